Background: an optimization exercise with open tools, aiming at small area, a short achievable clock period and few clock cycles per item. Do not read the settings as production practice. RTL that was checked went through simulation tests only; none was proved equivalent to the original. Order is by start time. A run may have started before the one above it ended, and the first run may already hold edits. The series may have gaps, and a smaller design here may also do less where the tests do not look. Function not checked in runs 1 and 2: the RTL went through the layout flow alone.

`flow/config.mk`:
```
export PLATFORM = sky130hd
export DESIGN_NAME = jet_sample
export DESIGN_NICKNAME = jet_sample
export VERILOG_FILES = /design/flow/design.v
export SDC_FILE = /design/flow/constraint.sdc
export NUM_CORES = 4
export LEC_CHECK = 0
export CAP_MARGIN = 20
export CORE_MARGIN = 2
export CORE_UTILIZATION = 40
export SLEW_MARGIN = 20
```
`flow/constraint.sdc`:
```
create_clock -name core_clock -period 28.0 [get_ports {clk}]
set_input_delay 5.6000 -clock core_clock [delete_from_list [all_inputs] [get_ports {clk}]]
set_output_delay 5.6000 -clock core_clock [all_outputs]
set_load 0.01 [all_outputs]
```
`flow/design.v`:
```
module jet_sample (
    input  wire        clk,
    input  wire        rst,
    input  wire        in_valid,
    output wire        in_ready,
    input  wire [39:0] tap0,
    input  wire [39:0] tap1,
    input  wire [39:0] tap2,
    input  wire [39:0] tap3,
    input  wire [7:0]  fx,
    input  wire [7:0]  fy,
    input  wire [3:0]  outside,       
    input  wire        edge_clamp,    
    input  wire [1:0]  matrix,        
    input  wire        range_full,    
    input  wire [1:0]  alpha_mode,    
    input  wire        occ_opaque,    
    input  wire [10:0] plane_alpha,   
    output reg         out_valid,
    output reg  [9:0]  r_code,
    output reg  [9:0]  g_code,
    output reg  [9:0]  b_code,
    output reg  [19:0] alpha_p        
);
    assign in_ready = 1'b1;
    reg        v1;
    reg [39:0] t0_q, t1_q, t2_q, t3_q;
    reg [7:0]  fx_q, fy_q;
    reg [3:0]  out_q;
    reg        edge_q, rng_q, occ_q;
    reg [1:0]  mx_q, am_q;
    reg [10:0] pa_q;
    always @(posedge clk) begin
        if (rst)
            v1 <= 1'b0;
        else
            v1 <= in_valid;
    end
    always @(posedge clk) begin
        if (in_valid) begin
            t0_q   <= tap0;
            t1_q   <= tap1;
            t2_q   <= tap2;
            t3_q   <= tap3;
            fx_q   <= fx;
            fy_q   <= fy;
            out_q  <= outside;
            edge_q <= edge_clamp;
            mx_q   <= matrix;
            rng_q  <= range_full;
            am_q   <= alpha_mode;
            occ_q  <= occ_opaque;
            pa_q   <= plane_alpha;
        end
    end
    wire [8:0]  ifx = 9'd256 - {1'b0, fx_q};
    wire [8:0]  ify = 9'd256 - {1'b0, fy_q};
    wire [16:0] w0  = ifx * ify;
    wire [16:0] w1  = {1'b0, fx_q} * ify;
    wire [16:0] w2  = ifx * {1'b0, fy_q};
    wire [16:0] w3  = fx_q * fy_q;
    wire [9:0] a0 = (edge_q || !out_q[0]) ? t0_q[9:0] : 10'd0;
    wire [9:0] a1 = (edge_q || !out_q[1]) ? t1_q[9:0] : 10'd0;
    wire [9:0] a2 = (edge_q || !out_q[2]) ? t2_q[9:0] : 10'd0;
    wire [9:0] a3 = (edge_q || !out_q[3]) ? t3_q[9:0] : 10'd0;
    wire [25:0] yb  = w0 * t0_q[39:30] + w1 * t1_q[39:30] + w2 * t2_q[39:30] + w3 * t3_q[39:30];
    wire [25:0] cbb = w0 * t0_q[29:20] + w1 * t1_q[29:20] + w2 * t2_q[29:20] + w3 * t3_q[29:20];
    wire [25:0] crb = w0 * t0_q[19:10] + w1 * t1_q[19:10] + w2 * t2_q[19:10] + w3 * t3_q[19:10];
    wire [25:0] ab  = w0 * a0 + w1 * a1 + w2 * a2 + w3 * a3;
    reg [15:0] cy, rv, gu, gv, bu;
    always @(*) begin
        case ({mx_q, rng_q})
            3'b00_1: begin cy = 16'd16384; rv = 16'd25802; gu = 16'd3069; gv = 16'd7670;  bu = 16'd30402; end
            3'b00_0: begin cy = 16'd19133; rv = 16'd29459; gu = 16'd3504; gv = 16'd8757;  bu = 16'd34711; end
            3'b01_1: begin cy = 16'd16384; rv = 16'd24160; gu = 16'd2696; gv = 16'd9361;  bu = 16'd30825; end
            3'b01_0: begin cy = 16'd19133; rv = 16'd27584; gu = 16'd3078; gv = 16'd10688; bu = 16'd35194; end
            3'b10_1: begin cy = 16'd16384; rv = 16'd22970; gu = 16'd5638; gv = 16'd11700; bu = 16'd29032; end
            3'b10_0: begin cy = 16'd19133; rv = 16'd26226; gu = 16'd6438; gv = 16'd13359; bu = 16'd33148; end
            3'b11_1: begin cy = 16'd16384; rv = 16'd0;     gu = 16'd0;    gv = 16'd0;     bu = 16'd0;     end
            default: begin cy = 16'd19133; rv = 16'd0;     gu = 16'd0;    gv = 16'd0;     bu = 16'd0;     end
        endcase
    end
    wire signed [27:0] oy  = rng_q ? 28'sd0 : (28'sd64 <<< 16);
    wire signed [27:0] ys  = $signed({2'b00, yb})  - oy;
    wire signed [27:0] cbs = $signed({2'b00, cbb}) - oy;
    wire signed [27:0] crs = $signed({2'b00, crb}) - oy;
    wire signed [27:0] cbd = $signed({2'b00, cbb}) - (28'sd512 <<< 16);
    wire signed [27:0] crd = $signed({2'b00, crb}) - (28'sd512 <<< 16);
    wire signed [16:0] cy_s = $signed({1'b0, cy});
    wire signed [16:0] rv_s = $signed({1'b0, rv});
    wire signed [16:0] gu_s = $signed({1'b0, gu});
    wire signed [16:0] gv_s = $signed({1'b0, gv});
    wire signed [16:0] bu_s = $signed({1'b0, bu});
    wire signed [47:0] yy    = cy_s * ys;
    wire signed [47:0] sum_r = (mx_q == 2'd3) ? cy_s * crs : yy + rv_s * crd;
    wire signed [47:0] sum_g = (mx_q == 2'd3) ? yy         : yy - gu_s * cbd - gv_s * crd;
    wire signed [47:0] sum_b = (mx_q == 2'd3) ? cy_s * cbs : yy + bu_s * cbd;
    function [9:0] code30;
        input signed [47:0] x;
        reg   signed [47:0] q;
        begin
            q = (x + (48'sd1 <<< 29)) >>> 30;
            if (q < 0)
                code30 = 10'd0;
            else if (q > 48'sd1023)
                code30 = 10'd1023;
            else
                code30 = q[9:0];
        end
    endfunction
    wire [9:0] r_n = code30(sum_r);
    wire [9:0] g_n = code30(sum_g);
    wire [9:0] b_n = code30(sum_b);
    wire [49:0] ab_scaled = ab * 24'd8396808;
    wire [19:0] ab_rnd    = (ab_scaled + (50'd1 << 29)) >> 30;
    wire [19:0] alpha_t   = (ab_rnd > 20'h80000) ? 20'h80000 : ab_rnd;
    wire        force_one = (am_q == 2'd2) || (occ_q && pa_q == 11'h400);
    wire [19:0] alpha     = force_one ? 20'h80000 : alpha_t;
    wire [30:0] alpha_pa  = alpha * pa_q;
    wire [19:0] ap_n      = (alpha_pa + 31'd512) >> 10;
    always @(posedge clk) begin
        if (rst)
            out_valid <= 1'b0;
        else
            out_valid <= v1;
    end
    always @(posedge clk) begin
        if (v1) begin
            r_code  <= r_n;
            g_code  <= g_n;
            b_code  <= b_n;
            alpha_p <= ap_n;
        end
    end
endmodule
```
`flow/run.sh`:
```
#!/bin/bash
# synth_recipe.tcl (not shown) runs the flow's synth.tcl, then flattens the netlist and writes it again
# the make line also repeats each setting of config.mk as NAME=value (left out here)
make -C /OpenROAD-flow-scripts/flow DESIGN_CONFIG=/design/flow/config.mk WORK_HOME=/design/flow/orfs CLKGATE_MAP_FILE= SYNTH_SCRIPT=/design/flow/synth_recipe.tcl finish
```
==> summary.txt, run 1 <==
Cells and area
  – Nets: 26900
  – Fill cells: 46300
  – Final Util: 0.428
  – Fraction of layout cells with a size suffix above 1: 0.0302
  – Area Growth Syn to Fin: 6.33%

Drt
  – DRC: 0
  – Detailed-route via count: 136000
  – Total routed wirelength: 592000 microns
  – DRT Pass-1 Iters: 6
  – Initial drt markers: 9876
  – Avg Vias per Cell: 5.19
  – Wire per inst: 22.6 microns
  – Routed Antenna Nets: 0

Floorplanning
  – I/O pins: 253
  – Die height: 693 microns
  – CORE AREA: 472000 sq um
  – Die area: 480000 sq um
  – # rows: 252
  – Initial core utilization: 0.402
  – Die W: 693 microns

Clock tree
  – CTS Buffer Depth: 3
  – CTS Hold Bufs: 0
  – Clock root buffer: clkbuf_16
  – Clock Latency Late Sink: 800 ps
  – CTS tree: built
  – Sink Count: 250
  – Clock transition at the registers of the reported paths: 80 ps
  – H-tree depth: 2
  – CTS buffer count: 41

Worst setup path
  – Worst Path Arrival: 27310 ps
  – CP max FO: 19
  – CP most frequent cell: fa_1
  – Type of the worst setup path: reg2reg
  – Slowest stage delay, CP: 720 ps
  – R2r setup slk: 1200 ps
  – Startpoint Class: flop
  – Crit end category: flop
  – Critical path required time: 28510 ps
  – Worst path slowest cell: edfxtp_1

Logic synthesis
  – Top cells by area, synth: fa_1 52%, ha_1 12%, inv_1 11%
  – Seq/Total Area, Yosys: 0.0395
  – Area leader, netlist: fa_1
  – Synth top area share: 0.521
  – Yosys cell types: 117
  – YS warnings: 1
  – Most used DFF post-synth: edfxtp_1
  – Register bit total from synthesis: 250
  – Synthesized Nets: 27100
  – Top post-synthesis cells by count: 5350 x inv_1, 4940 x fa_1, 2395 x nand2_1
  – Post-Syn Area: 190000 sq um
  – Syn avg cell area: 9.44 sq um
  – Asr flop ratio synth: 0
  – Count leader, synth: inv_1
  – Cells after synthesis: 20100
  – EDFF count, synth: 248

GRT
  – Grt total ovfl: 0
  – First-pass GRT wire length: 916000 microns
  – Largest net degree at the start of global routing: 59
  – Overall routing resource usage: 0.253
  – Initial antenna violation count: 44
  – Vias in the first global route: 148000

Outcome
  – Status: complete, no violations

Worst hold path
  – Worst Hold Class: reg2reg

Timing
  – Tmin final: 26800 ps
  – Max Clock Freq: 0.0373 GHz
  – Final Cycle Share: 0.957
  – Rel. slew slack: 0.199
  – Final hold vios: 0
  – Worst-Margin Slew: 1200 ps
  – Number of setup violations in the final report: 0
  – Final Skew: 106 ps
  – Setup TNS: 0 ps
  – Unrepaired setup endpoints after global routing: no
  – Max-slew violations: 0

Place
  – GPL Wtd Cong: 0.956
  – Hpwl dp: 503000 microns
  – I/O Buffers: 251

Flow run
  – Max cap viols: 0
## flip-flops by register name, indices dropped and copies added (netlist names), 10 cells and up
name,cells
t0_q,40
t1_q,40
t2_q,40
t3_q,40
alpha_p,20
pa_q,11
b_code,10
g_code,10
r_code,10
## timing repair
action                                  in CTS  in global routing
setup buffers                                0                  0
endpoints found under the setup margin       0                 11
resized for setup                            0                  4
## path summary, 6_finish.rpt
check                from    endpoint  depth (start not counted)
hold / removal         v1  alpha_p[0]                          0
setup / recovery  fy_q[2]   g_code[6]                         87
setup reg to reg  fy_q[2]   g_code[6]                         87
hold reg to reg        v1  alpha_p[0]                          0
## metrics by stage
step | cell area (sq um) | worst slack, ps | cells | hold WS [ps]
floorplan | 190000 | 4340 | 20100 | 661
global placement | 200000 | 1140 | 26100 | 651
detailed placement | 200000 | 771 | 26100 | 648
CTS | 202000 | 742 | 26100 | 638
global route | 202000 | 4.87 | 26100 | 651
finish | 202000 | 1200 | 26200 | 640
## layout make-up
type                    instances  area (sq um)  share of cell area
inverters                    5360         20100              0.0998
well taps                    6223          7790              0.0386
flip-flops and latches        250          7490              0.0371
clock inverters                27           289             0.00143
clock buffers                  48          1060             0.00527
diodes                         33          82.6            0.000409
multi-input cells           13700        160000               0.793
repair buffers                560          4860              0.0241
## kinds of logic (layout without fill, tap and decap cells)
logic type / count (synthesis) / in the layout / synth area share
other: 1 / 34 / 0.0000198
and+or+nand+nor: 5137 / 5137 / 0.125
buffers and inverters: 6170 / 5995 / 0.122
DFF: 250 / 250 / 0.0395
AOI/OAI and AO/OA: 1229 / 1229 / 0.0442
xor gates and xnor gates: 446 / 446 / 0.0212
adders and majority gates: 6824 / 6824 / 0.646
muxes: 37 / 37 / 0.00200
## layer usage
metal | vias up | track usage | routed length [microns]
met5 | - | 0 | 24
met3 | 1007 | 0.0392 | 44700
li1 | 58700 | - | -
met4 | 4 | 0.0907 | 25900
met1 | 71200 | 0.342 | 244000
met2 | 5031 | 0.411 | 277000
## layout by cell type (no fill, tap or decap), types with 102 or more instances in the layout
cell type        count
a21o_1             148
fa_1              4936
xnor2_1            246
edfxtp_1           248
and2_1             973
nand2_1           2394
and3_1             203
o21ai_0            190
clkdlybuf4s50_1    250
xor2_1             106
ha_1              1871
buf_4              307
o211ai_1           102
inv_1             5349
a21oi_1            305
nor3_1             136
nor2_1             956
## critical path: cells and delay by family (launching register included)
family                     cells  cell delay, ps
adders and majority gates     30           13440
buffers and inverters         15            1390
AOI/OAI and AO/OA             22            6070
xor gates and xnor gates       4             960
DFF                            1             720
and+or+nand+nor               15            3780
muxes                          1             150
Power of run 1 is not shown: default switching activity piles up to over one toggle a cycle in this logic, so the estimate is an artifact.
==> run 2: changes to the inputs <==
==> flow/design.v (replaced) <==
module jet_sample (
    input  wire        clk,
    input  wire        rst,
    input  wire        in_valid,
    output wire        in_ready,
    input  wire [39:0] tap0,
    input  wire [39:0] tap1,
    input  wire [39:0] tap2,
    input  wire [39:0] tap3,
    input  wire [7:0]  fx,
    input  wire [7:0]  fy,
    input  wire [3:0]  outside,       
    input  wire        edge_clamp,    
    input  wire [1:0]  matrix,        
    input  wire        range_full,    
    input  wire [1:0]  alpha_mode,    
    input  wire        occ_opaque,    
    input  wire [10:0] plane_alpha,   
    output reg         out_valid,
    output reg  [9:0]  r_code,
    output reg  [9:0]  g_code,
    output reg  [9:0]  b_code,
    output reg  [19:0] alpha_p        
);
    assign in_ready = 1'b1;
    reg v0, v1, v2, v3;
    always @(posedge clk) begin
        if (rst) begin
            v0 <= 1'b0; v1 <= 1'b0; v2 <= 1'b0; v3 <= 1'b0; out_valid <= 1'b0;
        end else begin
            v0 <= in_valid; v1 <= v0; v2 <= v1; v3 <= v2; out_valid <= v3;
        end
    end
    reg [39:0] t0_q, t1_q, t2_q, t3_q;
    reg [7:0]  fx_q, fy_q;
    reg [3:0]  out_q;
    reg        edge_q, rng_q, occ_q;
    reg [1:0]  mx_q, am_q;
    reg [10:0] pa_q;
    always @(posedge clk) begin
        t0_q <= tap0; t1_q <= tap1; t2_q <= tap2; t3_q <= tap3;
        fx_q <= fx; fy_q <= fy; out_q <= outside; edge_q <= edge_clamp;
        mx_q <= matrix; rng_q <= range_full; am_q <= alpha_mode;
        occ_q <= occ_opaque; pa_q <= plane_alpha;
    end
    wire [9:0] a0 = (edge_q || !out_q[0]) ? t0_q[9:0] : 10'd0;
    wire [9:0] a1 = (edge_q || !out_q[1]) ? t1_q[9:0] : 10'd0;
    wire [9:0] a2 = (edge_q || !out_q[2]) ? t2_q[9:0] : 10'd0;
    wire [9:0] a3 = (edge_q || !out_q[3]) ? t3_q[9:0] : 10'd0;
    function [17:0] hlerp;
        input [9:0] l, r;
        input [7:0] f;
        reg signed [10:0] d;
        reg signed [19:0] p;
        begin
            d = $signed({1'b0, r}) - $signed({1'b0, l});
            p = $signed({1'b0, l, 8'd0}) + d * $signed({1'b0, f});
            hlerp = p[17:0];
        end
    endfunction
    reg [17:0] ty, tcb, tcr, ta, by, bcb, bcr, ba;
    reg [7:0]  fy_1;
    reg [1:0]  mx_1;
    reg        rng_1, frc_1;
    reg [10:0] pa_1;
    always @(posedge clk) begin
        ty  <= hlerp(t0_q[39:30], t1_q[39:30], fx_q);
        tcb <= hlerp(t0_q[29:20], t1_q[29:20], fx_q);
        tcr <= hlerp(t0_q[19:10], t1_q[19:10], fx_q);
        ta  <= hlerp(a0, a1, fx_q);
        by  <= hlerp(t2_q[39:30], t3_q[39:30], fx_q);
        bcb <= hlerp(t2_q[29:20], t3_q[29:20], fx_q);
        bcr <= hlerp(t2_q[19:10], t3_q[19:10], fx_q);
        ba  <= hlerp(a2, a3, fx_q);
        fy_1 <= fy_q; mx_1 <= mx_q; rng_1 <= rng_q; pa_1 <= pa_q;
        frc_1 <= (am_q == 2'd2) || (occ_q && pa_q == 11'h400);
    end
    function [25:0] vlerp;
        input [17:0] t, b;
        input [7:0] f;
        reg signed [18:0] d;
        reg signed [27:0] p;
        begin
            d = $signed({1'b0, b}) - $signed({1'b0, t});
            p = $signed({1'b0, t, 8'd0}) + d * $signed({1'b0, f});
            vlerp = p[25:0];
        end
    endfunction
    reg [25:0] yb, cbb, crb, ab;
    reg [1:0]  mx_2;
    reg        rng_2, frc_2;
    reg [10:0] pa_2;
    always @(posedge clk) begin
        yb  <= vlerp(ty, by, fy_1);
        cbb <= vlerp(tcb, bcb, fy_1);
        crb <= vlerp(tcr, bcr, fy_1);
        ab  <= vlerp(ta, ba, fy_1);
        mx_2 <= mx_1; rng_2 <= rng_1; pa_2 <= pa_1; frc_2 <= frc_1;
    end
    reg [15:0] rv, gu, gv, bu;
    reg signed [43:0] kr, kg, kb;    
    wire ident = (mx_2 == 2'd3);
    wire narrow = !rng_2;
    always @(*) begin
        case ({mx_2, rng_2})
            3'b00_1: begin rv = 16'd25802; gu = 16'd3069; gv = 16'd7670;  bu = 16'd30402; end
            3'b00_0: begin rv = 16'd29459; gu = 16'd3504; gv = 16'd8757;  bu = 16'd34711; end
            3'b01_1: begin rv = 16'd24160; gu = 16'd2696; gv = 16'd9361;  bu = 16'd30825; end
            3'b01_0: begin rv = 16'd27584; gu = 16'd3078; gv = 16'd10688; bu = 16'd35194; end
            3'b10_1: begin rv = 16'd22970; gu = 16'd5638; gv = 16'd11700; bu = 16'd29032; end
            3'b10_0: begin rv = 16'd26226; gu = 16'd6438; gv = 16'd13359; bu = 16'd33148; end
            3'b11_1: begin rv = 16'd16384; gu = 16'd0;    gv = 16'd0;     bu = 16'd16384; end
            default: begin rv = 16'd19133; gu = 16'd0;    gv = 16'd0;     bu = 16'd19133; end
        endcase
    end
    wire signed [43:0] cyoy = narrow ? (44'sd19133 * 44'sd4194304) : 44'sd0;
    wire signed [43:0] half = 44'sd536870912;
    wire signed [43:0] rv25 = $signed({28'd0, rv}) <<< 25;
    wire signed [43:0] gu25 = $signed({28'd0, gu}) <<< 25;
    wire signed [43:0] gv25 = $signed({28'd0, gv}) <<< 25;
    wire signed [43:0] bu25 = $signed({28'd0, bu}) <<< 25;
    wire [43:0] yb_e = {18'd0, yb};
    wire [43:0] py   = (yb_e << 14) + (narrow ? ((yb_e << 11) + (yb_e << 9) + (yb_e << 7)
                         + (yb_e << 6) - (yb_e << 2) + yb_e) : 44'd0);
    wire [43:0] pyn  = ident ? 44'd0 : py;
    wire signed [43:0] xr = $signed(pyn) + $signed({28'd0, rv}) * $signed({18'd0, crb})
                            - (ident ? cyoy : cyoy + rv25) + half;
    wire signed [43:0] xg = $signed(py) - $signed({28'd0, gu}) * $signed({18'd0, cbb})
                            - $signed({28'd0, gv}) * $signed({18'd0, crb})
                            - cyoy + gu25 + gv25 + half;
    wire signed [43:0] xb = $signed(pyn) + $signed({28'd0, bu}) * $signed({18'd0, cbb})
                            - (ident ? cyoy : cyoy + bu25) + half;
    function [9:0] clip;
        input signed [43:0] x;
        begin
            if (x[43])
                clip = 10'd0;
            else if (|x[42:40])
                clip = 10'd1023;
            else
                clip = x[39:30];
        end
    endfunction
    wire [49:0] ab_e   = {24'd0, ab};
    wire [49:0] ab_s   = (ab_e << 23) + (ab_e << 13) + (ab_e << 3) + (50'd1 << 29);
    wire [20:0] ab_r   = ab_s[50-1:30];
    wire [19:0] alpha  = (frc_2 || ab_r > 21'h80000) ? 20'h80000 : ab_r[19:0];
    reg [9:0]  r_3, g_3, b_3;
    reg [19:0] al_3;
    reg [10:0] pa_3;
    always @(posedge clk) begin
        r_3 <= clip(xr); g_3 <= clip(xg); b_3 <= clip(xb);
        al_3 <= alpha; pa_3 <= pa_2;
    end
    wire [30:0] apa = al_3 * pa_3 + 31'd512;
    always @(posedge clk) begin
        r_code <= r_3; g_code <= g_3; b_code <= b_3;
        alpha_p <= apa[29:10];
    end
endmodule
==> run 2 against run 1 <==
Net effect: critical path depth down 37; routed wire length down 39%; worst setup slack better by 11000 ps; register-to-register slack better by 11000 ps; cell count down 24%; first-iteration DRC count down 43%; critical endpoint is now g_3[9].
==> summary.txt, run 2 <==
Worst setup path
  – Worst path bufs/invs: 11 (-4)
  – CP most frequent cell: fa_1
  – Slowest stage delay, CP: 600 ps (-120 ps)
  – Critical path required time: 28640 ps (+130 ps)
  – Startpoint Class: flop
  – CP max FO: 44 (+25)
  – Delay-heaviest family, CP: adder cells
  – Type of the worst setup path: reg2reg
  – Crit end category: flop
  – Worst Path Arrival: 16020 ps (-11290 ps)
  – Worst path slowest cell: buf_4

Floorplanning
  – CORE AREA: 342000 sq um (-27%)
  – I/O pins: 253 (unchanged)
  – Die area: 348000 sq um (-28%)
  – Die W: 590 microns (-15%)
  – # rows: 215 (-15%)
  – Die height: 590 microns (-15%)
  – Initial core utilization: 0.401 (-0.00106)

Timing
  – Number of setup violations in the final report: 0 (unchanged)
  – Max Clock Freq: 0.0650 GHz (+74%)
  – Rel. slew slack: 0.265 (+0.0666)
  – Final Cycle Share: 0.549 (-0.408)
  – Final Skew: 96.7 ps (-9.43 ps)
  – Setup TNS: 0 ps (unchanged)
  – Final hold vios: 0 (unchanged)
  – Tmin final: 15380 ps (-11420 ps)
  – Max-slew violations: 0 (unchanged)
  – Unrepaired setup endpoints after global routing: no
  – Worst-Margin Slew: 1100 ps (-95.2 ps)

Clock tree
  – Clock transition at the registers of the reported paths: 70 ps (about the same)
  – H-tree depth: 3 (+1)
  – Clock root buffer: clkbuf_16
  – CTS buffer count: 89 (+120%)
  – # Post-CTS Setup Buffers: 0 (unchanged)
  – Clock Latency Late Sink: 850 ps (+50 ps)
  – Sink Count: 600 (+140%)
  – CTS tree: built
  – Cts repair resizes: 0 (unchanged)
  – CTS Buffer Depth: 4 (+1)
  – CTS Hold Bufs: 0 (unchanged)

Logic synthesis
  – Most used DFF post-synth: dfxtp_1
  – Synthesized Nets: 19700 (-27%)
  – Register bit total from synthesis: 600 (+140%)
  – Syn avg cell area: 9.08 sq um (-3.8%)
  – Seq/Total Area, Yosys: 0.0875 (+0.0481)
  – Complex-gate fraction of the synthesized area: 0.0668 (+0.0225)
  – Mux cell area share after synthesis: 0.000629 (-0.00137)
  – EDFF count, synth: 0 (-100%)
  – Xor/xnor share of the synthesized area: 0.0433 (+0.0221)
  – Top cells by area, synth: fa_1 39%, ha_1 15%, inv_1 9.7%
  – Top post-synthesis cells by count: 3555 x inv_1, 2687 x fa_1, 1693 x ha_1
  – Asr flop ratio synth: 0 (unchanged)
  – Cells after synthesis: 15100 (-25%)
  – Area leader, netlist: fa_1
  – YS warnings: 1 (unchanged)
  – Post-synthesis adder-cell area fraction: 0.546 (-0.0993)
  – Post-Syn Area: 137000 sq um (-28%)
  – Yosys cell types: 99 (-15%)
  – Synth top area share: 0.392 (-0.129)
  – Largest family of logic cells by synthesized area: adder cells
  – Count leader, synth: inv_1
  – Post-synthesis simple-gate area fraction: 0.146 (+0.0206)

Drt
  – Total routed wirelength: 363000 microns (-39%)
  – DRT Pass-1 Iters: 6 (unchanged)
  – Detailed-route via count: 97700 (-28%)
  – Avg Vias per Cell: 4.94 (-4.8%)
  – Routed Antenna Nets: 0 (unchanged)
  – Wire per inst: 18.4 microns (-19%)
  – DRC: 0 (unchanged)
  – Initial drt markers: 5597 (-43%)

Cells and area
  – Area Growth Syn to Fin: 7.88%
  – Commonest non-fill, non-tap cell in the layout: inv_1
  – Fraction of layout cells with a size suffix above 1: 0.0277 (-0.00249)
  – Nets: 19700 (-27%)
  – Final Util: 0.433 (+0.00507)
  – Commonest non-fill, non-tap cells in the layout: 3554 x inv_1, 2687 x fa_1, 1692 x ha_1, 1591 x nand2_1, 1191 x and2_1

GRT
  – First-pass GRT wire length: 586000 microns (-36%)
  – Vias in the first global route: 103000 (-30%)
  – Largest net degree at the start of global routing: 65 (+10%)
  – Overall routing resource usage: 0.215 (-0.0377)
  – Initial antenna violation count: 14 (-68%)
  – Grt total ovfl: 0 (unchanged)

Place
  – I/O Buffers: 251 (unchanged)
  – GPL Wtd Cong: 0.935 (-2.2%)
  – Hpwl dp: 299000 microns (-41%)

Outcome
  – Status: complete, no violations

Flow run
  – Max cap viols: 0 (unchanged)

Worst hold path
  – Worst Hold Class: reg2reg
[run 2: worst reg2reg max path, delay by kind of cell (launching register included)]
family,cells,cell delay [ps]
compound gates,14,3800
xor+xnor,2,640
fa+ha+maj,12,5060
buf+inv,11,3420
flops,1,310
simple gates,11,1980
[run 2: layer usage]
metal  global-route usage  up-vias  routed length (microns)  share of wire
met4               0.0497        0                     8870          0.024
met3               0.0313      387                    23000          0.063
met2                0.341     2462                   162000           0.45
met1                0.309    49100                   170000           0.47
met5                    0        -                        0              0
li1                     -    45700                        -              -
[run 2: kinds of logic (layout without fill, tap and decap cells)]
group | after synthesis | in the layout
adders and majority gates | 4380 | 4380
AOI/OAI and AO/OA | 1418 | 1418
other | 1 | 2
buffers and inverters | 4012 | 4115
xor gates and xnor gates | 674 | 674
DFF | 600 | 600
and+or+nand+nor | 4015 | 4015
muxes | 8 | 8
[run 2: final timing paths]
kind,startpoint,endpoint,slack (ps),cells after the start
worst max-delay path,rng_2,g_3[9],12620,50
worst min-delay path,mx_q[1],mx_1[1],320,0
worst max register to register,rng_2,g_3[9],12620,50
worst min register to register,mx_q[1],mx_1[1],320,0
[run 2: cell type report]
class / instances / area [sq um]
Antenna cell: 1 / 2.50
Clock buffer: 111 / 2460
Clock inverter: 49 / 598
Fill cell: 34100 / 194000
Inverter: 3559 / 13400
Multi-Input combinational cell: 10500 / 110000
Sequential cell: 600 / 12100
Tap cell: 4557 / 5700
Timing Repair Buffer: 396 / 3600
[run 2: through the flow]
stage	instance area [sq um]	instances	worst slack, ps	hold slack [ps]
finish	148000	19800	12620	317
global route	148000	19800	11790	328
CTS	148000	19800	12820	321
detailed placement	145000	19600	12900	312
global placement	145000	19600	13100	310
floorplan	137000	15100	14420	310
Power of run 2 is left out for the same reason.
==> run 3: too many edits to list; what changed since run 2 <==
flow/design.v: 160 -> 30838 lines; modules unchanged: 0
  jet_sample: edited, 160 -> 30838 lines, shown in part
==> module jet_sample, changes in run 3, first 55 of 30905 lines <==
@@ -33,128 +33,30806 @@
     end
     reg [39:0] t0_q, t1_q, t2_q, t3_q;
     reg [7:0]  fx_q, fy_q;
-    reg [3:0]  out_q;
-    reg        edge_q, rng_q, occ_q;
+    reg        rng_q, occ_q;
     reg [1:0]  mx_q, am_q;
     reg [10:0] pa_q;
     always @(posedge clk) begin
-        t0_q <= tap0; t1_q <= tap1; t2_q <= tap2; t3_q <= tap3;
-        fx_q <= fx; fy_q <= fy; out_q <= outside; edge_q <= edge_clamp;
+        t0_q <= {tap0[39:10], tap0[9:0] & {10{edge_clamp | ~outside[0]}}};
+        t1_q <= {tap1[39:10], tap1[9:0] & {10{edge_clamp | ~outside[1]}}};
+        t2_q <= {tap2[39:10], tap2[9:0] & {10{edge_clamp | ~outside[2]}}};
+        t3_q <= {tap3[39:10], tap3[9:0] & {10{edge_clamp | ~outside[3]}}};
+        fx_q <= fx; fy_q <= fy;
         mx_q <= matrix; rng_q <= range_full; am_q <= alpha_mode;
         occ_q <= occ_opaque; pa_q <= plane_alpha;
     end
-    wire [9:0] a0 = (edge_q || !out_q[0]) ? t0_q[9:0] : 10'd0;
-    wire [9:0] a1 = (edge_q || !out_q[1]) ? t1_q[9:0] : 10'd0;
-    wire [9:0] a2 = (edge_q || !out_q[2]) ? t2_q[9:0] : 10'd0;
-    wire [9:0] a3 = (edge_q || !out_q[3]) ? t3_q[9:0] : 10'd0;
-    function [17:0] hlerp;
-        input [9:0] l, r;
-        input [7:0] f;
-        reg signed [10:0] d;
-        reg signed [19:0] p;
-        begin
-            d = $signed({1'b0, r}) - $signed({1'b0, l});
-            p = $signed({1'b0, l, 8'd0}) + d * $signed({1'b0, f});
-            hlerp = p[17:0];
-        end
-    endfunction
-    reg [17:0] ty, tcb, tcr, ta, by, bcb, bcr, ba;
+    wire w0;
+    wire w1;
+    wire w2;
+    wire w3;
+    wire w4;
+    wire w5;
+    wire w6;
+    wire w7;
+    wire w8;
+    wire w9;
+    wire w10;
+    wire w11;
+    wire w12;
+    wire w13;
+    wire w14;
+    wire w15;
+    wire w16;
+    wire w17;
+    wire w18;
removed: flow/run.sh
==> flow/flow/run.sh (new file) <==
#!/bin/bash
# Layout flow: the standard layout (standard.sh) with two changes.
#  - Yosys's synth runs with -noabc, so full adders are extracted from the
#    RTL's own adder structure before any ABC pass (fewer inverters); the
#    registers and the rest of synthesis are as in the standard flow.
#  - repair_timing aims for 21 ns of setup slack on the design's 28 ns
#    clock, i.e. it works on every path longer than 7 ns.
# The clock period, SDC and every other setting are the design's.
set -euo pipefail
bash standard.sh SYNTH_ARGS=-noabc SETUP_SLACK_MARGIN=21 finish > standard.log 2>&1
==> flow/standard.sh (new file) <==
#!/bin/bash
# synth_recipe.tcl (not shown) runs the flow's synth.tcl, then flattens the netlist and writes it again
# the make line also repeats each setting of config.mk as NAME=value (left out here)
make -C /OpenROAD-flow-scripts/flow DESIGN_CONFIG=/design/flow/config.mk WORK_HOME=/design/flow/orfs CLKGATE_MAP_FILE= SYNTH_SCRIPT=/design/flow/synth_recipe.tcl "${@:-finish}"
--- a/flow/config.mk
+++ b/flow/config.mk
@@ -7,5 +7,5 @@
 export LEC_CHECK = 0
 export CAP_MARGIN = 20
 export CORE_MARGIN = 2
-export CORE_UTILIZATION = 40
+export CORE_UTILIZATION = 45
 export SLEW_MARGIN = 20
==> run 3 against run 2 <==
Net effect: routed wire length shrank 10%; non-clock buffer count grew 232; global-route usage increased by 6.7 points; critical path type is now reg2out.
==> summary.txt, run 3 <==
Logic synthesis
  – Register bit total from synthesis: 716 (+19%)
  – Post-synthesis simple-gate area fraction: 0.0742 (-0.0714)
  – Xor/xnor share of the synthesized area: 0.153 (+0.110)
  – Syn avg cell area: 9.84 sq um (+8.4%)
  – Post-synthesis adder-cell area fraction: 0.424 (-0.122)
  – Complex-gate fraction of the synthesized area: 0.136 (+0.0689)
  – Area leader, netlist: fa_1
  – Seq/Total Area, Yosys: 0.144 (+0.0562)
  – Top cells by area, synth: fa_1 33%, dfxtp_1 14%, xnor2_1 13%
  – Top post-synthesis cells by count: 1630 x fa_1, 1512 x xnor2_1, 800 x inv_1
  – Mux cell area share after synthesis: 0.00873 (+0.00810)
  – Largest family of logic cells by synthesized area: adder cells
  – Count leader, synth: fa_1
  – Most used DFF post-synth: dfxtp_1
  – Yosys cell types: 85 (-14%)
  – YS warnings: 1 (unchanged)
  – EDFF count, synth: 0 (unchanged)
  – Asr flop ratio synth: 0 (unchanged)
  – Cells after synthesis: 10100 (-33%)
  – Post-Syn Area: 99700 sq um (-27%)
  – Synthesized Nets: 12700 (-35%)
  – Synth top area share: 0.327 (-0.0648)

Cells and area
  – Biggest registers after layout: dg_3 (54), py_3 (41)
  – Fill cells: 19900 (-42%)
  – Max reg flops: 54
  – Area of the multi-input gates: 80900 sq um (-27%)
  – Final Util: 0.511 (+0.0782)
  – Fraction of layout cells with a size suffix above 1: 0.0954 (+0.0678)
  – Area Growth Syn to Fin: 12.6%
  – Most flops, register: dg_3
  – Seq. cell area: 14600 sq um (+21%)
  – Nets: 12700 (-36%)
  – Commonest non-fill, non-tap cell in the layout: fa_1
  – Commonest non-fill, non-tap cells in the layout: 1534 x fa_1, 1477 x xnor2_1, 793 x inv_1, 764 x ha_1, 716 x a22oi_1

Floorplanning
  – CORE AREA: 220000 sq um (-36%)
  – # rows: 172 (-20%)
  – Die W: 475 microns (-19%)
  – Die area: 225000 sq um (-35%)
  – I/O pins: 253 (unchanged)
  – Die height: 475 microns (-19%)
  – Initial core utilization: 0.453 (+0.0525)

GRT
  – Most Crowded Layer GR: met2
  – Largest net degree at the start of global routing: 152 (+130%)
  – Met1 track demand over resource: 0.364 (+0.0547)
  – M3 GR Usage: 0.0601 (+0.0289)
  – Met2 GRT Util: 0.444 (+0.103)
  – Overall routing resource usage: 0.282 (+0.0667)
  – Vias in the first global route: 80400 (-22%)
  – Grt total ovfl: 0 (unchanged)
  – Initial antenna violation count: 15 (+1)
  – First-pass GRT wire length: 488000 microns (-17%)

Drt
  – Routed Antenna Nets: 0 (unchanged)
  – Initial drt markers: 7432 (+33%)
  – Avg Vias per Cell: 5.87 (+19%)
  – Detailed-route via count: 77000 (-21%)
  – Total routed wirelength: 326000 microns (-10%)
  – DRT Pass-1 Iters: 7 (+1)
  – Wire per inst: 24.9 microns (+35%)
  – DRC: 0 (unchanged)

Timing
  – Max-slew violations: 0 (unchanged)
  – Final Skew: 88.8 ps (-7.96 ps)
  – Rel. slew slack: 0.272 (+0.00643)
  – Unrepaired setup endpoints after global routing: yes
  – Worst-Margin Slew: 1090 ps (-10.7 ps)
  – Final hold vios: 0 (unchanged)
  – Number of setup violations in the final report: 0 (unchanged)
  – Setup TNS: 0 ps (unchanged)
  – Final Cycle Share: 0.250 (-0.300)
  – Tmin final: 6990 ps (-8400 ps)
  – Max Clock Freq: 0.143 GHz (+120%)

Worst setup path
  – Critical path required time: 22400 ps (-6240 ps)
  – Cell-by-cell trace of the critical path: buf_6
  – Crit Reg-Reg Startpoint: dg_3[6]
  – Worst Path Arrival: 1390 ps (-14630 ps)
  – Type of the worst setup path: reg2out
  – CP Launch Point: r_code[1]
  – Worst path slowest cell: dfxtp_4
  – Slowest stage delay, CP: 510 ps (-90 ps)
  – Delay-heaviest family, CP: flip-flops
  – Crit end category: output pin
  – Startpoint Class: flop
  – Worst path bufs/invs: 1 (-10)
  – CP max FO: 1 (-98%)

Place
  – Hpwl dp: 227000 microns (-24%)
  – GPL Wtd Cong: 0.936 (about the same)
  – I/O Buffers: 251 (unchanged)

Clock tree
  – Sink Count: 716 (+19%)
  – Clock root buffer: clkbuf_16
  – H-tree depth: 3 (unchanged)
  – Clock transition at the registers of the reported paths: 60 ps (about the same)
  – CTS buffer count: 85 (-4.5%)
  – CTS Buffer Depth: 3 (-1)
  – Clock Latency Late Sink: 780 ps (-70 ps)
  – CTS tree: built

Flow run
  – Max cap viols: 0 (unchanged)

Worst hold path
  – Hold Startpoint: crb[15]
  – Worst Hold Class: reg2reg

Outcome
  – Status: complete, no violations
run 3: cell types whose count changed after synthesis, sizes merged, moves of 140 or more:
cell and delta:
inv -2752, o22ai +194, clkbuf +181, a21o -140
nand2 -929, fa -1057, xnor2 +1016, a22oi +713
ha -918, and2 -1061
run 3: layout make-up:
class | count | share of cell area
multi-input cells | 7840 | 0.720
diodes | 7 | 0.000156
inverters | 809 | 0.0274
clock buffers | 105 | 0.0210
well taps | 2958 | 0.0329
repair buffers | 628 | 0.0637
repair inverters | 2 | 0.000111
clock inverters | 53 | 0.00498
flip-flops and latches | 716 | 0.130
run 3: kinds of logic after synthesis:
| family | count (synthesis) |
|---|---|
| flops | 716 |
| other cells | 1 |
| compound gates | 1993 |
| mux | 84 |
| fa+ha+maj | 2406 |
| xor+xnor | 1748 |
| simple gates | 1606 |
| buf+inv | 1580 |
run 3: timing repair:
item,4_1_cts,5_1_grt
cloned,12,15
hold buffers,0,0
pin swaps,31,121
endpoints found under the setup margin,136,63
hold endpoints to repair,0,0
setup buffers,63,109
gates resized for setup,370,351
run 3: worst paths after layout:
path               end  slack, ps  cells after the start
max          r_code[1]      21010                      1
min          crb_3[15]        320                      0
max reg2reg  g_code[5]      21070                     25
min reg2reg  crb_3[15]        320                      0
run 3: per-layer routing:
metal  up-vias  share of wire
met5         -        0.00020
met3       942          0.096
met1     38600           0.40
met2      4087           0.45
met4        10          0.057
li1      33300              -
run 3: per-stage QoR:
step,cell area (sq um),setup slack (ps),hold WS [ps],cells
CTS,110000,20960,321,13000
global placement,105000,19680,311,12800
global route,112000,20780,327,13100
finish,112000,21010,316,13100
detailed placement,105000,19510,312,12800
floorplan,99800,21010,310,10100
Testbench counts for the RTL of run 3, summed over its fixed seeds: cycles 16,040, samples 16,000.
Power of run 3 is left out for the same reason.
==> run 4: too many edits to list; what changed since run 3 <==
flow/design.v: 30838 -> 30845 lines; modules unchanged: 0
  jet_sample: edited, 30838 -> 30845 lines, shown in part
==> module jet_sample, changes in run 4, first 58 of 5642 lines <==
@@ -32,7 +32,9 @@
         end
     end
     reg [39:0] t0_q, t1_q, t2_q, t3_q;
-    reg [7:0]  fx_q, fy_q;
+    reg [11:0] fxd_q;      
+    reg        fx7_q;
+    reg [7:0]  fy_q;
     reg        rng_q, occ_q;
     reg [1:0]  mx_q, am_q;
     reg [10:0] pa_q;
@@ -41,7 +43,7 @@
         t1_q <= {tap1[39:10], tap1[9:0] & {10{edge_clamp | ~outside[1]}}};
         t2_q <= {tap2[39:10], tap2[9:0] & {10{edge_clamp | ~outside[2]}}};
         t3_q <= {tap3[39:10], tap3[9:0] & {10{edge_clamp | ~outside[3]}}};
-        fx_q <= fx; fy_q <= fy;
+        fxd_q <= fxd_n; fx7_q <= fx[7]; fy_q <= fy;
         mx_q <= matrix; rng_q <= range_full; am_q <= alpha_mode;
         occ_q <= occ_opaque; pa_q <= plane_alpha;
     end
@@ -15403,6 +15405,7 @@
     wire w15355;
     wire w15356;
     wire w15357;
+    wire [11:0] fxd_n;
     wire [17:0] top_a_n;
     wire [17:0] bot_a_n;
     wire [17:0] top_cr_n;
@@ -15411,6 +15414,7 @@
     wire [17:0] bot_cb_n;
     wire [17:0] top_y_n;
     wire [17:0] bot_y_n;
+    wire [11:0] fyd_n;
     wire [25:0] crb_n;
     wire [25:0] cbb_n;
     wire [25:0] yb_n;
@@ -15423,23 +15427,23 @@
     wire [9:0] b_n;
     wire [19:0] ap_n;
     wire [53:0] dg_n;
-    assign w0 = ~fx_q[0];
-    assign w1 = fx_q[1] & w0;
-    assign w2 = fx_q[2] ^ fx_q[1];
-    assign w3 = fx_q[2] & fx_q[1];
-    assign w4 = fx_q[2] | fx_q[1];
+    assign w0 = ~fx[0];
+    assign w1 = fx[1] & w0;
+    assign w2 = fx[2] ^ fx[1];
+    assign w3 = fx[2] & fx[1];
+    assign w4 = fx[2] | fx[1];
     assign w5 = ~w4;
-    assign w6 = fx_q[3] ? w5 : w3;
-    assign w7 = fx_q[4] ^ fx_q[3];
-    assign w8 = fx_q[4] & fx_q[3];
-    assign w9 = fx_q[4] | fx_q[3];
+    assign w6 = fx[3] ? w5 : w3;
+    assign w7 = fx[4] ^ fx[3];
+    assign w8 = fx[4] & fx[3];
==> flow/flow/run.sh (replaced) <==
#!/bin/bash
# Layout flow: the standard layout (standard.sh) with these changes.
#  - Yosys's synth runs with -noabc, so full adders are extracted from the
#    RTL's own adder structure before any ABC pass (fewer inverters); the
#    registers and the rest of synthesis are as in the standard flow.
#  - repair_timing aims for 21 ns of setup slack on the design's 28 ns
#    clock, i.e. it works on every path longer than 7 ns.
#  - every input and output port still gets its own buffer, but a
#    sky130_fd_sc_hd__buf_1 instead of a delay buffer; repair resizes the
#    ones on critical paths.
# The clock period, SDC and every other setting are the design's.
set -euo pipefail
bash standard.sh SYNTH_ARGS=-noabc SETUP_SLACK_MARGIN=21 \
  "BUFFER_PORTS_ARGS=-buffer_cell sky130_fd_sc_hd__buf_1" finish > standard.log 2>&1
==> run 4 against run 3 <==
Net effect: critical path depth is 23 higher; highest routed layer unchanged; still clean on timing, DRC and antenna; via count fell by 0.73%; critical path type is now reg2reg; sequential cell count is 8 higher; worst setup slack lost 150 ps.
==> summary.txt, run 4 <==
Logic synthesis
  – Largest family of logic cells by synthesized area: adder cells
  – Syn avg cell area: 9.84 sq um (about the same)
  – Asr flop ratio synth: 0 (unchanged)
  – Synth top area share: 0.328 (+0.000497)
  – YS warnings: 1 (unchanged)
  – Complex-gate fraction of the synthesized area: 0.136 (about the same)
  – EDFF count, synth: 0 (unchanged)
  – Synthesized Nets: 12700 (-0.13%)
  – Top cells by area, synth: fa_1 33%, dfxtp_1 15%, xnor2_1 11%
  – Yosys cell types: 85 (unchanged)
  – Post-synthesis simple-gate area fraction: 0.0744 (+0.000201)
  – Xor/xnor share of the synthesized area: 0.154 (about the same)
  – Mux cell area share after synthesis: 0.00789 (-0.000841)
  – Post-synthesis adder-cell area fraction: 0.425 (+0.000545)
  – Area leader, netlist: fa_1
  – Seq/Total Area, Yosys: 0.146 (+0.00183)
  – Count leader, synth: fa_1
  – Post-Syn Area: 99600 sq um (-0.15%)
  – Most used DFF post-synth: dfxtp_1
  – Cells after synthesis: 10100 (-0.16%)
  – Top post-synthesis cells by count: 1630 x fa_1, 1220 x xnor2_1, 801 x inv_1
  – Register bit total from synthesis: 724 (+1.1%)

Cells and area
  – Max reg flops: 54 (unchanged)
  – Fraction of layout cells with a size suffix above 1: 0.105 (+0.00996)
  – Nets: 12700 (+0.32%)
  – Biggest registers after layout: dg_3 (54), py_3 (41)
  – Area Growth Syn to Fin: 11.8%
  – Post-Layout Cell Count: 13200 (+0.33%)
  – Commonest non-fill, non-tap cell in the layout: fa_1
  – Commonest non-fill, non-tap cells in the layout: 1503 x fa_1, 1156 x xnor2_1, 794 x inv_1, 764 x a22oi_1, 758 x ha_1
  – Most flops, register: dg_3

Timing
  – Final Skew: 33.8 ps (-54.9 ps)
  – Final Cycle Share: 0.255 (+0.00543)
  – Number of setup violations in the final report: 0 (unchanged)
  – Worst-Margin Slew: 1030 ps (-64.8 ps)
  – Tmin final: 7140 ps (+152 ps)
  – Rel. slew slack: 0.310 (+0.0384)
  – Setup TNS: 0 ps (unchanged)
  – Unrepaired setup endpoints after global routing: yes
  – Max-slew violations: 0 (unchanged)
  – Max Clock Freq: 0.140 GHz (-2.1%)
  – Final hold vios: 0 (unchanged)

Worst hold path
  – Worst Hold Class: reg2reg
  – Hold Startpoint: crb[0]
  – WHS Path Cells: 0 (unchanged)
  – Hold Path End: crb_3[0]

GRT
  – Largest net degree at the start of global routing: 66 (-57%)
  – Vias in the first global route: 80000 (-0.58%)
  – First-pass GRT wire length: 481000 microns (-1.4%)
  – Grt total ovfl: 0 (unchanged)
  – Initial antenna violation count: 13 (-2)
  – Overall routing resource usage: 0.277 (-0.00496)

Flow run
  – Max cap viols: 0 (unchanged)

Outcome
  – Status: complete, no violations

Floorplanning
  – Die W: 474 microns (about the same)
  – I/O pins: 253 (unchanged)
  – # rows: 172 (unchanged)
  – Die height: 474 microns (about the same)
  – Die area: 225000 sq um (-0.15%)
  – Initial core utilization: 0.453 (-0.000688)
  – CORE AREA: 220000 sq um (unchanged)

Clock tree
  – CTS Buffer Depth: 3 (unchanged)
  – CTS tree: built
  – CTS buffer count: 92 (+8.2%)
  – Clock root buffer: clkbuf_16
  – Sink Count: 724 (+1.1%)
  – CTS Hold Bufs: 0 (unchanged)
  – Clock Latency Late Sink: 750 ps (-30 ps)
  – H-tree depth: 3 (unchanged)
  – Clock transition at the registers of the reported paths: 70 ps (about the same)

Worst setup path
  – Worst Path Arrival: 7800 ps (+6410 ps)
  – Reg-to-Reg End: g_code[9]
  – R2r setup slk: 20860 ps (-210 ps)
  – CP max FO: 6 (+5)
  – Crit end category: flop
  – Startpoint Class: flop
  – Type of the worst setup path: reg2reg
  – Crit Reg-Reg Startpoint: dg_3[6]
  – Critical path required time: 28660 ps (+6260 ps)
  – Reg2reg path depth: 24 (-4.0%)

Place
  – I/O Buffers: 251 (unchanged)
  – Hpwl dp: 220000 microns (-3.2%)
  – Cells after DPL: 12800 (+0.20%)
  – GPL Wtd Cong: 0.916 (-2.1%)

Drt
  – Initial drt markers: 7140 (-3.9%)
  – Wire per inst: 24.2 microns (-2.7%)
  – Routed Antenna Nets: 0 (unchanged)
  – Avg Vias per Cell: 5.81 (-1.1%)
  – DRT Pass-1 Iters: 8 (+1)
  – Detailed-route via count: 76400 (-0.73%)
  – DRC: 0 (unchanged)
  – Total routed wirelength: 319000 microns (-2.4%)
run 4: cell types whose count changed after synthesis, sizes merged, moves of 14 or more:
cell	delta
o21ai	+193
nor2	-64
a22oi	+63
nand2	+85
o22ai	-98
xnor2	-291
or3	-16
a22o	-42
xor2	+288
buf	-44
o31ai	-37
o21a	+48
a21oi	-111
nor2b	-14
run 4: layer usage:
layer / part of all wire / global-route usage
met5: 0.00047 / 0
met4: 0.058 / 0.146
met3: 0.089 / 0.0538
met2: 0.44 / 0.425
met1: 0.41 / 0.369
run 4: worst max-delay path by stage:
| stage | from | end | slack [ps] |
|---|---|---|---|
| CTS | dg_3[47] | b_code[4] | 20900 |
| floorplan | dg_3[24] | g_code[0] | 21010 |
| detailed placement | mx_3[1] | b_code[4] | 19400 |
| finish | dg_3[6] | g_code[9] | 20860 |
| global placement | dg_3[6] | g_code[3] | 19500 |
| global route | bot_cr[0] | crb[25] | 20770 |
run 4: area by class of cell:
type	instances	area (sq um)
Fill cell	20100	109000
Tap cell	2958	3700
Sequential cell	724	14700
Antenna cell	4	10.0
Inverter	804	3030
Timing Repair Buffer	639	5530
Clock inverter	57	619
Clock buffer	113	2470
Multi-Input combinational cell	7862	81200
run 4: through the flow:
step / area [sq um] / hold slack [ps] / util / setup slack, ps
6_report: 111000 / 310 / 0.506 / 20860
4_1_cts: 108000 / 323 / 0.493 / 20900
2_1_floorplan: 99600 / 310 / - / 21010
5_1_grt: 111000 / 328 / 0.506 / 20770
3_5_place_dp: 103000 / 312 / 0.468 / 19400
3_3_place_gp: 103000 / 310 / 0.468 / 19500
run 4: repair_timing:
item | 4_1_cts | 5_1_grt
pin swaps | 36 | 205
cloned | 16 | 15
setup buffers | 65 | 112
setup endpoints to repair | 63 | 58
gates resized for setup | 318 | 396
run 4: worst max-delay path, stage by stage, from the launching register on:
cell	delay (ps)
dfxtp_4	350
buf_12	160
buf_16	160
clkbuf_16	170
a22oi_2	160
xnor2_1	130
fa_2	420
fa_1	610
fa_2	470
fa_2	370
fa_2	540
fa_1	450
ha_4	260
a21oi_4	170
o21ai_4	100
a2111o_1	420
a2111oi_4	370
buf_6	190
nor4_4	60
o31a_1	340
o2111ai_2	260
nand2_2	120
a21oi_4	260
mux2i_4	350
o21a_1	170
run 4: logic make-up (layout without fill, tap and decap cells):
kind of cell / count (synthesis) / after routing
adders and majority gates: 2405 / 2405
xor gates and xnor gates: 1745 / 1745
DFF: 724 / 724
and+or+nand+nor: 1614 / 1614
buffers and inverters: 1534 / 1613
AOI/OAI and AO/OA: 2020 / 2021
other: 1 / 5
muxes: 75 / 76
Testbench counts for the RTL of run 4, summed over its fixed seeds: cycles 16,040, samples 16,000.
Power of run 4 is left out for the same reason.
==> run 5: changes to the inputs <==
==> flow/design.v: back to that of run 3 <==
--- a/flow/config.mk
+++ b/flow/config.mk
@@ -7,5 +7,5 @@
 export LEC_CHECK = 0
 export CAP_MARGIN = 20
 export CORE_MARGIN = 2
-export CORE_UTILIZATION = 45
+export CORE_UTILIZATION = 50
 export SLEW_MARGIN = 20
==> run 5 against run 4 <==
Net effect: worst setup slack improved by 200 ps; clock skew increased by 7.7 ps; critical path type is now reg2out; global-route usage increased by 2.8 points; highest routed layer unchanged.
==> summary.txt, run 5 <==
Logic synthesis
  – Post-Syn Area: 99700 sq um (+0.15%)
  – Cells after synthesis: 10100 (+0.16%)
  – EDFF count, synth: 0 (unchanged)
  – Synth top area share: 0.327 (-0.000497)
  – Asr flop ratio synth: 0 (unchanged)
  – Yosys cell types: 85 (unchanged)
  – Most used DFF post-synth: dfxtp_1
  – Syn avg cell area: 9.84 sq um (about the same)
  – Count leader, synth: fa_1
  – Top cells by area, synth: fa_1 33%, dfxtp_1 14%, xnor2_1 13%
  – YS warnings: 1 (unchanged)
  – Area leader, netlist: fa_1
  – Synthesized Nets: 12700 (+0.13%)
  – Register bit total from synthesis: 716 (-1.1%)
  – Top post-synthesis cells by count: 1630 x fa_1, 1512 x xnor2_1, 800 x inv_1
  – Seq/Total Area, Yosys: 0.144 (-0.00183)

Worst setup path
  – Delay-heaviest family, CP: flip-flops
  – Slowest stage delay, CP: 430 ps (-180 ps)
  – Worst path slowest cell: dfxtp_4
  – Startpoint Class: flop
  – Worst Path Arrival: 1340 ps (-6460 ps)
  – CP max FO: 1 (-5)
  – Critical path required time: 22400 ps (-6260 ps)
  – Crit end category: output pin
  – Cell-by-cell trace of the critical path: buf_2
  – Worst path bufs/invs: 1 (-3)
  – Type of the worst setup path: reg2out

Drt
  – DRC: 0 (unchanged)
  – Initial drt markers: 6807 (-4.7%)
  – Avg Vias per Cell: 5.98 (+3.0%)
  – Detailed-route via count: 76400 (-0.044%)
  – Wire per inst: 24.9 microns (+2.7%)
  – Total routed wirelength: 318000 microns (-0.29%)
  – Routed Antenna Nets: 0 (unchanged)
  – DRT Pass-1 Iters: 8 (unchanged)

Clock tree
  – H-tree depth: 3 (unchanged)
  – Clock transition at the registers of the reported paths: 80 ps (about the same)
  – CTS tree: built
  – CTS Buffer Depth: 3 (unchanged)
  – Clock Latency Late Sink: 760 ps (about the same)
  – Clock root buffer: clkbuf_16
  – Sink Count: 716 (-1.1%)
  – CTS buffer count: 89 (-3.3%)
  – CTS Hold Bufs: 0 (unchanged)

Floorplanning
  – Die height: 451 microns (-5.0%)
  – Die area: 203000 sq um (-9.8%)
  – Initial core utilization: 0.504 (+0.0514)
  – I/O pins: 253 (unchanged)
  – CORE AREA: 198000 sq um (-10%)
  – Die W: 451 microns (-5.0%)
  – # rows: 163 (-5.2%)

Timing
  – Setup TNS: 0 ps (unchanged)
  – Final hold vios: 0 (unchanged)
  – Worst-Margin Slew: 1140 ps (+111 ps)
  – Final Skew: 41.5 ps (+7.68 ps)
  – Unrepaired setup endpoints after global routing: yes
  – Number of setup violations in the final report: 0 (unchanged)
  – Max-slew violations: 0 (unchanged)
  – Rel. slew slack: 0.238 (-0.0724)
  – Max Clock Freq: 0.144 GHz (+2.9%)
  – Final worst slack: 21060 ps (+200 ps)
  – Final Cycle Share: 0.248 (-0.00713)
  – Tmin final: 6940 ps (-200 ps)

Cells and area
  – Most flops, register: dg_3
  – Fraction of layout cells with a size suffix above 1: 0.0862 (-0.0192)
  – Nets: 12700 (-0.46%)
  – Area Growth Syn to Fin: 9.91%
  – Post-Layout Cell Count: 12800 (-2.9%)
  – Commonest non-fill, non-tap cell in the layout: fa_1
  – Biggest registers after layout: dg_3 (54), py_3 (41)
  – Max reg flops: 54 (unchanged)
  – Fill cells: 17500 (-13%)
  – Commonest non-fill, non-tap cells in the layout: 1564 x fa_1, 1480 x xnor2_1, 792 x inv_1, 766 x ha_1, 717 x a22oi_1

GRT
  – Overall routing resource usage: 0.305 (+0.0279)
  – First-pass GRT wire length: 479000 microns (-0.46%)
  – Met1 track demand over resource: 0.395 (+0.0256)
  – Initial antenna violation count: 8 (-5)
  – M3 GR Usage: 0.0495 (-0.00430)
  – Vias in the first global route: 79800 (-0.21%)
  – Most Crowded Layer GR: met2
  – Largest net degree at the start of global routing: 107 (+62%)
  – Grt total ovfl: 0 (unchanged)
  – Met2 GRT Util: 0.485 (+0.0601)

Worst hold path
  – Worst Hold Class: reg2reg

Place
  – Hpwl dp: 223000 microns (+1.6%)
  – Place WS: 19580 ps (+178 ps)
  – Cells after DPL: 12400 (-2.6%)
  – I/O Buffers: 251 (unchanged)
  – GPL Wtd Cong: 0.944 (+3.1%)

Outcome
  – Status: complete, no violations

Flow run
  – Max cap viols: 0 (unchanged)
## run 5: layout make-up
type	count	area [sq um]	share of cell area
Multi-Input combinational cell	7840	80600	0.735
Antenna cell	2	5.00	0.0000457
Tap cell	2640	3300	0.0301
Clock inverter	60	822	0.00750
Inverter	809	3080	0.0281
Clock buffer	102	2360	0.0215
Timing Repair Buffer	608	4910	0.0448
Sequential cell	716	14500	0.132
## run 5: final timing paths
path | start | to | depth (start not counted) | slack, ps
setup / recovery | r_code[9] | r_code[9] | 1 | 21060
hold / removal | cbb[2] | cbb_3[2] | 0 | 300
setup reg to reg | dg_3[24] | g_code[4] | 21 | 21110
hold reg to reg | cbb[2] | cbb_3[2] | 0 | 300
## run 5: per-stage QoR
stage	util	hold WS [ps]	instance area [sq um]
after global placement	0.519	310	103000
after floorplan	-	310	99800
final	0.554	305	110000
after CTS	0.541	304	107000
after global routing	0.554	324	110000
after detailed placement	0.519	312	103000
## run 5: cells by family after synthesis
group                    after synthesis  share of synthesized area
adder cells (fa/ha/maj)             2406                      0.424
multiplexers                          84                    0.00873
buffers and inverters               1580                     0.0598
other                                  1                  0.0000376
AO/OA/AOI/OAI                       1993                      0.136
flip-flops                           716                      0.144
AND/OR/NAND/NOR                     1606                     0.0742
XOR/XNOR                            1748                      0.153
## run 5: routing by layer
metal  up-vias  share of wire
met5         -        0.00014
met4         6          0.066
met3       942          0.081
met2      3869           0.45
met1     38300           0.40
li1      33300              -
## run 5: repair_timing
action,CTS,global route
setup buffers,38,109
pin swaps,20,111
setup endpoints to repair,101,64
gates cloned,5,14
resized for setup,166,375
Testbench counts for the RTL of run 5, summed over its fixed seeds: cycles 16,040, samples 16,000.
Power of run 5 is left out for the same reason.
==> run 6: changes to the inputs <==
--- a/flow/flow/run.sh
+++ b/flow/flow/run.sh
@@ -8,7 +8,10 @@
 #  - every input and output port still gets its own buffer, but a
 #    sky130_fd_sc_hd__buf_1 instead of a delay buffer; repair resizes the
 #    ones on critical paths.
+#  - pin placement constraints (flow/io.tcl): inputs on the left edge,
+#    outputs on the right edge, clock in the middle of the bottom edge.
 # The clock period, SDC and every other setting are the design's.
 set -euo pipefail
 bash standard.sh SYNTH_ARGS=-noabc SETUP_SLACK_MARGIN=21 \
-  "BUFFER_PORTS_ARGS=-buffer_cell sky130_fd_sc_hd__buf_1" finish > standard.log 2>&1
+  "BUFFER_PORTS_ARGS=-buffer_cell sky130_fd_sc_hd__buf_1" \
+  "IO_CONSTRAINTS=$PWD/flow/io.tcl" finish > standard.log 2>&1
==> flow/flow/io.tcl (new file) <==
# Pin placement: the design is a pipeline, so its data inputs go on the left
# edge and its outputs on the right edge, with the clock in the middle of the
# bottom edge, where the clock tree can reach every register in fewer steps.
set data_in {}
set data_out {}
foreach p [get_ports *] {
  set n [get_name $p]
  if { $n == "clk" } { continue }
  if { [get_property $p direction] == "input" } {
    lappend data_in $n
  } else {
    lappend data_out $n
  }
}
set_io_pin_constraint -pin_names {clk} -region bottom:230-245
set_io_pin_constraint -pin_names $data_in -region left:*
set_io_pin_constraint -pin_names $data_out -region right:*
--- a/flow/config.mk
+++ b/flow/config.mk
@@ -7,5 +7,5 @@
 export LEC_CHECK = 0
 export CAP_MARGIN = 20
 export CORE_MARGIN = 2
-export CORE_UTILIZATION = 50
+export CORE_UTILIZATION = 45
 export SLEW_MARGIN = 20
==> run 6 against run 5 <==
Net effect: maximum frequency is essentially flat; die area grew 11%; final area grew 0.21%; clock-buffer cell count grew 13; utilization shrank 5.5 points.
==> summary.txt, run 6 <==
Timing
  – Tmin final: 6940 ps (+0.400 ps)
  – Max Clock Freq: 0.144 GHz (about the same)
  – Worst-Margin Slew: 1090 ps (-46.5 ps)
  – Unrepaired setup endpoints after global routing: yes
  – Setup TNS: 0 ps (unchanged)
  – Final Cycle Share: 0.248 (about the same)
  – Final Skew: 40.7 ps (-0.781 ps)
  – Rel. slew slack: 0.271 (+0.0329)
  – Final hold vios: 0 (unchanged)
  – Number of setup violations in the final report: 0 (unchanged)
  – Max-slew violations: 0 (unchanged)

Worst setup path
  – Worst path bufs/invs: 1 (unchanged)
  – Crit end category: output pin
  – Slowest stage delay, CP: 440 ps (about the same)
  – Crit Reg-Reg Startpoint: dg_3[24]
  – Cell-by-cell trace of the critical path: buf_1
  – Stages on worst setup path: 1 (unchanged)
  – Worst path slowest cell: dfxtp_2
  – CP max FO: 1 (unchanged)
  – Reg2reg path depth: 21 (unchanged)
  – Critical path required time: 22400 ps (about the same)
  – Delay-heaviest family, CP: flip-flops
  – Reg-to-Reg End: g_code[3]
  – Startpoint Class: flop
  – Type of the worst setup path: reg2out
  – R2r setup slk: 21100 ps (about the same)
  – Worst Path Arrival: 1340 ps (about the same)

GRT
  – Overall routing resource usage: 0.282 (-0.0221)
  – Grt total ovfl: 0 (unchanged)
  – Vias in the first global route: 78800 (-1.3%)
  – Initial antenna violation count: 19 (+11)
  – Largest net degree at the start of global routing: 70 (-35%)
  – First-pass GRT wire length: 488000 microns (+1.8%)

Cells and area
  – Area Growth Syn to Fin: 10.1%
  – Biggest registers after layout: dg_3 (54), py_3 (41)
  – Most flops, register: dg_3
  – Final Util: 0.499 (-0.0547)
  – Max reg flops: 54 (unchanged)
  – Fraction of layout cells with a size suffix above 1: 0.0837 (-0.00251)
  – Fill cells: 20200 (+16%)
  – Commonest non-fill, non-tap cells in the layout: 1557 x fa_1, 1478 x xnor2_1, 793 x inv_1, 762 x ha_1, 718 x a22oi_1
  – Nets: 12600 (-0.34%)
  – Commonest non-fill, non-tap cell in the layout: fa_1

Logic synthesis
  – Register bit total from synthesis: 716 (unchanged)
  – Top post-synthesis cells by count: 1630 x fa_1, 1512 x xnor2_1, 800 x inv_1
  – Top cells by area, synth: fa_1 33%, dfxtp_1 14%, xnor2_1 13%
  – Synthesized Nets: 12700 (unchanged)
  – YS warnings: 1 (unchanged)
  – Post-Syn Area: 99700 sq um (unchanged)
  – Asr flop ratio synth: 0 (unchanged)
  – Most used DFF post-synth: dfxtp_1
  – Yosys cell types: 85 (unchanged)
  – Seq/Total Area, Yosys: 0.144 (unchanged)
  – Synth top area share: 0.327 (unchanged)
  – Cells after synthesis: 10100 (unchanged)
  – EDFF count, synth: 0 (unchanged)
  – Syn avg cell area: 9.84 sq um (unchanged)
  – Count leader, synth: fa_1
  – Area leader, netlist: fa_1

Drt
  – DRT Pass-1 Iters: 17 (+9)
  – Initial drt markers: 7943 (+17%)
  – Routed Antenna Nets: 0 (unchanged)
  – Total routed wirelength: 329000 microns (+3.5%)
  – DRC: 0 (unchanged)
  – Avg Vias per Cell: 5.89 (-1.5%)
  – Detailed-route via count: 76900 (+0.60%)
  – Wire per inst: 25.2 microns (+1.3%)

Worst hold path
  – Hold Startpoint: pa_2[10]
  – WHS Path Cells: 0 (unchanged)
  – Worst Hold Class: reg2reg
  – Hold Path End: pa_3[10]

Floorplanning
  – Die height: 475 microns (+5.4%)
  – I/O pins: 253 (unchanged)
  – Initial core utilization: 0.453 (-0.0507)
  – # rows: 172 (+5.5%)
  – Die area: 225000 sq um (+11%)
  – Die W: 475 microns (+5.4%)
  – CORE AREA: 220000 sq um (+11%)

Clock tree
  – CTS buffer count: 85 (-4.5%)
  – Clock Latency Late Sink: 750 ps (about the same)
  – Sink Count: 716 (unchanged)
  – H-tree depth: 3 (unchanged)
  – CTS Hold Bufs: 0 (unchanged)
  – Clock transition at the registers of the reported paths: 60 ps (-20 ps)
  – Clock root buffer: clkbuf_16
  – CTS tree: built
  – CTS Buffer Depth: 3 (unchanged)

Place
  – I/O Buffers: 251 (unchanged)
  – GPL Wtd Cong: 0.958 (+1.4%)
  – Hpwl dp: 229000 microns (+2.6%)

Flow run
  – Max cap viols: 0 (unchanged)

Outcome
  – Status: complete, no violations
-- run 6: cell count changes in the layout (fill, tap and decap cells not counted), moves of 8 or more --
cell,previous run,this run
buf_4,231,181
dfxtp_1,651,639
buf_12,34,45
clkbuf_8,9,19
dfxtp_2,24,33
bufinv_16,15,7
clkbuf_16,103,95
-- run 6: cell type report --
| type | count | area, sq um | share of cell area |
|---|---|---|---|
| Multi-Input combinational cell | 7840 | 80800 | 0.735 |
| Sequential cell | 716 | 14500 | 0.132 |
| Timing Repair Buffer | 568 | 4750 | 0.0432 |
| Tap cell | 2958 | 3700 | 0.0337 |
| Inverter | 809 | 3070 | 0.0280 |
| Clock buffer | 115 | 2440 | 0.0222 |
| Clock inverter | 43 | 573 | 0.00522 |
| Antenna cell | 5 | 12.5 | 0.000114 |
| Timing Repair inverter | 1 | 7.51 | 0.0000683 |
-- run 6: metal layers --
| metal | up-vias | wire [microns] | global-route usage |
|---|---|---|---|
| met5 | - | 54 | 0 |
| li1 | 33200 | - | - |
| met1 | 38400 | 133000 | 0.379 |
| met3 | 952 | 32600 | 0.0537 |
| met4 | 10 | 21000 | 0.151 |
| met2 | 4285 | 142000 | 0.431 |
-- run 6: how the worst max path moves through the flow --
stage,startpoint,endpoint,slack (ps)
finish,out_valid,out_valid,21060
global route,t1_q[10],top_cr[17],20870
global placement,mx_3[0],b_code[4],19080
floorplan,dg_3[19],g_code[0],21010
CTS,mx_3[1],b_code[4],20990
detailed placement,mx_3[0],b_code[4],18990
-- run 6: metrics by stage --
| stage | cell area, sq um | hold slack [ps] | setup WS (ps) | std cells |
|---|---|---|---|---|
| after floorplan | 99800 | 310 | 21010 | 10100 |
| final | 110000 | 323 | 21060 | 13100 |
| after global placement | 103000 | 311 | 19080 | 12700 |
| after global routing | 110000 | 325 | 20870 | 13100 |
| after detailed placement | 103000 | 312 | 18990 | 12700 |
| after CTS | 107000 | 324 | 20990 | 12900 |
-- run 6: cells by family after synthesis --
group	share of synthesized area
AO/OA/AOI/OAI	0.136
multiplexers	0.00873
adder cells (fa/ha/maj)	0.424
buffers and inverters	0.0598
AND/OR/NAND/NOR	0.0742
other	0.0000376
XOR/XNOR	0.153
flip-flops	0.144
-- run 6: timing repair --
item / CTS / global route
cloned: 5 / 10
gates resized for setup: 166 / 334
endpoints found under the setup margin: 102 / 59
setup buffers: 50 / 90
pin swaps: 19 / 122
Power of run 6 is left out for the same reason.
==> run 7: changes to the inputs <==
--- a/flow/flow/run.sh
+++ b/flow/flow/run.sh
@@ -8,10 +8,7 @@
 #  - every input and output port still gets its own buffer, but a
 #    sky130_fd_sc_hd__buf_1 instead of a delay buffer; repair resizes the
 #    ones on critical paths.
-#  - pin placement constraints (flow/io.tcl): inputs on the left edge,
-#    outputs on the right edge, clock in the middle of the bottom edge.
 # The clock period, SDC and every other setting are the design's.
 set -euo pipefail
 bash standard.sh SYNTH_ARGS=-noabc SETUP_SLACK_MARGIN=21 \
-  "BUFFER_PORTS_ARGS=-buffer_cell sky130_fd_sc_hd__buf_1" \
-  "IO_CONSTRAINTS=$PWD/flow/io.tcl" finish > standard.log 2>&1
+  "BUFFER_PORTS_ARGS=-buffer_cell sky130_fd_sc_hd__buf_1" finish > standard.log 2>&1
--- a/flow/config.mk
+++ b/flow/config.mk
@@ -5,7 +5,8 @@
 export SDC_FILE = /design/flow/constraint.sdc
 export NUM_CORES = 4
 export LEC_CHECK = 0
+export ABC_AREA = 1
 export CAP_MARGIN = 20
 export CORE_MARGIN = 2
-export CORE_UTILIZATION = 45
+export CORE_UTILIZATION = 50
 export SLEW_MARGIN = 20
removed: flow/flow/io.tcl
==> run 7 against run 6 <==
Net effect: routed wire length decreased by 0.45%; sequential share of layout area increased by 0.20 points; utilization increased by 3.7 points; critical path depth unchanged; worst hold slack got worse by 7.1 ps; critical endpoint is now g_code[1]; highest routed layer is now met4; non-clock buffer count decreased by 111; global-route usage increased by 3.5 points; clock skew decreased by 3.5 ps; still clean; final area decreased by 2.4%.
==> summary.txt, run 7 <==
Drt
  – DR top layer: met4
  – Initial drt markers: 7358 (-7.4%)
  – WL met2: 147000 microns (+3.6%)
  – Avg Vias per Cell: 5.75 (-2.4%)
  – WL met1: 131000 microns (-2.0%)
  – Total routed wirelength: 327000 microns (-0.45%)
  – DRT Pass-1 Iters: 8 (-9)
  – Wire per inst: 23.7 microns (-6.0%)
  – DRC: 0 (unchanged)
  – Metal3 WL: 26500 microns (-19%)
  – Routed Antenna Nets: 0 (unchanged)
  – Detailed-route via count: 79500 (+3.4%)

Logic synthesis
  – Post-Syn Area: 100000 sq um (+0.71%)
  – Synthesized Nets: 13800 (+8.3%)
  – Most used DFF post-synth: dfxtp_1
  – Top cells by area, synth: fa_1 32%, dfxtp_1 14%, xor2_1 13%
  – Syn avg cell area: 8.98 sq um (-8.8%)
  – YS warnings: 1 (unchanged)
  – Synth top area share: 0.325 (-0.00231)
  – Asr flop ratio synth: 0 (unchanged)
  – Count leader, synth: fa_1
  – Seq/Total Area, Yosys: 0.143 (-0.00101)
  – Yosys cell types: 65 (-24%)
  – Cells after synthesis: 11200 (+10%)
  – EDFF count, synth: 0 (unchanged)
  – Register bit total from synthesis: 716 (unchanged)
  – Top post-synthesis cells by count: 1630 x fa_1, 1525 x xor2_1, 1494 x nand2_1
  – Area leader, netlist: fa_1

Worst setup path
  – Reg-to-Reg End: r_code[7]
  – CP Launch Point: g_code[1]
  – Worst Path Arrival: 1350 ps (about the same)
  – Crit Reg-Reg Startpoint: mx_3[0]
  – Worst path bufs/invs: 1 (unchanged)
  – Critical path required time: 22400 ps (about the same)
  – Reg2reg path depth: 22 (+4.8%)
  – Stages on worst setup path: 1 (unchanged)
  – R2r setup slk: 21150 ps (+50 ps)
  – Slowest stage delay, CP: 330 ps (-110 ps)
  – Type of the worst setup path: reg2out
  – Worst path slowest cell: buf_1
  – Startpoint Class: flop
  – CP max FO: 1 (unchanged)
  – Cell-by-cell trace of the critical path: buf_1
  – Delay-heaviest family, CP: buffers and inverters
  – Critical path endpoint: g_code[1]
  – Crit end category: output pin

Place
  – Hpwl dp: 255000 microns (+11%)
  – DP Area: 104000 sq um (+0.72%)
  – GPL Wtd Cong: 1.02 (+6.0%)
  – I/O Buffers: 251 (unchanged)

Timing
  – Setup TNS: 0 ps (unchanged)
  – Final Cycle Share: 0.248 (+0.000329)
  – Max Clock Freq: 0.144 GHz (-0.13%)
  – Final Skew: 37.3 ps (-3.46 ps)
  – Number of setup violations in the final report: 0 (unchanged)
  – Hold Slack: 316 ps (-7.08 ps)
  – Final hold vios: 0 (unchanged)
  – Worst-Margin Slew: 1280 ps (+188 ps)
  – Unrepaired setup endpoints after global routing: yes
  – Rel. slew slack: 0.145 (-0.126)
  – Tmin final: 6950 ps (+9.20 ps)
  – Max-slew violations: 0 (unchanged)

GRT
  – Grt total ovfl: 0 (unchanged)
  – Largest net degree at the start of global routing: 73 (+4.3%)
  – Initial antenna violation count: 1 (-18)
  – First-pass GRT wire length: 497000 microns (+1.9%)
  – Overall routing resource usage: 0.317 (+0.0348)
  – Vias in the first global route: 80900 (+2.7%)

Cells and area
  – Final Util: 0.537 (+0.0375)
  – Fill cells: 18300 (-9.6%)
  – Max reg flops: 54 (unchanged)
  – Biggest registers after layout: dg_3 (54), py_3 (41)
  – Area Growth Syn to Fin: 6.72%
  – Most flops, register: dg_3
  – Commonest non-fill, non-tap cell in the layout: fa_1
  – Fin area: 107000 sq um (-2.4%)
  – Commonest non-fill, non-tap cells in the layout: 1621 x fa_1, 1525 x xor2_1, 1492 x nand2_1, 1391 x inv_1, 1040 x o22ai_1
  – Nets: 13700 (+8.5%)
  – Fraction of layout cells with a size suffix above 1: 0.0529 (-0.0308)

Clock tree
  – CTS Buffer Depth: 3 (unchanged)
  – CTS buffer count: 86 (+1.2%)
  – Clock Latency Late Sink: 730 ps (-20 ps)
  – H-tree depth: 3 (unchanged)
  – Clock root buffer: clkbuf_16
  – Clock transition at the registers of the reported paths: 60 ps (about the same)
  – Sink Count: 716 (unchanged)
  – CTS tree: built

Worst hold path
  – Worst Hold Class: reg2reg

Outcome
  – Status: complete, no violations

Floorplanning
  – Die W: 452 microns (-4.8%)
  – CORE AREA: 200000 sq um (-9.2%)
  – # rows: 164 (-4.7%)
  – Die area: 205000 sq um (-9.3%)
  – I/O pins: 253 (unchanged)
  – Die height: 452 microns (-4.8%)
  – Initial core utilization: 0.503 (+0.0496)

Flow run
  – Max cap viols: 0 (unchanged)
## run 7: cell types whose count changed after synthesis, moves of 99 or more
cell / previous run / this run
a22o_1: 99 / 0
a22oi_1: 718 / 2
and2_1: 130 / 8
clkbuf_1: 618 / 428
inv_1: 800 / 1397
nand2_1: 665 / 1494
nand3_1: 64 / 340
o22ai_1: 196 / 1040
xnor2_1: 1512 / 106
xor2_1: 236 / 1525
## run 7: cell type report
cell class,instances,area [sq um],area share
Multi-Input combinational cell,8347,78100,0.729
Sequential cell,716,14400,0.134
Inverter,1485,5650,0.0527
Tap cell,2656,3320,0.0310
Timing Repair Buffer,457,2710,0.0252
Clock buffer,110,2360,0.0220
Clock inverter,49,599,0.00559
Antenna cell,5,12.5,0.000117
Timing Repair inverter,1,7.51,0.0000700
## run 7: worst min-delay path by stage
stage | depth (start not counted) | slack (ps) | to | from
after floorplan | 0 | 310 | cbb_3[0] | cbb[0]
after global placement | 0 | 310 | fy_1[0] | fy_q[0]
after detailed placement | 0 | 310 | cbb_3[13] | cbb[13]
after CTS | 0 | 320 | cbb_3[17] | cbb[17]
after global routing | 0 | 320 | cbb_3[17] | cbb[17]
final | 0 | 320 | cbb_3[17] | cbb[17]
## run 7: metal layers
| layer | global-route usage | up-vias |
|---|---|---|
| li1 | - | 35700 |
| met5 | 0 | - |
| met3 | 0.0585 | 982 |
| met2 | 0.498 | 3874 |
| met4 | 0.188 | 0 |
| met1 | 0.409 | 38900 |
## run 7: cells by family (layout without fill, tap and decap cells)
kind of cell    count (synthesis)  count (layout)  share of synthesized area
compound gates               1877            1877                      0.111
flops                         716             716                      0.143
xor+xnor                     1641            1641                      0.144
mux                             7               7                   0.000698
simple gates                 2416            2416                     0.0994
other cells                     1               6                  0.0000373
fa+ha+maj                    2405            2405                      0.421
buf+inv                      2125            2102                     0.0810
## run 7: stage by stage
stage | worst slack [ps] | std cells
2_1_floorplan | 21090 | 11200
3_3_place_gp | 20550 | 13600
3_5_place_dp | 20470 | 13600
4_1_cts | 20920 | 13800
5_1_grt | 20930 | 13800
6_report | 21050 | 13800
## run 7: timing repair
item                                    4_1_cts  5_1_grt
pin swaps                                     0        5
hold buffers                                  0        0
endpoints found under the setup margin       20       56
cloned                                        1        2
setup buffers                                 0       20
resized for setup                            20      117
Power of run 7 is left out for the same reason.
==> run 8: changes to the inputs <==
==> flow/design.v: back to that of run 4 <==
--- a/flow/flow/run.sh
+++ b/flow/flow/run.sh
@@ -8,7 +8,10 @@
 #  - every input and output port still gets its own buffer, but a
 #    sky130_fd_sc_hd__buf_1 instead of a delay buffer; repair resizes the
 #    ones on critical paths.
+#  - pin placement constraints (flow/io.tcl): inputs on the left edge,
+#    outputs on the right edge, clock in the middle of the bottom edge.
 # The clock period, SDC and every other setting are the design's.
 set -euo pipefail
 bash standard.sh SYNTH_ARGS=-noabc SETUP_SLACK_MARGIN=21 \
-  "BUFFER_PORTS_ARGS=-buffer_cell sky130_fd_sc_hd__buf_1" finish > standard.log 2>&1
+  "BUFFER_PORTS_ARGS=-buffer_cell sky130_fd_sc_hd__buf_1" \
+  "IO_CONSTRAINTS=$PWD/flow/io.tcl" finish > standard.log 2>&1
==> flow/flow/io.tcl (new file) <==
# Pin placement: the design is a pipeline, so its data inputs go on the left
# edge and its outputs on the right edge, with the clock in the middle of the
# bottom edge, where the clock tree can reach every register in fewer steps.
set data_in {}
set data_out {}
foreach p [get_ports *] {
  set n [get_name $p]
  if { $n == "clk" } { continue }
  if { [get_property $p direction] == "input" } {
    lappend data_in $n
  } else {
    lappend data_out $n
  }
}
set_io_pin_constraint -pin_names {clk} -region bottom:230-245
set_io_pin_constraint -pin_names $data_in -region left:*
set_io_pin_constraint -pin_names $data_out -region right:*
==> run 8 against run 7 <==
Net effect: routed wire length rose by 1.4%; non-clock buffer count down 18; sequential cell count increased by 8; utilization down 0.058 points; area after synthesis down 0.35%.
==> summary.txt, run 8 <==
Cells and area
  – Most flops, register: dg_3
  – Commonest non-fill, non-tap cells in the layout: 1648 x xor2_1, 1618 x fa_1, 1320 x nand2_1, 1319 x inv_1, 1044 x o22ai_1
  – Area Growth Syn to Fin: 6.88%
  – Max reg flops: 54 (unchanged)
  – Biggest registers after layout: dg_3 (54), py_3 (41)
  – Commonest non-fill, non-tap cell in the layout: xor2_1
  – Fraction of layout cells with a size suffix above 1: 0.0514 (-0.00155)
  – Nets: 13500 (-1.4%)

Place
  – I/O Buffers: 251 (unchanged)
  – GPL Wtd Cong: 1.01 (-0.94%)
  – Hpwl dp: 255000 microns (+0.33%)

Logic synthesis
  – Yosys cell types: 64 (-1.5%)
  – Most used DFF post-synth: dfxtp_1
  – Asr flop ratio synth: 0 (unchanged)
  – Synth top area share: 0.326 (+0.00115)
  – Register bit total from synthesis: 724 (+1.1%)
  – YS warnings: 1 (unchanged)
  – Seq/Total Area, Yosys: 0.145 (+0.00210)
  – Post-Syn Area: 100000 sq um (-0.35%)
  – Syn avg cell area: 9.09 sq um (+1.3%)
  – Count leader, synth: xor2_1
  – Top post-synthesis cells by count: 1656 x xor2_1, 1630 x fa_1, 1327 x inv_1
  – Cells after synthesis: 11000 (-1.6%)
  – Top cells by area, synth: fa_1 33%, xor2_1 14%, dfxtp_1 14%
  – Area leader, netlist: fa_1
  – EDFF count, synth: 0 (unchanged)
  – Synthesized Nets: 13600 (-1.3%)

Floorplanning
  – CORE AREA: 199000 sq um (-0.10%)
  – I/O pins: 253 (unchanged)
  – Die W: 451 microns (-0.17%)
  – Initial core utilization: 0.502 (-0.00126)
  – Die area: 204000 sq um (-0.35%)
  – Die height: 451 microns (-0.17%)
  – # rows: 164 (unchanged)

Drt
  – DRT Pass-1 Iters: 6 (-2)
  – Wire per inst: 24.3 microns (+2.8%)
  – DRC: 0 (unchanged)
  – Total routed wirelength: 332000 microns (+1.4%)
  – Detailed-route via count: 78800 (-0.80%)
  – Initial drt markers: 7525 (+2.3%)
  – Routed Antenna Nets: 0 (unchanged)
  – Avg Vias per Cell: 5.78 (+0.58%)

Clock tree
  – Clock root buffer: clkbuf_16
  – CTS buffer count: 85 (-1.2%)
  – CTS tree: built
  – Sink Count: 724 (+1.1%)
  – Clock transition at the registers of the reported paths: 70 ps (about the same)
  – CTS Hold Bufs: 0 (unchanged)
  – CTS Buffer Depth: 3 (unchanged)
  – Clock Latency Late Sink: 730 ps (about the same)
  – H-tree depth: 3 (unchanged)

Timing
  – Worst-Margin Slew: 1140 ps (-134 ps)
  – Max Clock Freq: 0.144 GHz (-0.15%)
  – Final Cycle Share: 0.249 (+0.000386)
  – Tmin final: 6960 ps (+10.8 ps)
  – Unrepaired setup endpoints after global routing: no
  – Rel. slew slack: 0.235 (+0.0896)
  – Number of setup violations in the final report: 0 (unchanged)
  – Final hold vios: 0 (unchanged)
  – Setup TNS: 0 ps (unchanged)
  – Max-slew violations: 0 (unchanged)
  – Final Skew: 38.1 ps (+0.817 ps)

Worst setup path
  – Worst path bufs/invs: 1 (unchanged)
  – CP max FO: 1 (unchanged)
  – Crit Reg-Reg Startpoint: dg_3[33]
  – Crit end category: output pin
  – Delay-heaviest family, CP: flip-flops
  – Worst path slowest cell: dfxtp_4
  – Critical path required time: 22400 ps (about the same)
  – CP Launch Point: out_valid
  – Stages on worst setup path: 1 (unchanged)
  – Reg2reg path depth: 21 (-4.5%)
  – Type of the worst setup path: reg2out
  – Cell-by-cell trace of the critical path: buf_6
  – Slowest stage delay, CP: 480 ps (+150 ps)
  – Worst Path Arrival: 1360 ps (about the same)
  – Startpoint Class: flop

GRT
  – Largest net degree at the start of global routing: 136 (+86%)
  – Initial antenna violation count: 10 (+9)
  – Vias in the first global route: 80600 (-0.33%)
  – First-pass GRT wire length: 502000 microns (+1.1%)
  – Grt total ovfl: 0 (unchanged)
  – Overall routing resource usage: 0.322 (+0.00485)

Worst hold path
  – Worst Hold Class: reg2reg
  – WHS Path Cells: 0 (unchanged)
  – Hold Startpoint: crb[4]

Outcome
  – Status: complete, no violations

Flow run
  – Max cap viols: 0 (unchanged)
[run 8: worst reg2reg max path: cells and delay by family, from the launching register on]
kind | cells | cell delay [ps]
fa+ha+maj | 10 | 4400
compound gates | 3 | 670
buf+inv | 3 | 570
simple gates | 4 | 560
flops | 1 | 400
xor+xnor | 1 | 150
[run 8: timing repair]
action / CTS / global route
gates resized for setup: 43 / 106
setup buffers: 4 / 26
gates cloned: 1 / 2
endpoints found under the setup margin: 33 / 43
pin swaps: 0 / 14
[run 8: cell type report]
class	instances	area (sq um)
multi-input cells	8249	78200
diodes	3	7.51
repair buffers	439	2550
flip-flops and latches	724	14600
well taps	2656	3320
fillers	18500	92500
repair inverters	1	7.51
clock inverters	48	622
inverters	1407	5360
clock buffers	109	2380
[run 8: final timing paths]
kind	to	slack (ps)
setup / recovery	out_valid	21040
setup reg to reg	g_code[3]	21160
hold / removal	crb_3[4]	320
hold reg to reg	crb_3[4]	320
[run 8: per-layer routing]
layer | vias to the layer above | GRT usage | routed length (microns)
met5 | - | 0.000466 | 0
met1 | 38800 | 0.434 | 138000
met4 | 0 | 0.170 | 21400
li1 | 35200 | - | -
met2 | 3929 | 0.497 | 145000
met3 | 831 | 0.0552 | 26900
[run 8: cells by family after synthesis]
logic type | share of synthesized area
mux | 0.000625
buf+inv | 0.0771
other cells | 0.0000375
flops | 0.145
simple gates | 0.0940
fa+ha+maj | 0.423
xor+xnor | 0.152
compound gates | 0.109
[run 8: metrics by stage]
stage / cells / hold slack (ps) / worst slack (ps) / utilization / instance area, sq um
2_1_floorplan: 11000 / 310 / 21310 / - / 100000
3_3_place_gp: 13400 / 311 / 19600 / 0.517 / 103000
3_5_place_dp: 13400 / 312 / 19710 / 0.517 / 103000
4_1_cts: 13600 / 318 / 21000 / 0.533 / 106000
5_1_grt: 13600 / 329 / 20950 / 0.536 / 107000
6_report: 13600 / 317 / 21040 / 0.536 / 107000
Testbench counts for the RTL of run 8, summed over its fixed seeds: cycles 16,040, samples 16,000.
Power of run 8 is left out for the same reason.
==> run 9: changes to the inputs <==
==> flow/design.v: back to that of run 3 <==
--- a/flow/flow/run.sh
+++ b/flow/flow/run.sh
@@ -8,10 +8,7 @@
 #  - every input and output port still gets its own buffer, but a
 #    sky130_fd_sc_hd__buf_1 instead of a delay buffer; repair resizes the
 #    ones on critical paths.
-#  - pin placement constraints (flow/io.tcl): inputs on the left edge,
-#    outputs on the right edge, clock in the middle of the bottom edge.
 # The clock period, SDC and every other setting are the design's.
 set -euo pipefail
 bash standard.sh SYNTH_ARGS=-noabc SETUP_SLACK_MARGIN=21 \
-  "BUFFER_PORTS_ARGS=-buffer_cell sky130_fd_sc_hd__buf_1" \
-  "IO_CONSTRAINTS=$PWD/flow/io.tcl" finish > standard.log 2>&1
+  "BUFFER_PORTS_ARGS=-buffer_cell sky130_fd_sc_hd__buf_1" finish > standard.log 2>&1
--- a/flow/config.mk
+++ b/flow/config.mk
@@ -8,5 +8,5 @@
 export ABC_AREA = 1
 export CAP_MARGIN = 20
 export CORE_MARGIN = 2
-export CORE_UTILIZATION = 50
+export CORE_UTILIZATION = 55
 export SLEW_MARGIN = 20
removed: flow/flow/io.tcl
==> run 9 against run 8 <==
Net effect: global-route usage grew 2.5 points; sequential share of layout area shrank 0.16 points; register-to-register slack is essentially flat; die area shrank 8.7%; final area is essentially flat; clock skew grew 37 ps; largest cell class unchanged; worst hold slack lost 23 ps; maximum frequency grew 0.41%; clock-buffer cell count shrank 11; first-iteration DRC count shrank 1.6%; via count grew 1.5%.
==> summary.txt, run 9 <==
Floorplanning
  – CORE AREA: 181000 sq um (-9.2%)
  – # rows: 156 (-4.9%)
  – Die height: 431 microns (-4.4%)
  – Die area: 186000 sq um (-8.7%)
  – Initial core utilization: 0.555 (+0.0527)
  – I/O pins: 253 (unchanged)
  – Die W: 431 microns (-4.4%)

Worst setup path
  – Slowest stage delay, CP: 420 ps (-60 ps)
  – Type of the worst setup path: reg2out
  – Worst path slowest cell: dfxtp_1
  – CP max FO: 1 (unchanged)
  – Crit end category: output pin
  – Cell-by-cell trace of the critical path: buf_2
  – Critical path required time: 22400 ps (about the same)
  – Delay-heaviest family, CP: flip-flops
  – Worst Path Arrival: 1330 ps (-30 ps)
  – Startpoint Class: flop
  – Worst path bufs/invs: 1 (unchanged)

Logic synthesis
  – Register bit total from synthesis: 716 (-1.1%)
  – Synth top area share: 0.325 (-0.00115)
  – Post-Syn Area: 100000 sq um (+0.35%)
  – Count leader, synth: fa_1
  – Syn avg cell area: 8.98 sq um (-1.3%)
  – Cells after synthesis: 11200 (+1.6%)
  – Seq/Total Area, Yosys: 0.143 (-0.00210)
  – Area leader, netlist: fa_1
  – EDFF count, synth: 0 (unchanged)
  – Most used DFF post-synth: dfxtp_1
  – Top post-synthesis cells by count: 1630 x fa_1, 1525 x xor2_1, 1494 x nand2_1
  – Asr flop ratio synth: 0 (unchanged)
  – Synthesized Nets: 13800 (+1.3%)
  – Yosys cell types: 65 (+1.6%)
  – Top cells by area, synth: fa_1 32%, dfxtp_1 14%, xor2_1 13%
  – YS warnings: 1 (unchanged)

Timing
  – Unrepaired setup endpoints after global routing: yes
  – Final Skew: 75.4 ps (+37.3 ps)
  – Rel. slew slack: 0.189 (-0.0456)
  – Final hold vios: 0 (unchanged)
  – Number of setup violations in the final report: 0 (unchanged)
  – Final worst slack: 21070 ps (+28.3 ps)
  – Tmin final: 6930 ps (-28.3 ps)
  – Max-slew violations: 0 (unchanged)
  – Worst-Margin Slew: 1210 ps (+68.2 ps)
  – Max Clock Freq: 0.144 GHz (+0.41%)
  – Final Cycle Share: 0.248 (-0.00101)
  – Setup TNS: 0 ps (unchanged)

GRT
  – Vias in the first global route: 81400 (+1.0%)
  – Overall routing resource usage: 0.347 (+0.0249)
  – Grt total ovfl: 0 (unchanged)
  – Largest net degree at the start of global routing: 66 (-51%)
  – First-pass GRT wire length: 493000 microns (-1.9%)
  – Initial antenna violation count: 7 (-3)

Drt
  – DRT Pass-1 Iters: 9 (+3)
  – Wire per inst: 24.0 microns (-1.2%)
  – DRC: 0 (unchanged)
  – Routed Antenna Nets: 0 (unchanged)
  – Detailed-route via count: 80000 (+1.5%)
  – Initial drt markers: 7404 (-1.6%)
  – Avg Vias per Cell: 5.91 (+2.2%)
  – Total routed wirelength: 325000 microns (-1.9%)

Place
  – DP Area: 103000 sq um (about the same)
  – Hpwl dp: 247000 microns (-3.4%)
  – Place WS: 20310 ps (+595 ps)
  – I/O Buffers: 251 (unchanged)
  – GPL Wtd Cong: 1.03 (+2.9%)
  – Cells after DPL: 13300 (-0.84%)

Clock tree
  – CTS Buffer Depth: 3 (unchanged)
  – Clock transition at the registers of the reported paths: 70 ps (about the same)
  – CTS buffer count: 86 (+1.2%)
  – CTS tree: built
  – Clock Latency Late Sink: 750 ps (+20 ps)
  – Clock root buffer: clkbuf_16
  – Sink Count: 716 (-1.1%)
  – H-tree depth: 3 (unchanged)

Worst hold path
  – Worst Hold Class: reg2reg

Flow run
  – Max cap viols: 0 (unchanged)

Cells and area
  – Fin area: 107000 sq um (about the same)
  – Fraction of layout cells with a size suffix above 1: 0.0542 (+0.00280)
  – Max reg flops: 54 (unchanged)
  – Nets: 13700 (+1.4%)
  – Post-Layout Cell Count: 13500 (-0.71%)
  – Area Growth Syn to Fin: 6.59%
  – Commonest non-fill, non-tap cells in the layout: 1624 x fa_1, 1522 x xor2_1, 1492 x nand2_1, 1383 x inv_1, 1039 x o22ai_1
  – Most flops, register: dg_3
  – Commonest non-fill, non-tap cell in the layout: fa_1
  – Biggest registers after layout: dg_3 (54), py_3 (41)

Outcome
  – Status: complete, no violations
==> run 9: metrics by stage <==
step	utilization	hold WS, ps
after floorplan	-	310
after global placement	0.569	311
after detailed placement	0.569	312
after CTS	0.587	313
after global routing	0.591	321
final	0.591	294
==> run 9: area by class of cell <==
type	count	area, sq um
Clock buffer	98	2300
Multi-Input combinational cell	8348	78200
Inverter	1485	5680
Antenna cell	3	7.51
Tap cell	2370	2970
Sequential cell	716	14400
Timing Repair inverter	4	20.0
Timing Repair Buffer	454	2730
Fill cell	16300	74100
Clock inverter	61	801
==> run 9: metal layers <==
metal  wire length [microns]  up-vias  part of all wire  track usage
met5                      30        -          0.000092            0
met4                   22900        4             0.070        0.206
met3                   26700      934             0.082       0.0598
met2                  148000     3949              0.45        0.551
met1                  128000    39400              0.39        0.446
li1                        -    35700                 -            -
==> run 9: repair_timing <==
action | CTS | global route
gates cloned | 2 | 6
setup buffers | 3 | 36
endpoints found under the hold margin | 0 | 0
setup endpoints to repair | 20 | 45
resized for setup | 17 | 102
hold buffers | 0 | 0
pin swaps | 0 | 4
==> run 9: logic make-up after synthesis <==
group	share of synthesized area
XOR/XNOR	0.144
other	0.0000373
adder cells (fa/ha/maj)	0.421
multiplexers	0.000698
buffers and inverters	0.0810
AND/OR/NAND/NOR	0.0994
AO/OA/AOI/OAI	0.111
flip-flops	0.143
==> run 9: worst paths after layout <==
check | start | to | slack (ps) | depth (start not counted)
setup reg to reg | cbb_3[18] | g_code[2] | 21150 | 24
hold reg to reg | crb[20] | crb_3[20] | 290 | 0
setup / recovery | g_code[3] | g_code[3] | 21070 | 1
hold / removal | crb[20] | crb_3[20] | 290 | 0
Testbench counts for the RTL of run 9, summed over its fixed seeds: cycles 16,040, samples 16,000.
Power of run 9 is left out for the same reason.
## Run 10: large edit since run 9, in outline
flow/design.v: 30838 -> 29504 lines; modules unchanged: 0
  jet_sample: edited, 30838 -> 29504 lines, shown in part
==> module jet_sample as of run 10, first 55 of 29504 lines <==
module jet_sample (
    input  wire        clk,
    input  wire        rst,
    input  wire        in_valid,
    output wire        in_ready,
    input  wire [39:0] tap0,
    input  wire [39:0] tap1,
    input  wire [39:0] tap2,
    input  wire [39:0] tap3,
    input  wire [7:0]  fx,
    input  wire [7:0]  fy,
    input  wire [3:0]  outside,       
    input  wire        edge_clamp,    
    input  wire [1:0]  matrix,        
    input  wire        range_full,    
    input  wire [1:0]  alpha_mode,    
    input  wire        occ_opaque,    
    input  wire [10:0] plane_alpha,   
    output reg         out_valid,
    output reg  [9:0]  r_code,
    output reg  [9:0]  g_code,
    output reg  [9:0]  b_code,
    output reg  [19:0] alpha_p        
);
    assign in_ready = 1'b1;
    reg v0, v1, v2, v3;
    always @(posedge clk) begin
        if (rst) begin
            v0 <= 1'b0; v1 <= 1'b0; v2 <= 1'b0; v3 <= 1'b0; out_valid <= 1'b0;
        end else begin
            v0 <= in_valid; v1 <= v0; v2 <= v1; v3 <= v2; out_valid <= v3;
        end
    end
    reg [39:0] t0_q, t1_q, t2_q, t3_q;
    reg [7:0]  fx_q, fy_q;
    reg        rng_q, occ_q;
    reg [1:0]  mx_q, am_q;
    reg [10:0] pa_q;
    always @(posedge clk) begin
        t0_q <= {tap0[39:10], tap0[9:0] & {10{edge_clamp | ~outside[0]}}};
        t1_q <= {tap1[39:10], tap1[9:0] & {10{edge_clamp | ~outside[1]}}};
        t2_q <= {tap2[39:10], tap2[9:0] & {10{edge_clamp | ~outside[2]}}};
        t3_q <= {tap3[39:10], tap3[9:0] & {10{edge_clamp | ~outside[3]}}};
        fx_q <= fx; fy_q <= fy;
        mx_q <= matrix; rng_q <= range_full; am_q <= alpha_mode;
        occ_q <= occ_opaque; pa_q <= plane_alpha;
    end
    wire w0;
    wire w1;
    wire w2;
    wire w3;
    wire w4;
    wire w5;
    wire w6;
    wire w7;
--- a/flow/config.mk
+++ b/flow/config.mk
@@ -8,5 +8,5 @@
 export ABC_AREA = 1
 export CAP_MARGIN = 20
 export CORE_MARGIN = 2
-export CORE_UTILIZATION = 55
+export CORE_UTILIZATION = 50
 export SLEW_MARGIN = 20
==> run 10 against run 9 <==
Net effect: synthesized cell count is 6.2% lower; worst hold slack better by 3.3 ps; maximum frequency hardly changed; register-to-register slack worse by 50 ps; worst setup slack better by 6.0 ps; die area is 8.2% higher; global-route usage is 3.8 points lower; critical endpoint is now r_code[7]; largest cell class unchanged; highest routed layer unchanged.
==> summary.txt, run 10 <==
Logic synthesis
  – Cells after synthesis: 10500 (-6.2%)
  – Asr flop ratio synth: 0 (unchanged)
  – Synth top area share: 0.346 (+0.0211)
  – Syn avg cell area: 9.42 sq um (+4.9%)
  – Synthesized Nets: 13200 (-4.4%)
  – YS warnings: 1 (unchanged)
  – Post-Syn Area: 98800 sq um (-1.6%)
  – EDFF count, synth: 0 (unchanged)
  – Top post-synthesis cells by count: 1708 x fa_1, 1560 x xor2_1, 1264 x inv_1
  – Count leader, synth: fa_1
  – Yosys cell types: 59 (-9.2%)
  – Area leader, netlist: fa_1
  – Top cells by area, synth: fa_1 35%, dfxtp_1 15%, xor2_1 14%
  – Seq/Total Area, Yosys: 0.145 (+0.00232)
  – Register bit total from synthesis: 716 (unchanged)
  – Most used DFF post-synth: dfxtp_1

Drt
  – Routed Antenna Nets: 0 (unchanged)
  – Initial drt markers: 6539 (-12%)
  – Total routed wirelength: 319000 microns (-2.1%)
  – Detailed-route via count: 76400 (-4.5%)
  – DRT Pass-1 Iters: 6 (-3)
  – Wire per inst: 24.2 microns (+0.86%)
  – Avg Vias per Cell: 5.81 (-1.6%)
  – DRC: 0 (unchanged)

Worst setup path
  – Type of the worst setup path: reg2out
  – Worst Path Arrival: 1330 ps (about the same)
  – Cell-by-cell trace of the critical path: buf_1
  – Startpoint Class: flop
  – Critical path required time: 22400 ps (about the same)
  – Crit end category: output pin
  – Worst path bufs/invs: 1 (unchanged)
  – CP max FO: 1 (unchanged)
  – Worst path slowest cell: dfxtp_1
  – Slowest stage delay, CP: 320 ps (-100 ps)
  – Delay-heaviest family, CP: flip-flops

Clock tree
  – Clock root buffer: clkbuf_16
  – CTS Hold Bufs: 0 (unchanged)
  – CTS tree: built
  – CTS buffer count: 82 (-4.7%)
  – Clock Latency Late Sink: 730 ps (-20 ps)
  – Sink Count: 716 (unchanged)
  – CTS Buffer Depth: 3 (unchanged)
  – Clock transition at the registers of the reported paths: 70 ps (about the same)
  – H-tree depth: 3 (unchanged)

Timing
  – Final worst slack: 21070 ps (+6.00 ps)
  – Worst-Margin Slew: 1090 ps (-123 ps)
  – Rel. slew slack: 0.273 (+0.0842)
  – Unrepaired setup endpoints after global routing: yes
  – Max Clock Freq: 0.144 GHz (about the same)
  – Final Skew: 43.0 ps (-32.3 ps)
  – Final hold vios: 0 (unchanged)
  – Number of setup violations in the final report: 0 (unchanged)
  – Final Cycle Share: 0.247 (about the same)
  – Setup TNS: 0 ps (unchanged)
  – Max-slew violations: 0 (unchanged)
  – Tmin final: 6930 ps (-6.00 ps)

Cells and area
  – Post-Layout Cell Count: 13100 (-2.9%)
  – Nets: 13100 (-4.2%)
  – Commonest non-fill, non-tap cell in the layout: fa_1
  – Commonest non-fill, non-tap cells in the layout: 1673 x fa_1, 1555 x xor2_1, 1245 x inv_1, 1150 x o22ai_1, 1092 x nand2_1
  – Biggest registers after layout: dg_3 (54), py_3 (41)
  – Max reg flops: 54 (unchanged)
  – Area Growth Syn to Fin: 8.07%
  – Most flops, register: dg_3
  – Fraction of layout cells with a size suffix above 1: 0.0682 (+0.0140)

GRT
  – First-pass GRT wire length: 480000 microns (-2.6%)
  – Met1 track demand over resource: 0.392 (-0.0540)
  – M3 GR Usage: 0.0580 (-0.00181)
  – Vias in the first global route: 79000 (-3.0%)
  – Overall routing resource usage: 0.309 (-0.0380)
  – Grt total ovfl: 0 (unchanged)
  – Most Crowded Layer GR: met2
  – Largest net degree at the start of global routing: 127 (+92%)
  – Initial antenna violation count: 6 (-1)
  – Met2 GRT Util: 0.490 (-0.0609)

Place
  – Cells after DPL: 12900 (-3.3%)
  – Hpwl dp: 241000 microns (-2.6%)
  – GPL Wtd Cong: 1.01 (-2.6%)
  – Place WS: 19910 ps (-398 ps)
  – I/O Buffers: 251 (unchanged)

Worst hold path
  – Worst Hold Class: reg2reg

Floorplanning
  – Initial core utilization: 0.502 (-0.0523)
  – CORE AREA: 197000 sq um (+8.7%)
  – Die W: 449 microns (+4.0%)
  – Die area: 201000 sq um (+8.2%)
  – I/O pins: 253 (unchanged)
  – Die height: 449 microns (+4.0%)
  – # rows: 163 (+4.5%)

Outcome
  – Status: complete, no violations

Flow run
  – Max cap viols: 0 (unchanged)
[run 10: cell count changes in the layout (fill, tap and decap cells not counted), sizes merged, moves of 16 or more]
cell and delta:
o22ai +112, fa +78, buf +34, o21ai -75, xor2 +26, nor2 -61, nand3 -135, a21oi -76
nand2 -408, inv -113, clkinv -16
[run 10: cell type report]
class	count	area, sq um
Clock buffer	96	2210
Multi-Input combinational cell	7780	77600
Fill cell	17900	90000
Sequential cell	716	14400
Inverter	1356	5260
Antenna cell	2	5.00
Timing Repair Buffer	495	3350
Timing Repair inverter	6	40.0
Clock inverter	53	682
Tap cell	2640	3300
[run 10: path summary, 6_finish.rpt]
path	cells past startpoint	slack, ps	from	to
worst max-delay path	1	21070	r_code[7]	r_code[7]
worst min-delay path	0	300	fy_q[7]	fy_1[7]
worst min register to register	0	300	fy_q[7]	fy_1[7]
worst max register to register	24	21100	mx_3[1]	b_code[3]
[run 10: kinds of logic after synthesis]
logic type	count (synthesis)	share of synthesized area
xor gates and xnor gates	1666	0.148
buffers and inverters	2003	0.0772
and+or+nand+nor	1776	0.0733
adders and majority gates	2488	0.445
muxes	7	0.000709
DFF	716	0.145
other	1	0.0000379
AOI/OAI and AO/OA	1841	0.111
[run 10: metrics by stage]
stage	util	area, sq um	hold WS [ps]
after floorplan	-	98800	310
after CTS	0.535	105000	283
after detailed placement	0.517	102000	312
after global placement	0.517	102000	310
after global routing	0.543	107000	287
final	0.543	107000	297
[run 10: what timing repair did]
action / in CTS / in global routing
endpoints found under the setup margin: 66 / 42
resized for setup: 115 / 223
cloned: 2 / 12
pin swaps: 6 / 38
setup buffers: 19 / 72
[run 10: per-layer routing]
layer / routed length (microns) / share of wire
met5: 27 / 0.000085
met4: 23500 / 0.074
met3: 25600 / 0.080
met2: 145000 / 0.45
met1: 125000 / 0.39
Testbench counts for the RTL of run 10, summed over its fixed seeds: cycles 16,040, samples 16,000.
Power of run 10 is left out for the same reason.
## Run 11: large edit since run 10, in outline
flow/design.v: 29504 -> 29511 lines; modules unchanged: 0
  jet_sample: edited, 29504 -> 29511 lines, shown in part
==> module jet_sample, changes in run 11, first 58 of 5642 lines <==
@@ -32,7 +32,9 @@
         end
     end
     reg [39:0] t0_q, t1_q, t2_q, t3_q;
-    reg [7:0]  fx_q, fy_q;
+    reg [11:0] fxd_q;      
+    reg        fx7_q;
+    reg [7:0]  fy_q;
     reg        rng_q, occ_q;
     reg [1:0]  mx_q, am_q;
     reg [10:0] pa_q;
@@ -41,7 +43,7 @@
         t1_q <= {tap1[39:10], tap1[9:0] & {10{edge_clamp | ~outside[1]}}};
         t2_q <= {tap2[39:10], tap2[9:0] & {10{edge_clamp | ~outside[2]}}};
         t3_q <= {tap3[39:10], tap3[9:0] & {10{edge_clamp | ~outside[3]}}};
-        fx_q <= fx; fy_q <= fy;
+        fxd_q <= fxd_n; fx7_q <= fx[7]; fy_q <= fy;
         mx_q <= matrix; rng_q <= range_full; am_q <= alpha_mode;
         occ_q <= occ_opaque; pa_q <= plane_alpha;
     end
@@ -14736,6 +14738,7 @@
     wire w14688;
     wire w14689;
     wire w14690;
+    wire [11:0] fxd_n;
     wire [17:0] top_a_n;
     wire [17:0] bot_a_n;
     wire [17:0] top_cr_n;
@@ -14744,6 +14747,7 @@
     wire [17:0] bot_cb_n;
     wire [17:0] top_y_n;
     wire [17:0] bot_y_n;
+    wire [11:0] fyd_n;
     wire [25:0] crb_n;
     wire [25:0] cbb_n;
     wire [25:0] yb_n;
@@ -14756,23 +14760,23 @@
     wire [9:0] b_n;
     wire [19:0] ap_n;
     wire [53:0] dg_n;
-    assign w0 = ~fx_q[0];
-    assign w1 = fx_q[1] & w0;
-    assign w2 = fx_q[2] ^ fx_q[1];
-    assign w3 = fx_q[2] & fx_q[1];
-    assign w4 = fx_q[2] | fx_q[1];
+    assign w0 = ~fx[0];
+    assign w1 = fx[1] & w0;
+    assign w2 = fx[2] ^ fx[1];
+    assign w3 = fx[2] & fx[1];
+    assign w4 = fx[2] | fx[1];
     assign w5 = ~w4;
-    assign w6 = fx_q[3] ? w5 : w3;
-    assign w7 = fx_q[4] ^ fx_q[3];
-    assign w8 = fx_q[4] & fx_q[3];
-    assign w9 = fx_q[4] | fx_q[3];
+    assign w6 = fx[3] ? w5 : w3;
+    assign w7 = fx[4] ^ fx[3];
+    assign w8 = fx[4] & fx[3];
--- a/flow/flow/run.sh
+++ b/flow/flow/run.sh
@@ -8,7 +8,10 @@
 #  - every input and output port still gets its own buffer, but a
 #    sky130_fd_sc_hd__buf_1 instead of a delay buffer; repair resizes the
 #    ones on critical paths.
+#  - pin placement constraints (flow/io.tcl): inputs on the left edge,
+#    outputs on the right edge, clock in the middle of the bottom edge.
 # The clock period, SDC and every other setting are the design's.
 set -euo pipefail
 bash standard.sh SYNTH_ARGS=-noabc SETUP_SLACK_MARGIN=21 \
-  "BUFFER_PORTS_ARGS=-buffer_cell sky130_fd_sc_hd__buf_1" finish > standard.log 2>&1
+  "BUFFER_PORTS_ARGS=-buffer_cell sky130_fd_sc_hd__buf_1" \
+  "IO_CONSTRAINTS=$PWD/flow/io.tcl" finish > standard.log 2>&1
==> flow/flow/io.tcl (new file) <==
# Pin placement: the design is a pipeline, so its data inputs go on the left
# edge and its outputs on the right edge, with the clock in the middle of the
# bottom edge, where the clock tree can reach every register in fewer steps.
set data_in {}
set data_out {}
foreach p [get_ports *] {
  set n [get_name $p]
  if { $n == "clk" } { continue }
  if { [get_property $p direction] == "input" } {
    lappend data_in $n
  } else {
    lappend data_out $n
  }
}
set_io_pin_constraint -pin_names {clk} -region bottom:230-245
set_io_pin_constraint -pin_names $data_in -region left:*
set_io_pin_constraint -pin_names $data_out -region right:*
==> run 11 against run 10 <==
Net effect: sequential cell count grew 8; routed wire length grew 3.5%; clock skew shrank 3.8 ps; synthesized cell count shrank 0.64%; global-route usage grew 1.8 points; cell count shrank 0.24%; critical endpoint is now g_code[5].
==> summary.txt, run 11 <==
Outcome
  – Status: complete, no violations

Logic synthesis
  – Asr flop ratio synth: 0 (unchanged)
  – Top post-synthesis cells by count: 1708 x fa_1, 1616 x xor2_1, 1189 x inv_1
  – Yosys cell types: 60 (+1.7%)
  – Register bit total from synthesis: 724 (+1.1%)
  – EDFF count, synth: 0 (unchanged)
  – Area leader, netlist: fa_1
  – Syn avg cell area: 9.47 sq um (+0.57%)
  – Most used DFF post-synth: dfxtp_1
  – YS warnings: 1 (unchanged)
  – Post-Syn Area: 98800 sq um (about the same)
  – Seq/Total Area, Yosys: 0.147 (+0.00172)
  – Count leader, synth: fa_1
  – Top cells by area, synth: fa_1 35%, dfxtp_1 15%, xor2_1 14%
  – Cells after synthesis: 10400 (-0.64%)
  – Synthesized Nets: 13100 (-0.51%)
  – Synth top area share: 0.346 (about the same)

Drt
  – Wire per inst: 25.2 microns (+3.8%)
  – Detailed-route via count: 76800 (+0.58%)
  – DRC: 0 (unchanged)
  – Total routed wirelength: 330000 microns (+3.5%)
  – Routed Antenna Nets: 0 (unchanged)
  – Initial drt markers: 7226 (+11%)
  – Avg Vias per Cell: 5.86 (+0.82%)
  – DRT Pass-1 Iters: 7 (+1)

Worst setup path
  – Startpoint Class: flop
  – Delay-heaviest family, CP: flip-flops
  – Slowest stage delay, CP: 430 ps (+110 ps)
  – Critical path required time: 22400 ps (about the same)
  – Type of the worst setup path: reg2out
  – Worst path slowest cell: dfxtp_1
  – CP max FO: 1 (unchanged)
  – Crit end category: output pin
  – R2r setup slk: 21100 ps (about the same)
  – Worst path bufs/invs: 1 (unchanged)
  – Worst Path Arrival: 1340 ps (about the same)
  – Cell-by-cell trace of the critical path: buf_1

Clock tree
  – CTS buffer count: 83 (+1.2%)
  – Sink Count: 724 (+1.1%)
  – CTS Buffer Depth: 3 (unchanged)
  – H-tree depth: 3 (unchanged)
  – Clock root buffer: clkbuf_16
  – CTS Hold Bufs: 0 (unchanged)
  – Clock Latency Late Sink: 740 ps (about the same)
  – CTS tree: built
  – Clock transition at the registers of the reported paths: 70 ps (about the same)

Cells and area
  – Commonest non-fill, non-tap cell in the layout: fa_1
  – Nets: 13100 (-0.25%)
  – Max reg flops: 54 (unchanged)
  – Commonest non-fill, non-tap cells in the layout: 1633 x fa_1, 1579 x xor2_1, 1175 x inv_1, 1143 x o22ai_1, 1101 x nand2_1
  – Area Growth Syn to Fin: 8.58%
  – Fraction of layout cells with a size suffix above 1: 0.0762 (+0.00805)
  – Most flops, register: dg_3
  – Biggest registers after layout: dg_3 (54), py_3 (41)
  – Fin area: 107000 sq um (+0.40%)

Place
  – Place WS: 20010 ps (+101 ps)
  – DP Area: 102000 sq um (about the same)
  – Hpwl dp: 249000 microns (+3.6%)
  – I/O Buffers: 251 (unchanged)
  – GPL Wtd Cong: 1.06 (+4.8%)

Timing
  – Max Clock Freq: 0.144 GHz (-0.20%)
  – Final worst slack: 21060 ps (-13.6 ps)
  – Tmin final: 6940 ps (+13.6 ps)
  – Rel. slew slack: 0.195 (-0.0778)
  – Final Cycle Share: 0.248 (+0.000486)
  – Final Skew: 39.2 ps (-3.78 ps)
  – Hold Slack: 300 ps (+3.16 ps)
  – Number of setup violations in the final report: 0 (unchanged)
  – Max-slew violations: 0 (unchanged)
  – Worst-Margin Slew: 1210 ps (+117 ps)
  – Unrepaired setup endpoints after global routing: yes
  – Final hold vios: 0 (unchanged)
  – Setup TNS: 0 ps (unchanged)

Floorplanning
  – Die height: 448 microns (about the same)
  – I/O pins: 253 (unchanged)
  – # rows: 163 (unchanged)
  – Die area: 201000 sq um (about the same)
  – CORE AREA: 197000 sq um (unchanged)
  – Initial core utilization: 0.502 (about the same)
  – Die W: 448 microns (about the same)

Worst hold path
  – Worst Hold Class: reg2reg

GRT
  – Grt total ovfl: 0 (unchanged)
  – First-pass GRT wire length: 496000 microns (+3.4%)
  – Overall routing resource usage: 0.327 (+0.0179)
  – Initial antenna violation count: 16 (+10)
  – Largest net degree at the start of global routing: 108 (-15%)
  – Vias in the first global route: 78700 (-0.38%)

Flow run
  – Max cap viols: 0 (unchanged)
run 11: cell count changes after synthesis, sizes merged, moves of 7 or more:
cell,change
a211oi,+7
nor2,+11
buf,+7
a31o,-7
dfxtp,+8
inv,-86
clkbuf,-9
xor2,+56
xnor2,-42
o21ai,-8
nand4,+7
nand2,+8
nand3,-10
run 11: layout make-up:
cell class | instances | area [sq um]
fill | 17900 | 89600
multi-input combinational | 7794 | 78200
sequential | 724 | 14600
inverter | 1268 | 4920
timing repair buffer | 532 | 3350
tap | 2640 | 3300
clock buffer | 99 | 2280
clock inverter | 51 | 598
timing repair inverter | 1 | 7.51
antenna | 3 | 7.51
run 11: metrics by stage:
stage                util  instances
finish              0.545      13100
global route        0.545      13100
CTS                 0.534      13000
detailed placement  0.517      12800
global placement    0.517      12800
floorplan               -      10400
run 11: final timing paths:
kind | endpoint | cells after the start | from
min | cbb_3[14] | 0 | cbb[14]
max | g_code[5] | 1 | g_code[5]
max reg2reg | g_code[2] | 24 | cbb_3[17]
min reg2reg | cbb_3[14] | 0 | cbb[14]
run 11: kinds of logic after synthesis:
group | count (synthesis) | synth area share
AOI/OAI and AO/OA | 1833 | 0.111
and+or+nand+nor | 1786 | 0.0741
muxes | 6 | 0.000633
buffers and inverters | 1913 | 0.0733
xor gates and xnor gates | 1680 | 0.150
other | 1 | 0.0000380
DFF | 724 | 0.147
adders and majority gates | 2488 | 0.445
run 11: timing repair:
item | CTS | global route
setup endpoints to repair | 39 | 53
gates resized for setup | 101 | 282
pin swaps | 10 | 80
setup buffers | 5 | 113
cloned | 0 | 2
run 11: metal layers:
metal  vias up  wire [microns]  global-route usage
met3       928           32300              0.0675
met4         4           23700               0.189
li1      33700               -                   -
met1     38000          132000               0.436
met5         -              27                   0
met2      4222          142000               0.494
Testbench counts for the RTL of run 11, summed over its fixed seeds: cycles 16,040, samples 16,000.
Power of run 11 is left out for the same reason.
==> run 12: changes to the inputs <==
--- a/flow/flow/run.sh
+++ b/flow/flow/run.sh
@@ -10,8 +10,11 @@
 #    ones on critical paths.
 #  - pin placement constraints (flow/io.tcl): inputs on the left edge,
 #    outputs on the right edge, clock in the middle of the bottom edge.
+#  - clock tree synthesis with the standard arguments but no dummy loads.
 # The clock period, SDC and every other setting are the design's.
 set -euo pipefail
 bash standard.sh SYNTH_ARGS=-noabc SETUP_SLACK_MARGIN=21 \
   "BUFFER_PORTS_ARGS=-buffer_cell sky130_fd_sc_hd__buf_1" \
-  "IO_CONSTRAINTS=$PWD/flow/io.tcl" finish > standard.log 2>&1
+  "IO_CONSTRAINTS=$PWD/flow/io.tcl" \
+  "CTS_ARGS=-sink_clustering_enable -repair_clock_nets -dont_use_dummy_load" \
+  finish > standard.log 2>&1
==> run 12 against run 11 <==
Net effect: maximum frequency fell by 0.39%; clock-buffer cell count fell by 16; critical path depth is the same; routed wire length is 0.18% lower; first-iteration DRC count up 0.65%; sequential cell count unchanged; area after synthesis did not move; via count down 0.20%; sequential share of layout area increased by 0.11 points; register-to-register slack is essentially flat; synthesized cell count did not move; cell count shrank 0.56%; critical path type unchanged; critical endpoint is now g_code[1].
==> summary.txt, run 12 <==
Worst setup path
  – Worst path bufs/invs: 1 (unchanged)
  – CP Launch Point: g_code[1]
  – Reg2reg path depth: 22 (-8.3%)
  – Startpoint Class: flop
  – Worst Path Arrival: 1370 ps (+30 ps)
  – Worst path slowest cell: dfxtp_1
  – CP max FO: 1 (unchanged)
  – Slowest stage delay, CP: 480 ps (+50 ps)
  – R2r setup slk: 21090 ps (about the same)
  – Stages on worst setup path: 1 (unchanged)
  – Reg-to-Reg End: r_code[1]
  – Cell-by-cell trace of the critical path: buf_1
  – Delay-heaviest family, CP: flip-flops
  – Critical path required time: 22400 ps (about the same)
  – Type of the worst setup path: reg2out
  – Crit end category: output pin
  – Crit Reg-Reg Startpoint: dg_3[17]
  – Critical path endpoint: g_code[1]

Logic synthesis
  – Top post-synthesis cells by count: 1708 x fa_1, 1616 x xor2_1, 1189 x inv_1
  – Asr flop ratio synth: 0 (unchanged)
  – YS warnings: 1 (unchanged)
  – Top cells by area, synth: fa_1 35%, dfxtp_1 15%, xor2_1 14%
  – Synthesized Nets: 13100 (unchanged)
  – Post-synthesis adder-cell area fraction: 0.445 (unchanged)
  – Seq/Total Area, Yosys: 0.147 (unchanged)
  – Mux cell area share after synthesis: 0.000633 (unchanged)
  – Complex-gate fraction of the synthesized area: 0.111 (unchanged)
  – Xor/xnor share of the synthesized area: 0.150 (unchanged)
  – Post-synthesis simple-gate area fraction: 0.0741 (unchanged)
  – Area leader, netlist: fa_1
  – Register bit total from synthesis: 724 (unchanged)
  – Yosys cell types: 60 (unchanged)
  – Cells after synthesis: 10400 (unchanged)
  – Syn avg cell area: 9.47 sq um (unchanged)
  – EDFF count, synth: 0 (unchanged)
  – Post-Syn Area: 98800 sq um (unchanged)
  – Most used DFF post-synth: dfxtp_1
  – Largest family of logic cells by synthesized area: adder cells
  – Count leader, synth: fa_1
  – Synth top area share: 0.346 (unchanged)

Cells and area
  – Fraction of layout cells with a size suffix above 1: 0.0684 (-0.00783)
  – Post-Layout Cell Count: 13000 (-0.56%)
  – Biggest registers after layout: dg_3 (54), py_3 (41)
  – Commonest non-fill, non-tap cell in the layout: fa_1
  – Commonest non-fill, non-tap cells in the layout: 1639 x fa_1, 1578 x xor2_1, 1176 x inv_1, 1144 x o22ai_1, 1102 x nand2_1
  – Nets: 13100 (-0.053%)
  – Most flops, register: dg_3
  – Max reg flops: 54 (unchanged)
  – Area Growth Syn to Fin: 7.66%
  – Fill cells: 18000 (+0.31%)

Drt
  – Avg Vias per Cell: 5.88 (+0.37%)
  – DRC: 0 (unchanged)
  – Detailed-route via count: 76700 (-0.20%)
  – DRT Pass-1 Iters: 6 (-1)
  – Wire per inst: 25.3 microns (+0.38%)
  – Routed Antenna Nets: 0 (unchanged)
  – Initial drt markers: 7273 (+0.65%)
  – Total routed wirelength: 329000 microns (-0.18%)

Clock tree
  – Clock Latency Late Sink: 720 ps (-20 ps)
  – Clock root buffer: clkbuf_16
  – CTS Hold Bufs: 0 (unchanged)
  – CTS Buffer Depth: 3 (unchanged)
  – H-tree depth: 3 (unchanged)
  – Sink Count: 724 (unchanged)
  – CTS buffer count: 83 (unchanged)
  – CTS tree: built
  – Clock transition at the registers of the reported paths: 70 ps (about the same)

Floorplanning
  – # rows: 163 (unchanged)
  – I/O pins: 253 (unchanged)
  – Die height: 448 microns (unchanged)
  – Die W: 448 microns (unchanged)
  – Die area: 201000 sq um (unchanged)
  – Initial core utilization: 0.502 (unchanged)
  – CORE AREA: 197000 sq um (unchanged)

GRT
  – First-pass GRT wire length: 495000 microns (-0.30%)
  – Vias in the first global route: 78500 (-0.28%)
  – M3 GR Usage: 0.0667 (-0.000837)
  – Grt total ovfl: 0 (unchanged)
  – Initial antenna violation count: 14 (-2)
  – Most Crowded Layer GR: met2
  – Overall routing resource usage: 0.326 (-0.000930)
  – Met2 GRT Util: 0.491 (-0.00311)
  – Largest net degree at the start of global routing: 108 (unchanged)
  – Met1 track demand over resource: 0.435 (-0.000961)

Timing
  – Final hold vios: 0 (unchanged)
  – Final Cycle Share: 0.249 (+0.000964)
  – Final Skew: 72.6 ps (+33.4 ps)
  – Max Clock Freq: 0.144 GHz (-0.39%)
  – Unrepaired setup endpoints after global routing: yes
  – Setup TNS: 0 ps (unchanged)
  – Max-slew violations: 0 (unchanged)
  – Rel. slew slack: 0.235 (+0.0392)
  – Worst-Margin Slew: 1140 ps (-61.8 ps)
  – Number of setup violations in the final report: 0 (unchanged)
  – Tmin final: 6970 ps (+27.0 ps)

Outcome
  – Status: complete, no violations

Flow run
  – Max cap viols: 0 (unchanged)

Place
  – GPL Wtd Cong: 1.06 (unchanged)
  – I/O Buffers: 251 (unchanged)
  – Cells after DPL: 12800 (unchanged)
  – Hpwl dp: 249000 microns (unchanged)

Worst hold path
  – Worst Hold Class: reg2reg
  – Hold Startpoint: cbb[12]
## run 12: changes by cell type in the layout (fill, tap and decap cells not counted), sizes merged
cell,change
buf,-7
bufinv,-5
clkbuf,-16
clkinv,-23
clkinvlp,-12
inv,-11
## run 12: worst min path at each step
stage / to / slack, ps / cells after the start
2_1_floorplan: cbb_3[0] / 310 / 0
3_3_place_gp: cbb_3[18] / 310 / 0
3_5_place_dp: cbb_3[4] / 310 / 0
4_1_cts: cbb_3[12] / 310 / 0
5_1_grt: cbb_3[12] / 320 / 0
6_report: cbb_3[12] / 300 / 0
## run 12: final cells by class
type	count	area, sq um	share of cell area
Sequential cell	724	14600	0.137
Multi-Input combinational cell	7794	78200	0.735
Inverter	1268	4910	0.0462
Clock buffer	83	2080	0.0195
Timing Repair inverter	1	7.51	0.0000706
Antenna cell	3	7.51	0.0000706
Tap cell	2640	3300	0.0311
Timing Repair Buffer	525	3300	0.0310
## run 12: what timing repair did
| item | CTS | global route |
|---|---|---|
| endpoints found under the hold margin | 0 | 0 |
| pin swaps | 10 | 79 |
| resized for setup | 102 | 259 |
| setup buffers | 5 | 106 |
| setup endpoints to repair | 37 | 50 |
| gates cloned | 0 | 2 |
## run 12: per-stage QoR
stage	util	hold slack [ps]	setup slack, ps	area (sq um)
after global placement	0.517	312	20120	102000
after floorplan	-	310	21400	98800
after detailed placement	0.517	312	20010	102000
after global routing	0.540	316	20900	106000
final	0.540	298	21030	106000
after CTS	0.530	308	21010	104000
## run 12: layer usage
| layer | share of wire | up-vias | routed length (microns) |
|---|---|---|---|
| met5 | 0.00024 | - | 78 |
| met4 | 0.073 | 6 | 24000 |
| li1 | - | 33600 | - |
| met3 | 0.095 | 913 | 31400 |
| met2 | 0.43 | 4137 | 141000 |
| met1 | 0.40 | 38000 | 133000 |
## run 12: kinds of logic (layout without fill, tap and decap cells)
| kind of cell | count (synthesis) | count (layout) |
|---|---|---|
| compound gates | 1833 | 1833 |
| xor+xnor | 1680 | 1680 |
| fa+ha+maj | 2488 | 2488 |
| buf+inv | 1913 | 1877 |
| flops | 724 | 724 |
| mux | 6 | 6 |
| other cells | 1 | 4 |
| simple gates | 1786 | 1786 |
Power of run 12 is left out for the same reason.

[what the ideal ports hide]
How much do the figures lean on ideal ports? The routed layouts below were timed once more, with nothing changed but the port constraints.
Step 1 sets driving cells, clkbuf_16 on the clock port and buf_2 on the other inputs (assumed; they add their load-dependent delay and slew).
Step 2, shift: input delay + t, output delay - t, t = (earliest + latest rising clock arrival at the registers) / 2. This alone moves slack from input paths to output paths.
Three values: no drivers, after step 1, after step 2; two values: the first two.
run	shift t [ns]	setup WS [ns]	hold slack, ns	worst setup path at the end	worst register clock-pin slew, ns
run 1	0.858	1.200 / 1.200 / 1.200	0.640 / 0.640 / 0.640	register to register	0.08 / 0.08
run 2	0.897	12.617 / 12.617 / 12.617	0.317 / 0.317 / 0.317	register to register	0.07 / 0.07
run 3	0.835	21.012 / 20.914 / 21.066	0.316 / 0.316 / 0.316	register to register	0.10 / 0.10
run 4	0.824	20.860 / 20.860 / 20.860	0.310 / 0.310 / 0.310	register to register	0.07 / 0.07
run 5	0.824	21.060 / 20.973 / 21.109	0.305 / 0.305 / 0.305	register to register	0.08 / 0.08
run 6	0.792	21.059 / 20.992 / 21.102	0.323 / 0.323 / 0.323	register to register	0.08 / 0.08
run 7	0.806	21.050 / 20.963 / 21.153	0.316 / 0.316 / 0.316	register to register	0.07 / 0.07
run 8	0.784	21.039 / 20.973 / 21.161	0.317 / 0.317 / 0.317	register to register	0.08 / 0.08
run 9	0.797	21.068 / 20.981 / 21.154	0.294 / 0.294 / 0.294	register to register	0.07 / 0.07
run 10	0.803	21.074 / 20.985 / 21.098	0.297 / 0.297 / 0.297	register to register	0.07 / 0.07
run 11	0.780	21.060 / 20.998 / 21.103	0.300 / 0.300 / 0.300	register to register	0.07 / 0.07
run 12	0.748	21.033 / 20.971 / 21.091	0.298 / 0.298 / 0.298	register to register	0.07 / 0.07
After both steps setup and hold are still met in every run listed.
